From an optimization exercise on the open Yosys and OpenROAD flow, aimed at small area and a short achievable clock period; shortcuts taken in it are not production practice. Only simulation tests tie the RTL to the original design; equivalence was not proved. The runs stand in the order in which they began. Some may have run side by side, so a run need not build on the results above it, and the first need not be the original design. Some runs may be left out. An edit can pass the tests and still lose a function that they never use.

<file path="flow/design.v">
module ix_arbiter (
    input  wire        clk,
    input  wire        rst,           
    input  wire [31:0] key,           
    input  wire        hs,            
    input  wire [15:0] req,           
    input  wire [15:0] lock_req,      
    input  wire [47:0] relay_tkt,     
    input  wire        wr_en,
    input  wire [9:0]  wr_addr,       
    input  wire [31:0] wr_data,
    input  wire        rd_en,
    input  wire [9:0]  rd_addr,
    output reg  [31:0] rd_data,
    output reg         gnt_valid,
    output reg  [3:0]  gnt_id
);
    localparam [31:0] ARB_NUM   = 32'h0000_0405;
    localparam [31:0] SEED_MULT = 32'h9E37_79B9;
    localparam [15:0] RELAYED   = 16'b0011_1100_0000_0011;
    reg [31:0] lfsr;
    reg [4:0]  owner;
    reg        locked;
    reg        valid;
    reg [5:0]  lock_beats;
    wire [16*8-1:0]  tkt_pend_f;
    wire [16*8-1:0]  tkt_cur_f;
    wire [16*16-1:0] lim_pend_f;
    wire [16*16-1:0] lim_cur_f;
    wire [16*16-1:0] wait_f;
    wire [16*32-1:0] grants_f;
    wire [16*32-1:0] waits_f;
    wire [16*16-1:0] longest_f;
    wire [16*32-1:0] lovr_f;
    reg [7:0] tk [0:15];
    integer i;
    always @* begin
        for (i = 0; i < 16; i = i + 1)
            tk[i] = tkt_cur_f[i*8 +: 8];
        tk[0]  = relay_tkt[7:0];
        tk[1]  = relay_tkt[15:8];
        tk[10] = relay_tkt[23:16];
        tk[11] = relay_tkt[31:24];
        tk[12] = relay_tkt[39:32];
        tk[13] = relay_tkt[47:40];
    end
    wire        phase_run = hs && !locked && (req != 16'd0);
    wire [31:0] lfsr_next = {1'b0, lfsr[31:1]} ^ (lfsr[0] ? 32'h8020_0003 : 32'd0);
    reg [15:0] lim_eff [0:15];
    reg        forced_found;
    reg [3:0]  forced_w;
    reg [15:0] forced_best;
    reg [15:0] diff;
    reg [11:0] total;
    reg [27:0] prod;
    reg [11:0] x;
    reg [11:0] acc;
    reg        draw_found;
    reg [3:0]  draw_w;
    reg        win_valid;
    reg [3:0]  win;
    always @* begin
        forced_found = 1'b0;
        forced_w     = 4'd0;
        forced_best  = 16'd0;
        for (i = 0; i < 16; i = i + 1) begin
            lim_eff[i] = (lim_cur_f[i*16 +: 16] == 16'd0) ? 16'd1 : lim_cur_f[i*16 +: 16];
            diff = wait_f[i*16 +: 16] - lim_eff[i];
            if (req[i] && wait_f[i*16 +: 16] >= lim_eff[i]) begin
                if (!forced_found || diff > forced_best) begin
                    forced_found = 1'b1;
                    forced_w     = i[3:0];
                    forced_best  = diff;
                end
            end
        end
        total = 12'd0;
        for (i = 0; i < 16; i = i + 1)
            if (req[i])
                total = total + {4'd0, tk[i]};
        prod = lfsr_next[31:16] * total;
        x    = prod[27:16];
        acc        = 12'd0;
        draw_found = 1'b0;
        draw_w     = 4'd0;
        for (i = 0; i < 16; i = i + 1) begin
            if (req[i]) begin
                acc = acc + {4'd0, tk[i]};
                if (!draw_found && x < acc) begin
                    draw_found = 1'b1;
                    draw_w     = i[3:0];
                end
            end
        end
        if (forced_found) begin
            win_valid = phase_run;
            win       = forced_w;
        end else begin
            win_valid = phase_run && (total != 12'd0);
            win       = draw_w;
        end
    end
    wire lock_slot = hs && locked;
    wire lock_end  = lock_slot && !lock_req[owner[3:0]];
    wire lock_over = lock_end && (lock_beats >= 6'd32);   
    wire [7:0] wr_word = wr_addr[9:2];
    wire [7:0] rd_word = rd_addr[9:2];
    wire       wr_req_blk = (wr_word >= 8'h10) && (wr_word < 8'h90);
    wire [7:0] wr_rel     = wr_word - 8'h10;
    wire [3:0] wr_r       = wr_rel[6:3];
    wire [2:0] wr_reg     = wr_rel[2:0];
    always @(posedge clk) begin
        if (rst) begin
            if ((key ^ (SEED_MULT * (ARB_NUM + 32'd1))) == 32'd0)
                lfsr <= 32'd1;
            else
                lfsr <= key ^ (SEED_MULT * (ARB_NUM + 32'd1));
            owner      <= 5'd0;
            locked     <= 1'b0;
            valid      <= 1'b0;
            lock_beats <= 6'd0;
            gnt_valid  <= 1'b0;
            gnt_id     <= 4'd0;
        end else begin
            if (phase_run)
                lfsr <= lfsr_next;
            gnt_valid <= 1'b0;
            if (lock_slot) begin
                gnt_valid <= 1'b1;
                gnt_id    <= owner[3:0];
                if (lock_beats != 6'd63)
                    lock_beats <= lock_beats + 6'd1;
                if (lock_end)
                    locked <= 1'b0;
            end else if (win_valid) begin
                gnt_valid <= 1'b1;
                gnt_id    <= win;
                owner     <= {1'b0, win};
                valid     <= 1'b1;
                if (lock_req[win]) begin
                    locked     <= 1'b1;
                    lock_beats <= 6'd1;
                end
            end
        end
    end
    genvar g;
    generate
        for (g = 0; g < 16; g = g + 1) begin : rq
            wire is_win  = win_valid && (win == g);
            wire is_lose = phase_run && req[g] && !is_win;
            wire wr_here = wr_en && wr_req_blk && (wr_r == g);
            wire clr     = wr_here && (wr_reg == 3'd6) && wr_data[0];
            reg [7:0]  tkt_pend, tkt_cur;
            reg [15:0] lim_pend, lim_cur;
            reg [15:0] wait_cnt, longest;
            reg [31:0] grants, waits, lovr;
            assign tkt_pend_f[g*8 +: 8]   = tkt_pend;
            assign tkt_cur_f[g*8 +: 8]    = tkt_cur;
            assign lim_pend_f[g*16 +: 16] = lim_pend;
            assign lim_cur_f[g*16 +: 16]  = lim_cur;
            assign wait_f[g*16 +: 16]     = wait_cnt;
            assign longest_f[g*16 +: 16]  = longest;
            assign grants_f[g*32 +: 32]   = grants;
            assign waits_f[g*32 +: 32]    = waits;
            assign lovr_f[g*32 +: 32]     = lovr;
            wire [31:0] grants_base  = clr ? 32'd0 : grants;
            wire [31:0] waits_base   = clr ? 32'd0 : waits;
            wire [15:0] longest_base = clr ? 16'd0 : longest;
            wire [15:0] wait_inc     = (wait_cnt == 16'hFFFF) ? 16'hFFFF : wait_cnt + 16'd1;
            always @(posedge clk) begin
                if (rst) begin
                    tkt_pend <= (g == 15) ? 8'd255 : 8'd16;
                    tkt_cur  <= (g == 15) ? 8'd255 : 8'd16;
                    lim_pend <= (g == 15) ? 16'd16 : 16'd1024;
                    lim_cur  <= (g == 15) ? 16'd16 : 16'd1024;
                    wait_cnt <= 16'd0;
                    grants   <= 32'd0;
                    waits    <= 32'd0;
                    longest  <= 16'd0;
                    lovr     <= 32'd0;
                end else begin
                    if (hs && !locked) begin
                        tkt_cur <= tkt_pend;
                        lim_cur <= lim_pend;
                    end
                    if (wr_here && wr_reg == 3'd0)
                        tkt_pend <= wr_data[7:0];
                    if (wr_here && wr_reg == 3'd1)
                        lim_pend <= wr_data[15:0];
                    if (is_win) begin
                        wait_cnt <= 16'd0;
                        grants   <= (grants_base == 32'hFFFF_FFFF) ? grants_base : grants_base + 32'd1;
                    end else begin
                        grants   <= grants_base;
                    end
                    if (is_lose) begin
                        wait_cnt <= wait_inc;
                        waits    <= (waits_base == 32'hFFFF_FFFF) ? waits_base : waits_base + 32'd1;
                        longest  <= (wait_inc > longest_base) ? wait_inc : longest_base;
                    end else begin
                        waits    <= waits_base;
                        longest  <= longest_base;
                    end
                    if (lock_over && owner[3:0] == g && lovr != 32'hFFFF_FFFF)
                        lovr <= lovr + 32'd1;
                end
            end
        end
    endgenerate
    wire       rd_req_blk = (rd_word >= 8'h10) && (rd_word < 8'h90);
    wire [7:0] rd_rel     = rd_word - 8'h10;
    wire [3:0] rd_r       = rd_rel[6:3];
    wire [2:0] rd_reg     = rd_rel[2:0];
    reg [31:0] rd_val;
    reg [7:0]  tcur;
    always @* begin
        rd_val = 32'd0;
        tcur   = RELAYED[rd_r] ? (req[rd_r] ? tk[rd_r] : 8'd0) : tkt_cur_f[rd_r*8 +: 8];
        if (rd_word == 8'h00)
            rd_val = lfsr;
        else if (rd_word == 8'h01)
            rd_val = {18'd0, 6'd16, 1'b0, valid, locked, owner};
        else if (rd_req_blk) begin
            case (rd_reg)
                3'd0: rd_val = {8'd0, tcur, 7'd0, RELAYED[rd_r], tkt_pend_f[rd_r*8 +: 8]};
                3'd1: rd_val = {lim_cur_f[rd_r*16 +: 16], lim_pend_f[rd_r*16 +: 16]};
                3'd2: rd_val = grants_f[rd_r*32 +: 32];
                3'd3: rd_val = waits_f[rd_r*32 +: 32];
                3'd4: rd_val = {wait_f[rd_r*16 +: 16], longest_f[rd_r*16 +: 16]};
                3'd5: rd_val = lovr_f[rd_r*32 +: 32];
                default: rd_val = 32'd0;
            endcase
        end
    end
    always @(posedge clk) begin
        if (rst)
            rd_data <= 32'd0;
        else if (rd_en)
            rd_data <= rd_val;
    end
endmodule
</file>
<file path="flow/run.sh">
#!/bin/bash
# synth_recipe.tcl (not shown) runs the flow's synth.tcl, then flattens the netlist and writes it again
# the make line also repeats each setting of config.mk as NAME=value (left out here)
make -C /OpenROAD-flow-scripts/flow DESIGN_CONFIG=/design/flow/config.mk WORK_HOME=/design/flow/orfs CLKGATE_MAP_FILE= SYNTH_SCRIPT=/design/flow/synth_recipe.tcl finish
</file>
<file path="flow/config.mk">
export PLATFORM = sky130hd
export DESIGN_NAME = ix_arbiter
export DESIGN_NICKNAME = ix_arbiter
export VERILOG_FILES = /design/flow/design.v
export SDC_FILE = /design/flow/constraint.sdc
export NUM_CORES = 4
export LEC_CHECK = 0
export CAP_MARGIN = 40
export CORE_MARGIN = 2
export CORE_UTILIZATION = 35
export PLACE_DENSITY = 0.55
export SLEW_MARGIN = 40
</file>
<file path="flow/constraint.sdc">
create_clock -name core_clock -period 60.0 [get_ports {clk}]
set_input_delay 12.0000 -clock core_clock [delete_from_list [all_inputs] [get_ports {clk}]]
set_output_delay 12.0000 -clock core_clock [all_outputs]
set_load 0.01 [all_outputs]
</file>
==> flow_summary_export.csv, run 1 <==
group,metric,value,unit
drt,postRouteAntennaNets,0,
hold_path,hold_path_startpoint,"rq[7].tkt_pend[6]",
drt,wl,923900,um
sta,rsz0062_at_grt,"false",
outcome,status,"no timing/DRC/antenna violations",
logic_synthesis,netlist_area,194300,um2
drt,drt-initial-drc-count,25860,
sta,finalCriticalPeriod,56.11,ns
sta,slew_headroom,27.24,%
drt,post_drt_via_cell_ratio,5.996,
logic_synthesis,synth_top_cells_by_area,"sky130_fd_sc_hd__dfxtp_1 (30%), sky130_fd_sc_hd__nand2_1 (8.2%), sky130_fd_sc_hd__ha_1 (7.5%)",
die,num_io_pins,206,
clock_tree,cts_resized,0,
logic_synthesis,postSynthNetCount,26930,
logic_synthesis,synth_seq_cells,2897,
setup_path,regToRegEndpoint,"rq[11].grants[29]",
cells_and_area,drive_above_1_share,7.385,%
sta,final_layout_setup_total_negative_slack,0,ns
cells_and_area,postLayoutCoreUtil,39.43,%
setup_path,critPathBufInv,23,
clock_tree,clock_insertion_delay_worst_skew,1.08,ns
sta,worst_hold_margin,0.4347,ns
clock_tree,cts.htree.levels,5,
drt,drt_drc_violations_left,0,
die,placementRows,273,
grt,grt_use_total,31.38,%
die,fp.coreArea,552700,um2
cells_and_area,layout.cells.non_filler,32670,
grt,antenna_violations_before_repair,82,
grt,grt_max_degree,193,
setup_path,cpPeakStageDelay,0.72,ns
hold_path,hp-class,"reg -> reg",
hold_path,hold_depth,2,
die,die_ar,561000,um2
job,maxCapViolCount,0,
sta,slew_violations,0,
clock_tree,post-cts-setup-buffer-count,0,
placement,place_inst,31980,
placement,place.gp.congestion,1.049,
cells_and_area,area_growth_syn_to_layout,12.17,%
clock_tree,cts_tree,"done",
setup_path,path_class,"in -> reg",
setup_path,worst_r2r_startpoint,"rq[0].lim_cur[8]",
setup_path,cp_data_arrival_time,57.03,ns
drt,drtPass1Iterations,10,
logic_synthesis,synth.distinct_cells,123,
logic_synthesis,post-synth-top-count-cell,"sky130_fd_sc_hd__nand2_1",
sta,timing.fmax,17.82,MHz
placement,placement.io_buffers,185,
setup_path,path_common_cell,"sky130_fd_sc_hd__o21a_1",
logic_synthesis,cell_count_after_synthesis,25420,
logic_synthesis,async_set_or_reset_flop_fraction_in_the_synthesized_netlist,0,%
sta,period_utilization,93.52,%
grt,grt_pass1_wl,1295000,um
sta,final.setup_skew,0.1211,ns
logic_synthesis,synth_sequential_area_ratio,30.02,%
die,die_height,749.0,um
die,start_util,35.15,%
setup_path,setup.reg_to_reg.worst_slack,12.97,ns
logic_synthesis,synthDominantAreaCellType,"sky130_fd_sc_hd__dfxtp_1",
setup_path,cp_top_family,"compound AO/OA/AOI/OAI gates",
logic_synthesis,synth_top_area_share,29.52,%
cells_and_area,layout.nets,26560,
clock_tree,clk_pin_slew,0.07,ns
clock_tree,cts_root_buffer,"sky130_fd_sc_hd__clkbuf_16",
clock_tree,cts_max_path_buffers,4,
clock_tree,tritoncts.num_buffers,345,
logic_synthesis,ys.warnings.count,3,
logic_synthesis,synth.cells.most_frequent,"sky130_fd_sc_hd__nand2_1 (4221), sky130_fd_sc_hd__dfxtp_1 (2865), sky130_fd_sc_hd__nor2_1 (2504)",
setup_path,cpMaxStageDelayCell,"sky130_fd_sc_hd__and2_0",
die,die_width,749.0,um
drt,route.detailed.wl_per_inst,28.28,um
sta,final-hold-violation-count,0,
setup_path,path_max_fanout,36,
setup_path,setup.worst_path.end_class,"register",
hold_path,hold-path-endpoint,"rq[7].tkt_cur[6]",
setup_path,critical_path.startpoint_type,"input port",
setup_path,cp-startpoint,"req[0]",
grt,grt-ovfl-total,0,
grt,number_of_global_route_vias_before_repair,176300,
cells_and_area,fillerInstances,57210,
setup_path,rr_worst_depth,220,
sta,final_setup_violations,0,
clock_tree,clock_sink_count,2897,
drt,num_vias,195900,
logic_synthesis,synth_ff_type,"sky130_fd_sc_hd__dfxtp_1",
logic_synthesis,synth_edf_count,32,
sta,tightest_slew,1.077,ns
logic_synthesis,synth_area_per_cell,7.643,um2
placement,dp_hpwl,702100,um
setup_path,cp_data_required_time,60.92,ns
clock_tree,cts_hold_buffers,0,
[worst max path at each step]
stage	endpoint	cells past startpoint
floorplan	rq[7].grants[31]	220
global placement	rq[11].grants[31]	212
detailed placement	rq[11].grants[29]	209
CTS	rq[11].grants[29]	209
global route	rq[11].grants[31]	211
finish	rq[11].grants[29]	209
[cell families (layout without fill, tap and decap cells)]
| logic type | count (synthesis) | after routing | share of synthesized area, % |
|---|---|---|---|
| multiplexers | 631 | 631 | 4.374 |
| AO/OA/AOI/OAI | 5134 | 5134 | 16.97 |
| buffers and inverters | 2482 | 2383 | 4.826 |
| other | 1 | 65 | 0.001930 |
| AND/OR/NAND/NOR | 11240 | 11240 | 26.74 |
| flip-flops | 2897 | 2897 | 30.02 |
| XOR/XNOR | 1691 | 1691 | 7.771 |
| adder cells (fa/ha/maj) | 1342 | 1342 | 9.299 |
[routing by layer]
layer  share of wire [%]  track usage (%)  wire length [um]  vias up
li1                    -                -                 -    89310
met1                  41            41.75            378200    94620
met2                  41            45.33            378300     9942
met3                  10            6.925             93560     2019
met4                 8.0            20.95             73710       18
met5               0.013                0               124        -
[sequential cells by signal, summed over array words and instances, names as in the netlist, 128 cells and up]
signal,cells
rq.lovr,512
rq.lim_pend,256
rq.tkt_pend,128
rq.tkt_cur,128
rq.longest,256
rq.waits,512
rq.grants,512
rq.wait_cnt,256
rq.lim_cur,256
[cell type report]
cell class / instances / area (um2) / share of cell area (%)
clock buffer: 501 / 10110 / 4.641
multi-input combinational: 20040 / 128500 / 58.95
antenna: 64 / 160.2 / 0.07349
sequential: 2897 / 58320 / 26.76
tap: 7287 / 9117 / 4.184
timing repair buffer: 745 / 6370 / 2.923
inverter: 1023 / 3849 / 1.766
clock inverter: 114 / 1531 / 0.7028
[worst min-delay path: stages, from the launching register on]
cell and delay, ns:
sky130_fd_sc_hd__dfxtp_1 0.33, sky130_fd_sc_hd__nand2_1 0.06, sky130_fd_sc_hd__a21oi_1 0.05
[cells in the final DEF, fill, tap and decap left out, types with 83 or more instances in the layout]
master	synthesis	layout
sky130_fd_sc_hd__or3_1	325	320
sky130_fd_sc_hd__nor4_1	248	215
sky130_fd_sc_hd__and2_1	219	217
sky130_fd_sc_hd__mux2_2	108	107
sky130_fd_sc_hd__xor2_1	892	888
sky130_fd_sc_hd__o211ai_1	205	205
sky130_fd_sc_hd__xnor2_1	778	770
sky130_fd_sc_hd__clkbuf_8	0	83
sky130_fd_sc_hd__a31oi_1	97	91
sky130_fd_sc_hd__mux2i_1	355	352
sky130_fd_sc_hd__ha_1	1171	1170
sky130_fd_sc_hd__a21oi_1	1861	1844
sky130_fd_sc_hd__nor3_1	523	479
sky130_fd_sc_hd__a21o_1	295	294
sky130_fd_sc_hd__clkdlybuf4s50_1	0	170
sky130_fd_sc_hd__inv_1	1013	1011
sky130_fd_sc_hd__buf_4	3	494
sky130_fd_sc_hd__nor2_1	2504	2467
sky130_fd_sc_hd__o21ai_0	849	824
sky130_fd_sc_hd__o22ai_1	102	98
sky130_fd_sc_hd__a32oi_1	145	145
sky130_fd_sc_hd__clkbuf_16	0	348
sky130_fd_sc_hd__nand2b_1	202	197
sky130_fd_sc_hd__mux4_2	162	162
sky130_fd_sc_hd__nand4_1	738	738
sky130_fd_sc_hd__o21a_1	189	187
sky130_fd_sc_hd__dfxtp_1	2865	2864
sky130_fd_sc_hd__a22oi_1	173	172
sky130_fd_sc_hd__a221oi_1	462	455
sky130_fd_sc_hd__nand2_1	4221	4188
sky130_fd_sc_hd__nand3_1	1186	1175
sky130_fd_sc_hd__fa_1	170	170
sky130_fd_sc_hd__and3_1	498	495
sky130_fd_sc_hd__nor2b_1	218	213
sky130_fd_sc_hd__a211oi_1	160	151
[metrics by stage]
stage | setup slack (ns) | instance area [um2]
floorplan | 10.73 | 194300
global placement | 2.661 | 204700
detailed placement | 3.367 | 205800
CTS | 4.241 | 217500
global route | 0.7733 | 217800
finish | 3.888 | 217900
Power of run 1 is not shown: default switching activity piles up to over one toggle a cycle in this logic, so the estimate is an artifact.
==> inputs of run 2 (changes only) <==
==> flow/design.v (replaced) <==
module ix_ring_cnt #(
    parameter W  = 32,
    parameter LB = 4
) (
    input  wire          clk,
    input  wire          rst,
    input  wire [3:0]    ph,         
    input  wire [15:0]   inc,        
    input  wire [15:0]   clr,        
    input  wire [15:0]   K,          
    input  wire [3:0]    rsel,       
    input  wire          reff,       
    output wire [W-1:0]  rval
);
    localparam HW = W - LB;
    localparam LW = (LB > 0) ? LB : 1;
    reg  [16*HW-1:0] ring;
    reg  [15:0]      P, S;
    wire [15:0]      Pe;
    wire [16*LW-1:0] Lf, Lef;
    genvar g;
    generate
        for (g = 0; g < 16; g = g + 1) begin : rq
            if (LB > 0) begin : l
                reg  [LB-1:0] L;
                wire [LB:0]   lx = {1'b0, L} + {{LB{1'b0}}, inc[g]};
                assign Pe[g] = P[g] | lx[LB];
                assign Lf[g*LW +: LW]  = L;
                assign Lef[g*LW +: LW] = lx[LB-1:0];
                always @(posedge clk)
                    if (rst || clr[g]) L <= {LB{1'b0}};
                    else               L <= lx[LB-1:0];
            end else begin : n
                assign Pe[g] = P[g] | inc[g];
                assign Lf[g*LW +: LW]  = 1'b0;
                assign Lef[g*LW +: LW] = 1'b0;
            end
        end
    endgenerate
    wire [HW-1:0] hin = K[ph] ? {HW{1'b0}} : ring[HW-1:0];
    reg  [HW-1:0] hnew;
    reg           hc;
    integer i;
    always @* begin
        hc = Pe[ph];
        for (i = 0; i < HW; i = i + 1) begin
            hnew[i] = hin[i] ^ hc;
            hc      = hc & hin[i];
        end
    end
    always @(posedge clk)
        ring <= {hnew, ring[16*HW-1:HW]};
    always @(posedge clk) begin
        for (i = 0; i < 16; i = i + 1) begin
            if (rst || clr[i]) begin
                P[i] <= 1'b0;
                S[i] <= 1'b0;
            end else if (ph == i) begin
                P[i] <= 1'b0;
                S[i] <= S[i] | hc;
            end else begin
                P[i] <= Pe[i];
            end
        end
    end
    wire [3:0]    pos = rsel - ph;
    wire [HW-1:0] hr  = K[rsel] ? {HW{1'b0}} : ring[pos*HW +: HW];
    wire          pr  = reff ? Pe[rsel] : P[rsel];
    wire [HW:0]   hv  = {1'b0, hr} + {{HW{1'b0}}, pr};
    wire          sat = S[rsel] | hv[HW];
    generate
        if (LB > 0) begin : rl
            wire [LB-1:0] lr = reff ? Lef[rsel*LW +: LW] : Lf[rsel*LW +: LW];
            assign rval = sat ? {W{1'b1}} : {hv[HW-1:0], lr};
        end else begin : rn
            assign rval = sat ? {W{1'b1}} : hv[HW-1:0];
        end
    endgenerate
endmodule
module ix_arbiter (
    input  wire        clk,
    input  wire        rst,           
    input  wire [31:0] key,           
    input  wire        hs,            
    input  wire [15:0] req,           
    input  wire [15:0] lock_req,      
    input  wire [47:0] relay_tkt,     
    input  wire        wr_en,
    input  wire [9:0]  wr_addr,       
    input  wire [31:0] wr_data,
    input  wire        rd_en,
    input  wire [9:0]  rd_addr,
    output reg  [31:0] rd_data,
    output reg         gnt_valid,
    output reg  [3:0]  gnt_id
);
    localparam [31:0] SEED    = 32'h9E37_79B9 * 32'h0000_0406;
    function [15:0] sat_inc16(input [15:0] v);
        integer k;
        reg c;
        begin
            c = 1'b1;
            for (k = 0; k < 16; k = k + 1) begin
                sat_inc16[k] = v[k] ^ c;
                c = c & v[k];
            end
            if (c) sat_inc16 = 16'hFFFF;
        end
    endfunction
    function [11:0] add12(input [11:0] x, input [11:0] y);
        integer k;
        reg c;
        begin
            c = 1'b0;
            for (k = 0; k < 12; k = k + 1) begin
                add12[k] = x[k] ^ y[k] ^ c;
                c = (x[k] & y[k]) | (x[k] & c) | (y[k] & c);
            end
        end
    endfunction
    function gt16(input [15:0] x, input [15:0] y);    
        integer k;
        reg c;
        begin
            c = 1'b0;
            for (k = 0; k < 16; k = k + 1)
                c = (x[k] & ~y[k]) | (~(x[k] ^ y[k]) & c);
            gt16 = c;
        end
    endfunction
    function [16:0] sub16(input [15:0] x, input [15:0] y);    
        integer k;
        reg c;
        begin
            c = 1'b1;
            for (k = 0; k < 16; k = k + 1) begin
                sub16[k] = x[k] ^ ~y[k] ^ c;
                c = (x[k] & ~y[k]) | (x[k] & c) | (~y[k] & c);
            end
            sub16[16] = ~c;
        end
    endfunction
    localparam [15:0] RELAYED = 16'b0011_1100_0000_0011;
    reg [31:0] lfsr;
    reg [3:0]  owner;
    reg        locked;
    reg        valid;
    reg [5:0]  lock_beats;
    reg [3:0]  ph;              
    reg        pw_v;
    reg [3:0]  pw_id;
    reg [15:0] pe;
    wire [16*8-1:0]  tkt_pend_f, tkt_cur_f;
    wire [16*16-1:0] lim_pend_f, lim_cur_f, wait_e_f, long_e_f;
    wire [15:0] pwin;
    wire [15:0] plose;
    wire [15:0] wait_e [0:15];      
    wire [15:0] lim_c  [0:15];
    wire [7:0]  tk     [0:15];      
    wire [7:0] wr_word    = wr_addr[9:2];
    wire       wr_req_blk = (wr_word[7:4] != 4'd0) && (wr_word[7] == 1'b0 || wr_word[6:4] == 3'd0);
    wire [7:0] wr_rel     = wr_word - 8'h10;
    wire [3:0] wr_r       = wr_rel[6:3];
    wire [2:0] wr_reg     = wr_rel[2:0];
    wire       wr_ok      = wr_en && wr_req_blk;
    wire [15:0] clr;
    wire xfer      = hs && !locked;
    wire lock_slot = hs && locked;
    genvar g;
    generate
        for (g = 0; g < 16; g = g + 1) begin : rq
            reg [7:0]  tkt_pend;
            reg [15:0] lim_pend, lim_cur, wait_r, long_r;
            assign pwin[g]  = pw_v && (pw_id == g);
            assign plose[g] = pe[g] && !pwin[g];
            wire [15:0] winc   = sat_inc16(wait_r);
            wire [15:0] long_e = (plose[g] && gt16(winc, long_r)) ? winc : long_r;
            assign wait_e[g] = pwin[g] ? 16'd0 : (plose[g] ? winc : wait_r);
            assign lim_c[g]  = lim_cur;
            assign tkt_pend_f[g*8 +: 8]   = tkt_pend;
            assign lim_pend_f[g*16 +: 16] = lim_pend;
            assign lim_cur_f[g*16 +: 16]  = lim_cur;
            assign wait_e_f[g*16 +: 16]   = wait_e[g];
            assign long_e_f[g*16 +: 16]   = long_e;
            wire wr_here = wr_ok && (wr_r == g);
            assign clr[g] = wr_here && (wr_reg == 3'd6) && wr_data[0];
            if (RELAYED[g]) begin : rl
                assign tk[g] = relay_tkt[(g < 2 ? g : g - 8)*8 +: 8];
                assign tkt_cur_f[g*8 +: 8] = req[g] ? tk[g] : 8'd0;
            end else begin : nr
                reg [7:0] tkt_cur;
                assign tk[g] = tkt_cur;
                assign tkt_cur_f[g*8 +: 8] = tkt_cur;
                always @(posedge clk) begin
                    if (rst)       tkt_cur <= (g == 15) ? 8'd255 : 8'd16;
                    else if (xfer) tkt_cur <= tkt_pend;
                end
            end
            always @(posedge clk) begin
                if (rst) begin
                    tkt_pend <= (g == 15) ? 8'd255 : 8'd16;
                    lim_pend <= (g == 15) ? 16'd16 : 16'd1024;
                    lim_cur  <= (g == 15) ? 16'd16 : 16'd1024;
                    wait_r   <= 16'd0;
                    long_r   <= 16'd0;
                end else begin
                    if (xfer)
                        lim_cur <= lim_pend;
                    if (wr_here && wr_reg == 3'd0)
                        tkt_pend <= wr_data[7:0];
                    if (wr_here && wr_reg == 3'd1)
                        lim_pend <= wr_data[15:0];
                    wait_r <= wait_e[g];
                    long_r <= clr[g] ? 16'd0 : long_e;
                end
            end
        end
    endgenerate
    wire        any_req   = |req;
    wire        phase_run = xfer && any_req;
    wire [31:0] lfsr_next = {1'b0, lfsr[31:1]} ^ (lfsr[0] ? 32'h8020_0003 : 32'd0);
    wire [15:0] fv0;
    wire [15:0] fd0 [0:15];
    generate
        for (g = 0; g < 16; g = g + 1) begin : fl
            wire [15:0] le = {lim_c[g][15:1], lim_c[g][0] | ~|lim_c[g]};
            wire [16:0] df = sub16(wait_e[g], le);
            assign fv0[g] = req[g] && !df[16];
            assign fd0[g] = df[15:0];
        end
    endgenerate
    wire [7:0]  fv1;  wire [15:0] fd1 [0:7];  wire [0:0] fi1 [0:7];
    wire [3:0]  fv2;  wire [15:0] fd2 [0:3];  wire [1:0] fi2 [0:3];
    wire [1:0]  fv3;  wire [15:0] fd3 [0:1];  wire [2:0] fi3 [0:1];
    generate
        for (g = 0; g < 8; g = g + 1) begin : t1
            wire pb = fv0[2*g+1] && (!fv0[2*g] || gt16(fd0[2*g+1], fd0[2*g]));
            assign fv1[g] = fv0[2*g] | fv0[2*g+1];
            assign fd1[g] = pb ? fd0[2*g+1] : fd0[2*g];
            assign fi1[g] = pb;
        end
        for (g = 0; g < 4; g = g + 1) begin : t2
            wire pb = fv1[2*g+1] && (!fv1[2*g] || fd1[2*g+1] > fd1[2*g]);
            assign fv2[g] = fv1[2*g] | fv1[2*g+1];
            assign fd2[g] = pb ? fd1[2*g+1] : fd1[2*g];
            assign fi2[g] = pb ? {1'b1, fi1[2*g+1]} : {1'b0, fi1[2*g]};
        end
        for (g = 0; g < 2; g = g + 1) begin : t3
            wire pb = fv2[2*g+1] && (!fv2[2*g] || fd2[2*g+1] > fd2[2*g]);
            assign fv3[g] = fv2[2*g] | fv2[2*g+1];
            assign fd3[g] = pb ? fd2[2*g+1] : fd2[2*g];
            assign fi3[g] = pb ? {1'b1, fi2[2*g+1]} : {1'b0, fi2[2*g]};
        end
    endgenerate
    wire       f_pb     = fv3[1] && (!fv3[0] || fd3[1] > fd3[0]);
    wire       forced   = fv3[0] | fv3[1];
    wire [3:0] forced_w = f_pb ? {1'b1, fi3[1]} : {1'b0, fi3[0]};
    wire [7:0]   a [0:15];
    wire [127:0] a_f;
    generate
        for (g = 0; g < 16; g = g + 1) begin : da
            assign a[g] = req[g] ? tk[g] : 8'd0;
            assign a_f[g*8 +: 8] = a[g];
        end
    endgenerate
    wire [11:0] s1 [0:15];
    wire [11:0] s2 [0:15];
    wire [11:0] s3 [0:15];
    wire [11:0] s4 [0:15];
    generate
        for (g = 0; g < 16; g = g + 1) begin : pf
            assign s1[g] = (g % 2 >= 1) ? add12(a[g], a[g - 1]) : {4'd0, a[g]};
            assign s2[g] = (g % 4 >= 2) ? add12(s1[g], s1[(g / 4) * 4 + 1]) : s1[g];
            assign s3[g] = (g % 8 >= 4) ? add12(s2[g], s2[(g / 8) * 8 + 3]) : s2[g];
            assign s4[g] = (g >= 8)     ? add12(s3[g], s3[7]) : s3[g];
        end
    endgenerate
    wire [15:0] lm  = lfsr_next[31:16];
    wire [17:0] lm3 = {2'b00, lm} + {1'b0, lm, 1'b0};
    wire [11:0] total;
    wire [17:0] mr0, mr1, mr2, mr3, mr4, mr5;
    function [17:0] msel(input [1:0] d, input [15:0] m, input [17:0] m3);
        case (d)
            2'd0: msel = 18'd0;
            2'd1: msel = {2'b00, m};
            2'd2: msel = {1'b0, m, 1'b0};
            default: msel = m3;
        endcase
    endfunction
    assign mr0 = msel(total[1:0],   lm, lm3);
    assign mr1 = msel(total[3:2],   lm, lm3);
    assign mr2 = msel(total[5:4],   lm, lm3);
    assign mr3 = msel(total[7:6],   lm, lm3);
    assign mr4 = msel(total[9:8],   lm, lm3);
    assign mr5 = msel(total[11:10], lm, lm3);
    wire cts1 = a_f[0] ^ a_f[8] ^ a_f[16];
    wire ctc2 = (a_f[0] & a_f[8]) | (a_f[0] & a_f[16]) | (a_f[8] & a_f[16]);
    wire cts3 = a_f[24] ^ a_f[32] ^ a_f[40];
    wire ctc4 = (a_f[24] & a_f[32]) | (a_f[24] & a_f[40]) | (a_f[32] & a_f[40]);
    wire cts5 = a_f[48] ^ a_f[56] ^ a_f[64];
    wire ctc6 = (a_f[48] & a_f[56]) | (a_f[48] & a_f[64]) | (a_f[56] & a_f[64]);
    wire cts7 = a_f[72] ^ a_f[80] ^ a_f[88];
    wire ctc8 = (a_f[72] & a_f[80]) | (a_f[72] & a_f[88]) | (a_f[80] & a_f[88]);
    wire cts9 = a_f[96] ^ a_f[104] ^ a_f[112];
    wire ctc10 = (a_f[96] & a_f[104]) | (a_f[96] & a_f[112]) | (a_f[104] & a_f[112]);
    wire cts11 = a_f[1] ^ a_f[9] ^ a_f[17];
    wire ctc12 = (a_f[1] & a_f[9]) | (a_f[1] & a_f[17]) | (a_f[9] & a_f[17]);
    wire cts13 = a_f[25] ^ a_f[33] ^ a_f[41];
    wire ctc14 = (a_f[25] & a_f[33]) | (a_f[25] & a_f[41]) | (a_f[33] & a_f[41]);
    wire cts15 = a_f[49] ^ a_f[57] ^ a_f[65];
    wire ctc16 = (a_f[49] & a_f[57]) | (a_f[49] & a_f[65]) | (a_f[57] & a_f[65]);
    wire cts17 = a_f[73] ^ a_f[81] ^ a_f[89];
    wire ctc18 = (a_f[73] & a_f[81]) | (a_f[73] & a_f[89]) | (a_f[81] & a_f[89]);
    wire cts19 = a_f[97] ^ a_f[105] ^ a_f[113];
    wire ctc20 = (a_f[97] & a_f[105]) | (a_f[97] & a_f[113]) | (a_f[105] & a_f[113]);
    wire cts21 = a_f[2] ^ a_f[10] ^ a_f[18];
    wire ctc22 = (a_f[2] & a_f[10]) | (a_f[2] & a_f[18]) | (a_f[10] & a_f[18]);
    wire cts23 = a_f[26] ^ a_f[34] ^ a_f[42];
    wire ctc24 = (a_f[26] & a_f[34]) | (a_f[26] & a_f[42]) | (a_f[34] & a_f[42]);
    wire cts25 = a_f[50] ^ a_f[58] ^ a_f[66];
    wire ctc26 = (a_f[50] & a_f[58]) | (a_f[50] & a_f[66]) | (a_f[58] & a_f[66]);
    wire cts27 = a_f[74] ^ a_f[82] ^ a_f[90];
    wire ctc28 = (a_f[74] & a_f[82]) | (a_f[74] & a_f[90]) | (a_f[82] & a_f[90]);
    wire cts29 = a_f[98] ^ a_f[106] ^ a_f[114];
    wire ctc30 = (a_f[98] & a_f[106]) | (a_f[98] & a_f[114]) | (a_f[106] & a_f[114]);
    wire cts31 = a_f[3] ^ a_f[11] ^ a_f[19];
    wire ctc32 = (a_f[3] & a_f[11]) | (a_f[3] & a_f[19]) | (a_f[11] & a_f[19]);
    wire cts33 = a_f[27] ^ a_f[35] ^ a_f[43];
    wire ctc34 = (a_f[27] & a_f[35]) | (a_f[27] & a_f[43]) | (a_f[35] & a_f[43]);
    wire cts35 = a_f[51] ^ a_f[59] ^ a_f[67];
    wire ctc36 = (a_f[51] & a_f[59]) | (a_f[51] & a_f[67]) | (a_f[59] & a_f[67]);
    wire cts37 = a_f[75] ^ a_f[83] ^ a_f[91];
    wire ctc38 = (a_f[75] & a_f[83]) | (a_f[75] & a_f[91]) | (a_f[83] & a_f[91]);
    wire cts39 = a_f[99] ^ a_f[107] ^ a_f[115];
    wire ctc40 = (a_f[99] & a_f[107]) | (a_f[99] & a_f[115]) | (a_f[107] & a_f[115]);
    wire cts41 = a_f[4] ^ a_f[12] ^ a_f[20];
    wire ctc42 = (a_f[4] & a_f[12]) | (a_f[4] & a_f[20]) | (a_f[12] & a_f[20]);
    wire cts43 = a_f[28] ^ a_f[36] ^ a_f[44];
    wire ctc44 = (a_f[28] & a_f[36]) | (a_f[28] & a_f[44]) | (a_f[36] & a_f[44]);
    wire cts45 = a_f[52] ^ a_f[60] ^ a_f[68];
    wire ctc46 = (a_f[52] & a_f[60]) | (a_f[52] & a_f[68]) | (a_f[60] & a_f[68]);
    wire cts47 = a_f[76] ^ a_f[84] ^ a_f[92];
    wire ctc48 = (a_f[76] & a_f[84]) | (a_f[76] & a_f[92]) | (a_f[84] & a_f[92]);
    wire cts49 = a_f[100] ^ a_f[108] ^ a_f[116];
    wire ctc50 = (a_f[100] & a_f[108]) | (a_f[100] & a_f[116]) | (a_f[108] & a_f[116]);
    wire cts51 = a_f[5] ^ a_f[13] ^ a_f[21];
    wire ctc52 = (a_f[5] & a_f[13]) | (a_f[5] & a_f[21]) | (a_f[13] & a_f[21]);
    wire cts53 = a_f[29] ^ a_f[37] ^ a_f[45];
    wire ctc54 = (a_f[29] & a_f[37]) | (a_f[29] & a_f[45]) | (a_f[37] & a_f[45]);
    wire cts55 = a_f[53] ^ a_f[61] ^ a_f[69];
    wire ctc56 = (a_f[53] & a_f[61]) | (a_f[53] & a_f[69]) | (a_f[61] & a_f[69]);
    wire cts57 = a_f[77] ^ a_f[85] ^ a_f[93];
    wire ctc58 = (a_f[77] & a_f[85]) | (a_f[77] & a_f[93]) | (a_f[85] & a_f[93]);
    wire cts59 = a_f[101] ^ a_f[109] ^ a_f[117];
    wire ctc60 = (a_f[101] & a_f[109]) | (a_f[101] & a_f[117]) | (a_f[109] & a_f[117]);
    wire cts61 = a_f[6] ^ a_f[14] ^ a_f[22];
    wire ctc62 = (a_f[6] & a_f[14]) | (a_f[6] & a_f[22]) | (a_f[14] & a_f[22]);
    wire cts63 = a_f[30] ^ a_f[38] ^ a_f[46];
    wire ctc64 = (a_f[30] & a_f[38]) | (a_f[30] & a_f[46]) | (a_f[38] & a_f[46]);
    wire cts65 = a_f[54] ^ a_f[62] ^ a_f[70];
    wire ctc66 = (a_f[54] & a_f[62]) | (a_f[54] & a_f[70]) | (a_f[62] & a_f[70]);
    wire cts67 = a_f[78] ^ a_f[86] ^ a_f[94];
    wire ctc68 = (a_f[78] & a_f[86]) | (a_f[78] & a_f[94]) | (a_f[86] & a_f[94]);
    wire cts69 = a_f[102] ^ a_f[110] ^ a_f[118];
    wire ctc70 = (a_f[102] & a_f[110]) | (a_f[102] & a_f[118]) | (a_f[110] & a_f[118]);
    wire cts71 = a_f[7] ^ a_f[15] ^ a_f[23];
    wire ctc72 = (a_f[7] & a_f[15]) | (a_f[7] & a_f[23]) | (a_f[15] & a_f[23]);
    wire cts73 = a_f[31] ^ a_f[39] ^ a_f[47];
    wire ctc74 = (a_f[31] & a_f[39]) | (a_f[31] & a_f[47]) | (a_f[39] & a_f[47]);
    wire cts75 = a_f[55] ^ a_f[63] ^ a_f[71];
    wire ctc76 = (a_f[55] & a_f[63]) | (a_f[55] & a_f[71]) | (a_f[63] & a_f[71]);
    wire cts77 = a_f[79] ^ a_f[87] ^ a_f[95];
    wire ctc78 = (a_f[79] & a_f[87]) | (a_f[79] & a_f[95]) | (a_f[87] & a_f[95]);
    wire cts79 = a_f[103] ^ a_f[111] ^ a_f[119];
    wire ctc80 = (a_f[103] & a_f[111]) | (a_f[103] & a_f[119]) | (a_f[111] & a_f[119]);
    wire cts81 = cts1 ^ cts3 ^ cts5;
    wire ctc82 = (cts1 & cts3) | (cts1 & cts5) | (cts3 & cts5);
    wire cts83 = cts7 ^ cts9 ^ a_f[120];
    wire ctc84 = (cts7 & cts9) | (cts7 & a_f[120]) | (cts9 & a_f[120]);
    wire cts85 = ctc2 ^ ctc4 ^ ctc6;
    wire ctc86 = (ctc2 & ctc4) | (ctc2 & ctc6) | (ctc4 & ctc6);
    wire cts87 = ctc8 ^ ctc10 ^ cts11;
    wire ctc88 = (ctc8 & ctc10) | (ctc8 & cts11) | (ctc10 & cts11);
    wire cts89 = cts13 ^ cts15 ^ cts17;
    wire ctc90 = (cts13 & cts15) | (cts13 & cts17) | (cts15 & cts17);
    wire cts91 = cts19 ^ a_f[121];
    wire ctc92 = cts19 & a_f[121];
    wire cts93 = ctc12 ^ ctc14 ^ ctc16;
    wire ctc94 = (ctc12 & ctc14) | (ctc12 & ctc16) | (ctc14 & ctc16);
    wire cts95 = ctc18 ^ ctc20 ^ cts21;
    wire ctc96 = (ctc18 & ctc20) | (ctc18 & cts21) | (ctc20 & cts21);
    wire cts97 = cts23 ^ cts25 ^ cts27;
    wire ctc98 = (cts23 & cts25) | (cts23 & cts27) | (cts25 & cts27);
    wire cts99 = cts29 ^ a_f[122];
    wire ctc100 = cts29 & a_f[122];
    wire cts101 = ctc22 ^ ctc24 ^ ctc26;
    wire ctc102 = (ctc22 & ctc24) | (ctc22 & ctc26) | (ctc24 & ctc26);
    wire cts103 = ctc28 ^ ctc30 ^ cts31;
    wire ctc104 = (ctc28 & ctc30) | (ctc28 & cts31) | (ctc30 & cts31);
    wire cts105 = cts33 ^ cts35 ^ cts37;
    wire ctc106 = (cts33 & cts35) | (cts33 & cts37) | (cts35 & cts37);
    wire cts107 = cts39 ^ a_f[123];
    wire ctc108 = cts39 & a_f[123];
    wire cts109 = ctc32 ^ ctc34 ^ ctc36;
    wire ctc110 = (ctc32 & ctc34) | (ctc32 & ctc36) | (ctc34 & ctc36);
    wire cts111 = ctc38 ^ ctc40 ^ cts41;
    wire ctc112 = (ctc38 & ctc40) | (ctc38 & cts41) | (ctc40 & cts41);
    wire cts113 = cts43 ^ cts45 ^ cts47;
    wire ctc114 = (cts43 & cts45) | (cts43 & cts47) | (cts45 & cts47);
    wire cts115 = cts49 ^ a_f[124];
    wire ctc116 = cts49 & a_f[124];
    wire cts117 = ctc42 ^ ctc44 ^ ctc46;
    wire ctc118 = (ctc42 & ctc44) | (ctc42 & ctc46) | (ctc44 & ctc46);
    wire cts119 = ctc48 ^ ctc50 ^ cts51;
    wire ctc120 = (ctc48 & ctc50) | (ctc48 & cts51) | (ctc50 & cts51);
    wire cts121 = cts53 ^ cts55 ^ cts57;
    wire ctc122 = (cts53 & cts55) | (cts53 & cts57) | (cts55 & cts57);
    wire cts123 = cts59 ^ a_f[125];
    wire ctc124 = cts59 & a_f[125];
    wire cts125 = ctc52 ^ ctc54 ^ ctc56;
    wire ctc126 = (ctc52 & ctc54) | (ctc52 & ctc56) | (ctc54 & ctc56);
    wire cts127 = ctc58 ^ ctc60 ^ cts61;
    wire ctc128 = (ctc58 & ctc60) | (ctc58 & cts61) | (ctc60 & cts61);
    wire cts129 = cts63 ^ cts65 ^ cts67;
    wire ctc130 = (cts63 & cts65) | (cts63 & cts67) | (cts65 & cts67);
    wire cts131 = cts69 ^ a_f[126];
    wire ctc132 = cts69 & a_f[126];
    wire cts133 = ctc62 ^ ctc64 ^ ctc66;
    wire ctc134 = (ctc62 & ctc64) | (ctc62 & ctc66) | (ctc64 & ctc66);
    wire cts135 = ctc68 ^ ctc70 ^ cts71;
    wire ctc136 = (ctc68 & ctc70) | (ctc68 & cts71) | (ctc70 & cts71);
    wire cts137 = cts73 ^ cts75 ^ cts77;
    wire ctc138 = (cts73 & cts75) | (cts73 & cts77) | (cts75 & cts77);
    wire cts139 = cts79 ^ a_f[127];
    wire ctc140 = cts79 & a_f[127];
    wire cts141 = ctc72 ^ ctc74 ^ ctc76;
    wire ctc142 = (ctc72 & ctc74) | (ctc72 & ctc76) | (ctc74 & ctc76);
    wire cts143 = ctc78 ^ ctc80;
    wire ctc144 = ctc78 & ctc80;
    wire cts145 = ctc82 ^ ctc84 ^ cts85;
    wire ctc146 = (ctc82 & ctc84) | (ctc82 & cts85) | (ctc84 & cts85);
    wire cts147 = cts87 ^ cts89 ^ cts91;
    wire ctc148 = (cts87 & cts89) | (cts87 & cts91) | (cts89 & cts91);
    wire cts149 = ctc86 ^ ctc88 ^ ctc90;
    wire ctc150 = (ctc86 & ctc88) | (ctc86 & ctc90) | (ctc88 & ctc90);
    wire cts151 = ctc92 ^ cts93 ^ cts95;
    wire ctc152 = (ctc92 & cts93) | (ctc92 & cts95) | (cts93 & cts95);
    wire cts153 = cts97 ^ cts99;
    wire ctc154 = cts97 & cts99;
    wire cts155 = ctc94 ^ ctc96 ^ ctc98;
    wire ctc156 = (ctc94 & ctc96) | (ctc94 & ctc98) | (ctc96 & ctc98);
    wire cts157 = ctc100 ^ cts101 ^ cts103;
    wire ctc158 = (ctc100 & cts101) | (ctc100 & cts103) | (cts101 & cts103);
    wire cts159 = cts105 ^ cts107;
    wire ctc160 = cts105 & cts107;
    wire cts161 = ctc102 ^ ctc104 ^ ctc106;
    wire ctc162 = (ctc102 & ctc104) | (ctc102 & ctc106) | (ctc104 & ctc106);
    wire cts163 = ctc108 ^ cts109 ^ cts111;
    wire ctc164 = (ctc108 & cts109) | (ctc108 & cts111) | (cts109 & cts111);
    wire cts165 = cts113 ^ cts115;
    wire ctc166 = cts113 & cts115;
    wire cts167 = ctc110 ^ ctc112 ^ ctc114;
    wire ctc168 = (ctc110 & ctc112) | (ctc110 & ctc114) | (ctc112 & ctc114);
    wire cts169 = ctc116 ^ cts117 ^ cts119;
    wire ctc170 = (ctc116 & cts117) | (ctc116 & cts119) | (cts117 & cts119);
    wire cts171 = cts121 ^ cts123;
    wire ctc172 = cts121 & cts123;
    wire cts173 = ctc118 ^ ctc120 ^ ctc122;
    wire ctc174 = (ctc118 & ctc120) | (ctc118 & ctc122) | (ctc120 & ctc122);
    wire cts175 = ctc124 ^ cts125 ^ cts127;
    wire ctc176 = (ctc124 & cts125) | (ctc124 & cts127) | (cts125 & cts127);
    wire cts177 = cts129 ^ cts131;
    wire ctc178 = cts129 & cts131;
    wire cts179 = ctc126 ^ ctc128 ^ ctc130;
    wire ctc180 = (ctc126 & ctc128) | (ctc126 & ctc130) | (ctc128 & ctc130);
    wire cts181 = ctc132 ^ cts133 ^ cts135;
    wire ctc182 = (ctc132 & cts133) | (ctc132 & cts135) | (cts133 & cts135);
    wire cts183 = cts137 ^ cts139;
    wire ctc184 = cts137 & cts139;
    wire cts185 = ctc134 ^ ctc136 ^ ctc138;
    wire ctc186 = (ctc134 & ctc136) | (ctc134 & ctc138) | (ctc136 & ctc138);
    wire cts187 = ctc140 ^ cts141 ^ cts143;
    wire ctc188 = (ctc140 & cts141) | (ctc140 & cts143) | (cts141 & cts143);
    wire cts189 = ctc146 ^ ctc148 ^ cts149;
    wire ctc190 = (ctc146 & ctc148) | (ctc146 & cts149) | (ctc148 & cts149);
    wire cts191 = cts151 ^ cts153;
    wire ctc192 = cts151 & cts153;
    wire cts193 = ctc150 ^ ctc152 ^ ctc154;
    wire ctc194 = (ctc150 & ctc152) | (ctc150 & ctc154) | (ctc152 & ctc154);
    wire cts195 = cts155 ^ cts157 ^ cts159;
    wire ctc196 = (cts155 & cts157) | (cts155 & cts159) | (cts157 & cts159);
    wire cts197 = ctc156 ^ ctc158 ^ ctc160;
    wire ctc198 = (ctc156 & ctc158) | (ctc156 & ctc160) | (ctc158 & ctc160);
    wire cts199 = cts161 ^ cts163 ^ cts165;
    wire ctc200 = (cts161 & cts163) | (cts161 & cts165) | (cts163 & cts165);
    wire cts201 = ctc162 ^ ctc164 ^ ctc166;
    wire ctc202 = (ctc162 & ctc164) | (ctc162 & ctc166) | (ctc164 & ctc166);
    wire cts203 = cts167 ^ cts169 ^ cts171;
    wire ctc204 = (cts167 & cts169) | (cts167 & cts171) | (cts169 & cts171);
    wire cts205 = ctc168 ^ ctc170 ^ ctc172;
    wire ctc206 = (ctc168 & ctc170) | (ctc168 & ctc172) | (ctc170 & ctc172);
    wire cts207 = cts173 ^ cts175 ^ cts177;
    wire ctc208 = (cts173 & cts175) | (cts173 & cts177) | (cts175 & cts177);
    wire cts209 = ctc174 ^ ctc176 ^ ctc178;
    wire ctc210 = (ctc174 & ctc176) | (ctc174 & ctc178) | (ctc176 & ctc178);
    wire cts211 = cts179 ^ cts181 ^ cts183;
    wire ctc212 = (cts179 & cts181) | (cts179 & cts183) | (cts181 & cts183);
    wire cts213 = ctc180 ^ ctc182 ^ ctc184;
    wire ctc214 = (ctc180 & ctc182) | (ctc180 & ctc184) | (ctc182 & ctc184);
    wire cts215 = cts185 ^ cts187;
    wire ctc216 = cts185 & cts187;
    wire cts217 = ctc186 ^ ctc188 ^ ctc142;
    wire ctc218 = (ctc186 & ctc188) | (ctc186 & ctc142) | (ctc188 & ctc142);
    wire cts219 = ctc190 ^ ctc192 ^ cts193;
    wire ctc220 = (ctc190 & ctc192) | (ctc190 & cts193) | (ctc192 & cts193);
    wire cts221 = ctc194 ^ ctc196 ^ cts197;
    wire ctc222 = (ctc194 & ctc196) | (ctc194 & cts197) | (ctc196 & cts197);
    wire cts223 = ctc198 ^ ctc200 ^ cts201;
    wire ctc224 = (ctc198 & ctc200) | (ctc198 & cts201) | (ctc200 & cts201);
    wire cts225 = ctc202 ^ ctc204 ^ cts205;
    wire ctc226 = (ctc202 & ctc204) | (ctc202 & cts205) | (ctc204 & cts205);
    wire cts227 = ctc206 ^ ctc208 ^ cts209;
    wire ctc228 = (ctc206 & ctc208) | (ctc206 & cts209) | (ctc208 & cts209);
    wire cts229 = ctc210 ^ ctc212 ^ cts213;
    wire ctc230 = (ctc210 & ctc212) | (ctc210 & cts213) | (ctc212 & cts213);
    wire cts231 = ctc214 ^ ctc216 ^ cts217;
    wire ctc232 = (ctc214 & ctc216) | (ctc214 & cts217) | (ctc216 & cts217);
    wire cts233 = ctc220 ^ cts221 ^ cts199;
    wire ctc234 = (ctc220 & cts221) | (ctc220 & cts199) | (cts221 & cts199);
    wire cts235 = ctc222 ^ cts223 ^ cts203;
    wire ctc236 = (ctc222 & cts223) | (ctc222 & cts203) | (cts223 & cts203);
    wire cts237 = ctc224 ^ cts225 ^ cts207;
    wire ctc238 = (ctc224 & cts225) | (ctc224 & cts207) | (cts225 & cts207);
    wire cts239 = ctc226 ^ cts227 ^ cts211;
    wire ctc240 = (ctc226 & cts227) | (ctc226 & cts211) | (cts227 & cts211);
    wire cts241 = ctc228 ^ cts229 ^ cts215;
    wire ctc242 = (ctc228 & cts229) | (ctc228 & cts215) | (cts229 & cts215);
    wire cts243 = ctc230 ^ cts231 ^ ctc144;
    wire ctc244 = (ctc230 & cts231) | (ctc230 & ctc144) | (cts231 & ctc144);
    wire cts245 = ctc244 ^ ctc232 ^ ctc218;
    wire ctc246 = (ctc244 & ctc232) | (ctc244 & ctc218) | (ctc232 & ctc218);
    wire [11:0] t_u = {ctc246, cts245, ctc242, ctc240, ctc238, ctc236, ctc234, cts233, cts219, cts189, cts145, cts81};
    wire [11:0] t_v = {1'b0, 1'b0, cts243, cts241, cts239, cts237, cts235, 1'b0, cts195, cts191, cts147, cts83};
    wire cms247 = mr0[4] ^ mr1[2] ^ mr2[0];
    wire cmc248 = (mr0[4] & mr1[2]) | (mr0[4] & mr2[0]) | (mr1[2] & mr2[0]);
    wire cms249 = mr0[5] ^ mr1[3] ^ mr2[1];
    wire cmc250 = (mr0[5] & mr1[3]) | (mr0[5] & mr2[1]) | (mr1[3] & mr2[1]);
    wire cms251 = mr0[6] ^ mr1[4] ^ mr2[2];
    wire cmc252 = (mr0[6] & mr1[4]) | (mr0[6] & mr2[2]) | (mr1[4] & mr2[2]);
    wire cms253 = mr0[7] ^ mr1[5] ^ mr2[3];
    wire cmc254 = (mr0[7] & mr1[5]) | (mr0[7] & mr2[3]) | (mr1[5] & mr2[3]);
    wire cms255 = mr0[8] ^ mr1[6] ^ mr2[4];
    wire cmc256 = (mr0[8] & mr1[6]) | (mr0[8] & mr2[4]) | (mr1[6] & mr2[4]);
    wire cms257 = mr3[2] ^ mr4[0];
    wire cmc258 = mr3[2] & mr4[0];
    wire cms259 = mr0[9] ^ mr1[7] ^ mr2[5];
    wire cmc260 = (mr0[9] & mr1[7]) | (mr0[9] & mr2[5]) | (mr1[7] & mr2[5]);
    wire cms261 = mr3[3] ^ mr4[1];
    wire cmc262 = mr3[3] & mr4[1];
    wire cms263 = mr0[10] ^ mr1[8] ^ mr2[6];
    wire cmc264 = (mr0[10] & mr1[8]) | (mr0[10] & mr2[6]) | (mr1[8] & mr2[6]);
    wire cms265 = mr3[4] ^ mr4[2] ^ mr5[0];
    wire cmc266 = (mr3[4] & mr4[2]) | (mr3[4] & mr5[0]) | (mr4[2] & mr5[0]);
    wire cms267 = mr0[11] ^ mr1[9] ^ mr2[7];
    wire cmc268 = (mr0[11] & mr1[9]) | (mr0[11] & mr2[7]) | (mr1[9] & mr2[7]);
    wire cms269 = mr3[5] ^ mr4[3] ^ mr5[1];
    wire cmc270 = (mr3[5] & mr4[3]) | (mr3[5] & mr5[1]) | (mr4[3] & mr5[1]);
    wire cms271 = mr0[12] ^ mr1[10] ^ mr2[8];
    wire cmc272 = (mr0[12] & mr1[10]) | (mr0[12] & mr2[8]) | (mr1[10] & mr2[8]);
    wire cms273 = mr3[6] ^ mr4[4] ^ mr5[2];
    wire cmc274 = (mr3[6] & mr4[4]) | (mr3[6] & mr5[2]) | (mr4[4] & mr5[2]);
    wire cms275 = mr0[13] ^ mr1[11] ^ mr2[9];
    wire cmc276 = (mr0[13] & mr1[11]) | (mr0[13] & mr2[9]) | (mr1[11] & mr2[9]);
    wire cms277 = mr3[7] ^ mr4[5] ^ mr5[3];
    wire cmc278 = (mr3[7] & mr4[5]) | (mr3[7] & mr5[3]) | (mr4[5] & mr5[3]);
    wire cms279 = mr0[14] ^ mr1[12] ^ mr2[10];
    wire cmc280 = (mr0[14] & mr1[12]) | (mr0[14] & mr2[10]) | (mr1[12] & mr2[10]);
    wire cms281 = mr3[8] ^ mr4[6] ^ mr5[4];
    wire cmc282 = (mr3[8] & mr4[6]) | (mr3[8] & mr5[4]) | (mr4[6] & mr5[4]);
    wire cms283 = mr0[15] ^ mr1[13] ^ mr2[11];
    wire cmc284 = (mr0[15] & mr1[13]) | (mr0[15] & mr2[11]) | (mr1[13] & mr2[11]);
    wire cms285 = mr3[9] ^ mr4[7] ^ mr5[5];
    wire cmc286 = (mr3[9] & mr4[7]) | (mr3[9] & mr5[5]) | (mr4[7] & mr5[5]);
    wire cms287 = mr0[16] ^ mr1[14] ^ mr2[12];
    wire cmc288 = (mr0[16] & mr1[14]) | (mr0[16] & mr2[12]) | (mr1[14] & mr2[12]);
    wire cms289 = mr3[10] ^ mr4[8] ^ mr5[6];
    wire cmc290 = (mr3[10] & mr4[8]) | (mr3[10] & mr5[6]) | (mr4[8] & mr5[6]);
    wire cms291 = mr0[17] ^ mr1[15] ^ mr2[13];
    wire cmc292 = (mr0[17] & mr1[15]) | (mr0[17] & mr2[13]) | (mr1[15] & mr2[13]);
    wire cms293 = mr3[11] ^ mr4[9] ^ mr5[7];
    wire cmc294 = (mr3[11] & mr4[9]) | (mr3[11] & mr5[7]) | (mr4[9] & mr5[7]);
    wire cms295 = mr1[16] ^ mr2[14] ^ mr3[12];
    wire cmc296 = (mr1[16] & mr2[14]) | (mr1[16] & mr3[12]) | (mr2[14] & mr3[12]);
    wire cms297 = mr4[10] ^ mr5[8];
    wire cmc298 = mr4[10] & mr5[8];
    wire cms299 = mr1[17] ^ mr2[15] ^ mr3[13];
    wire cmc300 = (mr1[17] & mr2[15]) | (mr1[17] & mr3[13]) | (mr2[15] & mr3[13]);
    wire cms301 = mr4[11] ^ mr5[9];
    wire cmc302 = mr4[11] & mr5[9];
    wire cms303 = mr2[16] ^ mr3[14] ^ mr4[12];
    wire cmc304 = (mr2[16] & mr3[14]) | (mr2[16] & mr4[12]) | (mr3[14] & mr4[12]);
    wire cms305 = mr2[17] ^ mr3[15] ^ mr4[13];
    wire cmc306 = (mr2[17] & mr3[15]) | (mr2[17] & mr4[13]) | (mr3[15] & mr4[13]);
    wire cms307 = mr3[16] ^ mr4[14] ^ mr5[12];
    wire cmc308 = (mr3[16] & mr4[14]) | (mr3[16] & mr5[12]) | (mr4[14] & mr5[12]);
    wire cms309 = mr3[17] ^ mr4[15] ^ mr5[13];
    wire cmc310 = (mr3[17] & mr4[15]) | (mr3[17] & mr5[13]) | (mr4[15] & mr5[13]);
    wire cms311 = cmc250 ^ cms251 ^ mr3[0];
    wire cmc312 = (cmc250 & cms251) | (cmc250 & mr3[0]) | (cms251 & mr3[0]);
    wire cms313 = cmc252 ^ cms253 ^ mr3[1];
    wire cmc314 = (cmc252 & cms253) | (cmc252 & mr3[1]) | (cms253 & mr3[1]);
    wire cms315 = cmc254 ^ cms255 ^ cms257;
    wire cmc316 = (cmc254 & cms255) | (cmc254 & cms257) | (cms255 & cms257);
    wire cms317 = cmc256 ^ cmc258 ^ cms259;
    wire cmc318 = (cmc256 & cmc258) | (cmc256 & cms259) | (cmc258 & cms259);
    wire cms319 = cmc260 ^ cmc262 ^ cms263;
    wire cmc320 = (cmc260 & cmc262) | (cmc260 & cms263) | (cmc262 & cms263);
    wire cms321 = cmc264 ^ cmc266 ^ cms267;
    wire cmc322 = (cmc264 & cmc266) | (cmc264 & cms267) | (cmc266 & cms267);
    wire cms323 = cmc268 ^ cmc270 ^ cms271;
    wire cmc324 = (cmc268 & cmc270) | (cmc268 & cms271) | (cmc270 & cms271);
    wire cms325 = cmc272 ^ cmc274 ^ cms275;
    wire cmc326 = (cmc272 & cmc274) | (cmc272 & cms275) | (cmc274 & cms275);
    wire cms327 = cmc276 ^ cmc278 ^ cms279;
    wire cmc328 = (cmc276 & cmc278) | (cmc276 & cms279) | (cmc278 & cms279);
    wire cms329 = cmc280 ^ cmc282 ^ cms283;
    wire cmc330 = (cmc280 & cmc282) | (cmc280 & cms283) | (cmc282 & cms283);
    wire cms331 = cmc284 ^ cmc286 ^ cms287;
    wire cmc332 = (cmc284 & cmc286) | (cmc284 & cms287) | (cmc286 & cms287);
    wire cms333 = cmc288 ^ cmc290 ^ cms291;
    wire cmc334 = (cmc288 & cmc290) | (cmc288 & cms291) | (cmc290 & cms291);
    wire cms335 = cmc292 ^ cmc294 ^ cms295;
    wire cmc336 = (cmc292 & cmc294) | (cmc292 & cms295) | (cmc294 & cms295);
    wire cms337 = cmc296 ^ cmc298 ^ cms299;
    wire cmc338 = (cmc296 & cmc298) | (cmc296 & cms299) | (cmc298 & cms299);
    wire cms339 = cmc300 ^ cmc302 ^ cms303;
    wire cmc340 = (cmc300 & cmc302) | (cmc300 & cms303) | (cmc302 & cms303);
    wire cms341 = cmc304 ^ cms305 ^ mr5[11];
    wire cmc342 = (cmc304 & cms305) | (cmc304 & mr5[11]) | (cms305 & mr5[11]);
    wire cms343 = cmc310 ^ mr4[16] ^ mr5[14];
    wire cmc344 = (cmc310 & mr4[16]) | (cmc310 & mr5[14]) | (mr4[16] & mr5[14]);
    wire cms345 = cmc316 ^ cms317 ^ cms261;
    wire cmc346 = (cmc316 & cms317) | (cmc316 & cms261) | (cms317 & cms261);
    wire cms347 = cmc318 ^ cms319 ^ cms265;
    wire cmc348 = (cmc318 & cms319) | (cmc318 & cms265) | (cms319 & cms265);
    wire cms349 = cmc320 ^ cms321 ^ cms269;
    wire cmc350 = (cmc320 & cms321) | (cmc320 & cms269) | (cms321 & cms269);
    wire cms351 = cmc322 ^ cms323 ^ cms273;
    wire cmc352 = (cmc322 & cms323) | (cmc322 & cms273) | (cms323 & cms273);
    wire cms353 = cmc324 ^ cms325 ^ cms277;
    wire cmc354 = (cmc324 & cms325) | (cmc324 & cms277) | (cms325 & cms277);
    wire cms355 = cmc326 ^ cms327 ^ cms281;
    wire cmc356 = (cmc326 & cms327) | (cmc326 & cms281) | (cms327 & cms281);
    wire cms357 = cmc328 ^ cms329 ^ cms285;
    wire cmc358 = (cmc328 & cms329) | (cmc328 & cms285) | (cms329 & cms285);
    wire cms359 = cmc330 ^ cms331 ^ cms289;
    wire cmc360 = (cmc330 & cms331) | (cmc330 & cms289) | (cms331 & cms289);
    wire cms361 = cmc332 ^ cms333 ^ cms293;
    wire cmc362 = (cmc332 & cms333) | (cmc332 & cms293) | (cms333 & cms293);
    wire cms363 = cmc334 ^ cms335 ^ cms297;
    wire cmc364 = (cmc334 & cms335) | (cmc334 & cms297) | (cms335 & cms297);
    wire cms365 = cmc336 ^ cms337 ^ cms301;
    wire cmc366 = (cmc336 & cms337) | (cmc336 & cms301) | (cms337 & cms301);
    wire cms367 = cmc338 ^ cms339 ^ mr5[10];
    wire cmc368 = (cmc338 & cms339) | (cmc338 & mr5[10]) | (cms339 & mr5[10]);
    wire cms369 = cmc342 ^ cmc306 ^ cms307;
    wire cmc370 = (cmc342 & cmc306) | (cmc342 & cms307) | (cmc306 & cms307);
    wire cms371 = cmc344 ^ mr4[17] ^ mr5[15];
    wire cmc372 = (cmc344 & mr4[17]) | (cmc344 & mr5[15]) | (mr4[17] & mr5[15]);
    wire cms373 = cmc368 ^ cmc340 ^ cms341;
    wire cmc374 = (cmc368 & cmc340) | (cmc368 & cms341) | (cmc340 & cms341);
    wire cms375 = cmc370 ^ cmc308 ^ cms309;
    wire cmc376 = (cmc370 & cmc308) | (cmc370 & cms309) | (cmc308 & cms309);
    wire [27:0] m_u = {mr5[17], cmc372, cms371, cmc376, cms375, cmc374, cms373, cmc366, cmc364, cmc362, cmc360, cmc358, cmc356, cmc354, cmc352, cmc350, cmc348, cmc346, cms345, cmc314, cmc312, cms311, cmc248, cms247, mr0[3], mr0[2], mr0[1], mr0[0]};
    wire [27:0] m_v = {1'b0, mr5[16], 1'b0, cms343, 1'b0, cms369, 1'b0, cms367, cms365, cms363, cms361, cms359, cms357, cms355, cms353, cms351, cms349, cms347, 1'b0, cms315, cms313, 1'b0, cms249, 1'b0, mr1[1], mr1[0], 1'b0, 1'b0};
    assign total = t_u + t_v;
    wire [16:0] m_lo = {1'b0, m_u[15:0]} + {1'b0, m_v[15:0]};
    wire        c16  = m_lo[16];
    wire [15:0] lt;
    generate
        for (g = 0; g < 16; g = g + 1) begin : cmp
            wire [11:0] np = ~s4[g];
            wire [11:0] cs = m_u[27:16] ^ m_v[27:16] ^ np;
            wire [11:0] cc = (m_u[27:16] & m_v[27:16]) | (m_u[27:16] & np) | (m_v[27:16] & np);
            wire [12:0] z  = {1'b0, cs} + {cc, c16} + 13'd1;
            assign lt[g] = ~z[12];
        end
    endgenerate
    wire [15:0] draw_oh  = lt & ~{lt[14:0], 1'b0};
    wire [3:0]  draw_w;
    assign draw_w[3] = |draw_oh[15:8];
    assign draw_w[2] = |{draw_oh[15:12], draw_oh[7:4]};
    assign draw_w[1] = |{draw_oh[15:14], draw_oh[11:10], draw_oh[7:6], draw_oh[3:2]};
    assign draw_w[0] = |{draw_oh[15], draw_oh[13], draw_oh[11], draw_oh[9],
                         draw_oh[7], draw_oh[5], draw_oh[3], draw_oh[1]};
    wire        win_lock = forced ? lock_req[forced_w] : |(draw_oh & lock_req);
    wire       win_valid = phase_run && (forced || (|a_f));
    wire [3:0] win       = forced ? forced_w : draw_w;
    wire lock_end  = lock_slot && !lock_req[owner];
    wire lock_over = lock_end && lock_beats[5];    
    always @(posedge clk) begin
        if (rst) begin
            lfsr      <= (key == SEED) ? 32'd1 : (key ^ SEED);
            owner     <= 4'd0;
            locked    <= 1'b0;
            valid     <= 1'b0;
            gnt_valid <= 1'b0;
            pw_v      <= 1'b0;
            pe        <= 16'd0;
        end else begin
            if (phase_run)
                lfsr <= lfsr_next;
            gnt_valid <= lock_slot || win_valid;
            pw_v      <= win_valid;
            pe        <= phase_run ? req : 16'd0;
            if (lock_slot) begin
                if (!lock_beats[5])
                    lock_beats <= lock_beats + 6'd1;
                if (!lock_req[owner])
                    locked <= 1'b0;
            end else if (win_valid) begin
                owner      <= win;
                valid      <= 1'b1;
                locked     <= win_lock;
                lock_beats <= 6'd1;
            end
        end
    end
    always @(posedge clk) begin
        gnt_id <= lock_slot ? owner : win;
        pw_id  <= win;
        ph     <= ph + 4'd1;
    end
    wire [7:0] rd_word    = rd_addr[9:2];
    wire [7:0] rd_rel     = rd_word - 8'h10;
    wire [3:0] rd_r       = rd_rel[6:3];
    wire [2:0] rd_reg     = rd_rel[2:0];
    wire       rd_req_blk = (rd_word[7:4] != 4'd0) && (rd_word[7] == 1'b0 || rd_word[6:4] == 3'd0);
    reg  [15:0] kgw, klo;      
    integer j;
    always @(posedge clk)
        for (j = 0; j < 16; j = j + 1) begin
            kgw[j] <= rst || clr[j] || (kgw[j] && ph != j);
            klo[j] <= rst || (klo[j] && ph != j);
        end
    wire [15:0] lovr_inc;
    generate
        for (g = 0; g < 16; g = g + 1) begin : lo
            assign lovr_inc[g] = lock_over && (owner == g);
        end
    endgenerate
    wire [31:0] grants_v, waits_v, lovr_v;
    ix_ring_cnt #(.W(32), .LB(4)) u_grants (
        .clk(clk), .rst(rst), .ph(ph), .inc(pwin), .clr(clr), .K(kgw),
        .rsel(rd_r), .reff(1'b1), .rval(grants_v));
    ix_ring_cnt #(.W(32), .LB(4)) u_waits (
        .clk(clk), .rst(rst), .ph(ph), .inc(plose), .clr(clr), .K(kgw),
        .rsel(rd_r), .reff(1'b1), .rval(waits_v));
    ix_ring_cnt #(.W(32), .LB(0)) u_lovr (
        .clk(clk), .rst(rst), .ph(ph), .inc(lovr_inc), .clr(16'd0), .K(klo),
        .rsel(rd_r), .reff(1'b0), .rval(lovr_v));
    wire [7:0] tcur = tkt_cur_f[rd_r*8 +: 8];
    reg [31:0] rd_val;
    always @* begin
        rd_val = 32'd0;
        if (rd_word == 8'h00)
            rd_val = lfsr;
        else if (rd_word == 8'h01)
            rd_val = {18'd0, 6'd16, 1'b0, valid, locked, 1'b0, owner};
        else if (rd_req_blk) begin
            case (rd_reg)
                3'd0: rd_val = {8'd0, tcur, 7'd0, RELAYED[rd_r], tkt_pend_f[rd_r*8 +: 8]};
                3'd1: rd_val = {lim_cur_f[rd_r*16 +: 16], lim_pend_f[rd_r*16 +: 16]};
                3'd2: rd_val = grants_v;
                3'd3: rd_val = waits_v;
                3'd4: rd_val = {wait_e_f[rd_r*16 +: 16], long_e_f[rd_r*16 +: 16]};
                3'd5: rd_val = lovr_v;
                default: rd_val = 32'd0;
            endcase
        end
    end
    always @(posedge clk) begin
        if (rst)
            rd_data <= 32'd0;
        else if (rd_en)
            rd_data <= rd_val;
    end
endmodule
==> flow_summary_export.csv, run 2 <==
group,metric,value,unit
logic_synthesis,postSynthNetCount,19770,
logic_synthesis,synth_edf_count,38,
outcome,status,"no timing/DRC/antenna violations",
cells_and_area,max_flop_register,"u_lovr.ring",
setup_path,path_common_cell,"sky130_fd_sc_hd__fa_1",
grt,grt_pass1_wl,938400,um
clock_tree,cts_root_buffer,"sky130_fd_sc_hd__clkbuf_16",
die,num_io_pins,206,
logic_synthesis,synth.cells.most_frequent,"sky130_fd_sc_hd__dfxtp_1 (2964), sky130_fd_sc_hd__nand2_1 (2440), sky130_fd_sc_hd__inv_1 (1759)",
cells_and_area,layout.cells.most_common_list,"sky130_fd_sc_hd__dfxtp_1 (2961), sky130_fd_sc_hd__nand2_1 (2430), sky130_fd_sc_hd__inv_1 (1758)",
cells_and_area,drive_above_1_share,10.53,%
setup_path,path_max_fanout,17,
placement,placement.io_buffers,185,
clock_tree,clock_sink_count,3002,
clock_tree,clk_pin_slew,0.06,ns
grt,grt_use_total,26.82,%
logic_synthesis,synth_seq_cells,3002,
setup_path,cp_top_family,"adder cells",
clock_tree,cts_hold_buffers,0,
sta,final_setup_violations,0,
sta,timing.final.ws_setup,34.94,ns
drt,drtPass1Iterations,8,
hold_path,hp-class,"reg -> reg",
die,die_height,692.6,um
sta,final_layout_setup_total_negative_slack,0,ns
sta,final.setup_skew,0.1208,ns
logic_synthesis,post-synth-top-count-cell,"sky130_fd_sc_hd__dfxtp_1",
job,maxCapViolCount,0,
logic_synthesis,synth_ff_type,"sky130_fd_sc_hd__dfxtp_1",
cells_and_area,flip_flop_count_of_the_largest_register_all_copies_and_words_added,512,
setup_path,setup.worst_path.end_class,"register",
drt,wl,662900,um
clock_tree,post-cts-setup-buffer-count,0,
setup_path,critPathBufInv,11,
setup_path,cp_data_required_time,60.72,ns
grt,number_of_global_route_vias_before_repair,127400,
logic_synthesis,synth_top_cells_by_area,"sky130_fd_sc_hd__dfxtp_1 (36%), sky130_fd_sc_hd__fa_1 (9.3%), sky130_fd_sc_hd__ha_1 (9.2%)",
sta,finalCriticalPeriod,25.06,ns
cells_and_area,layout_commonest_cell,"sky130_fd_sc_hd__dfxtp_1",
die,placementRows,252,
grt,antenna_violations_before_repair,62,
grt,grt_max_degree,136,
logic_synthesis,synthDominantAreaCellType,"sky130_fd_sc_hd__dfxtp_1",
clock_tree,cts_resized,0,
logic_synthesis,synth_area_per_cell,9.422,um2
sta,period_utilization,41.77,%
placement,dp_hpwl,499600,um
drt,postRouteAntennaNets,0,
drt,route.detailed.wl_per_inst,27.49,um
sta,final-hold-violation-count,0,
cells_and_area,top_regs,"u_lovr.ring: 512 flops, u_grants.ring: 448 flops, u_waits.ring: 448 flops",
sta,slew_violations,0,
clock_tree,cts.htree.levels,5,
die,die_ar,479700,um2
sta,rsz0062_at_grt,"false",
setup_path,cp_data_arrival_time,25.79,ns
logic_synthesis,async_set_or_reset_flop_fraction_in_the_synthesized_netlist,0,%
clock_tree,cts_tree,"done",
logic_synthesis,synth_sequential_area_ratio,36.44,%
placement,place.gp.congestion,1.002,
sta,timing.fmax,39.90,MHz
setup_path,cpMaxStageDelayCell,"sky130_fd_sc_hd__a2111oi_0",
cells_and_area,fillerInstances,46960,
clock_tree,cts_max_path_buffers,4,
sta,tightest_slew,1.062,ns
setup_path,path_class,"in -> reg",
die,fp.coreArea,471700,um2
setup_path,critical_path.startpoint_type,"input port",
logic_synthesis,netlist_area,166000,um2
die,die_width,692.6,um
grt,grt-ovfl-total,0,
drt,post_drt_via_cell_ratio,5.571,
drt,num_vias,134300,
logic_synthesis,ys.warnings.count,3,
logic_synthesis,synth_top_area_share,35.75,%
clock_tree,tritoncts.num_buffers,329,
setup_path,setup.reg_to_reg.worst_slack,39.53,ns
die,start_util,35.18,%
logic_synthesis,cell_count_after_synthesis,17610,
sta,slew_headroom,28.42,%
logic_synthesis,synth.distinct_cells,110,
cells_and_area,layout.nets,19730,
clock_tree,clock_insertion_delay_worst_skew,0.99,ns
drt,drt_drc_violations_left,0,
placement,place_worst_setup_slack,34.17,ns
drt,drt-initial-drc-count,14860,
cells_and_area,area_growth_syn_to_layout,12.81,%
setup_path,cpPeakStageDelay,0.73,ns
-- run 2: changes by cell type in the layout (fill, tap and decap cells not counted), sizes merged, moves of 302 or more --
cell    change
a21oi     -585
a221oi    -422
and3      -449
fa        +603
inv       +745
mux4      +464
nand2    -1781
nand3     -847
nand4     -616
nor2     -1119
nor3      -374
or3       -302
xnor2     -660
xor2      -795
-- run 2: metal layers --
layer  share of wire (%)  GRT usage (%)  up-vias  routed length (um)
met5               0.039              0        -                 261
met4                 6.6          15.21       32               44020
met3                 8.6          5.256     1316               57310
met2                  42          39.77     5813              280700
met1                  42          36.42    66790              280700
li1                    -              -    60380                   -
-- run 2: final timing paths --
check               startpoint                 to  depth (start not counted)
max                    req[11]          gnt_id[1]                         46
min          u_waits.ring[343]  u_waits.ring[315]                          0
max reg2reg    rq[0].wait_r[0]          gnt_id[1]                         71
min reg2reg  u_waits.ring[343]  u_waits.ring[315]                          0
-- run 2: worst register-to-register path, delay by kind of cell (launching register included) --
kind                       cells  cell delay (ns)
DFF                            1             0.36
muxes                          3             1.58
and+or+nand+nor                5             1.10
adders and majority gates     34            10.46
AOI/OAI and AO/OA             22             5.45
buffers and inverters          7             1.36
-- run 2: kinds of logic after synthesis --
kind of cell             after synthesis  synth area share (%)
AO/OA/AOI/OAI                       3240                 12.07
XOR/XNOR                             227                 1.216
adder cells (fa/ha/maj)             2006                 18.60
buffers and inverters               2748                 6.441
flip-flops                          3002                 36.44
multiplexers                        1032                 10.99
AND/OR/NAND/NOR                     5359                 14.25
-- run 2: area by class of cell --
type | count | area, um2 | area share [%]
Inverter | 1767 | 6643 | 3.548
Sequential cell | 3002 | 60480 | 32.30
Antenna cell | 62 | 155.1 | 0.08287
Clock inverter | 120 | 1670 | 0.8922
Tap cell | 6223 | 7786 | 4.159
Timing Repair Buffer | 608 | 5339 | 2.852
Clock buffer | 469 | 9392 | 5.016
Multi-Input combinational cell | 11860 | 95760 | 51.15
-- run 2: metrics by stage --
| stage | hold WS (ns) | cell area, um2 | util (%) | cells |
|---|---|---|---|---|
| floorplan | 0.3259 | 166000 | - | 17610 |
| global placement | 0.3264 | 175200 | 37.14 | 23450 |
| detailed placement | 0.3309 | 175800 | 37.27 | 23460 |
| CTS | 0.2666 | 186900 | 39.62 | 24050 |
| global route | 0.2619 | 187100 | 39.67 | 24080 |
| finish | 0.2763 | 187200 | 39.69 | 24120 |
Power of run 2 is left out for the same reason.

## re-timing with driven ports
How much do the figures lean on ideal ports? The routed layouts below were timed once more, with nothing changed but the port constraints.
Step 1 (the two cells are an assumption about what drives the block):
set clk [get_ports {clk}]
set_driving_cell -lib_cell sky130_fd_sc_hd__clkbuf_16 $clk
set_driving_cell -lib_cell sky130_fd_sc_hd__buf_2 [delete_from_list [all_inputs] $clk]
Step 2 also shifts input and output timing later by t, the mid clock arrival at the registers, as if the neighbouring blocks saw the same clock.
Slacks: no drivers / after step 1 / after step 2; pairs: no drivers / after step 1.
run	t, ns	slack for setup (ns)	slew at the worst register clock pin (ns)	worst data-port slew with drivers (ns)
run 1	1.139	3.888 / 3.869 / 2.730	0.07 / 0.07	0.22
run 2	1.062	34.936 / 35.044 / 33.981	0.10 / 0.10	0.31
After both steps every run listed still meets setup and hold. The setup slack of run 1, which loses most, moves by -0.019 ns with the drivers and by -1.158 ns with both steps.
